From an optimization exercise on the open Yosys and OpenROAD flow, aimed at a short achievable clock period and few clock cycles; shortcuts taken in it are not production practice.
In this exercise RTL edits were held to simulation tests only and were not proved equivalent to the original.
Order is by start time. A run may have started before the one above it ended, and the first run may already hold edits.
The series may have gaps, and a smaller design here may also do less where the tests do not look.
Power figures rest on the tool's default switching activity, not on a simulated workload.

**design/flow/config.mk**
```make
export PLATFORM = sky130hd
export DESIGN_NAME = le_core
export DESIGN_NICKNAME = le_core
export VERILOG_FILES = /design/flow/design.v
export SDC_FILE = /design/flow/constraint.sdc
export NUM_CORES = 4
export LEC_CHECK = 0
export CAP_MARGIN = 20
export CORE_MARGIN = 2
export CORE_UTILIZATION = 25
export SLEW_MARGIN = 20
```
**design/flow/constraint.sdc**
```tcl
create_clock -name core_clock -period 25.0 [get_ports {clk}]
set_input_delay 5.0000 -clock core_clock [delete_from_list [all_inputs] [get_ports {clk}]]
set_output_delay 5.0000 -clock core_clock [all_outputs]
set_load 0.01 [all_outputs]
```
**design/flow/design.v**
```verilog
module le_core (
    input  wire        clk,
    input  wire        rst,           
    input  wire        start,         
    input  wire [11:0] entry,         
    input  wire        first,         
    output wire        busy,
    output reg         done,          
    output reg         fault,         
    output reg  [2:0]  fault_cause,   
    output reg  [11:0] fault_pc,
    output wire        imem_en,
    output wire [11:0] imem_addr,
    input  wire [31:0] imem_rdata,
    output wire        dmem_en,
    output wire        dmem_we,
    output wire [11:0] dmem_addr,
    output wire [31:0] dmem_wdata,
    input  wire [31:0] dmem_rdata
);
    localparam [2:0] C_ILLEGAL = 3'd1, C_BRANCH = 3'd2, C_DADDR = 3'd3;
    localparam [5:0] OP_NOP  = 6'h00, OP_END  = 6'h01, OP_LDI  = 6'h02,
                     OP_LUI  = 6'h03, OP_MOV  = 6'h04, OP_LDD  = 6'h05,
                     OP_STD  = 6'h06, OP_ADD  = 6'h09, OP_SUB  = 6'h0A,
                     OP_ADDS = 6'h0B, OP_SUBS = 6'h0C, OP_MULQ = 6'h0D,
                     OP_NEG  = 6'h0E, OP_ABS  = 6'h0F, OP_MIN  = 6'h10,
                     OP_MAX  = 6'h11, OP_CLMP = 6'h12, OP_SHL  = 6'h13,
                     OP_SAR  = 6'h14, OP_CLRA = 6'h15, OP_WRA  = 6'h16,
                     OP_RDA  = 6'h17, OP_MACW = 6'h19, OP_MACP = 6'h1A,
                     OP_CMP  = 6'h1E, OP_SEL  = 6'h1F, OP_BF   = 6'h20,
                     OP_JMP  = 6'h21;
    localparam [1:0] S_IDLE = 2'd0, S_FETCH = 2'd1, S_EXEC = 2'd2, S_LOAD = 2'd3;
    reg  [1:0]  state;
    reg  [11:0] pc;
    reg         flag;
    reg  [3:0]  ld_dest;
    reg  [31:0] q   [0:15];
    reg  [63:0] acc [0:3];
    wire [31:0] ir    = imem_rdata;
    wire [5:0]  op    = ir[31:26];
    wire [3:0]  fd    = ir[25:22];
    wire [3:0]  fa    = ir[21:18];
    wire [3:0]  fb    = ir[17:14];
    wire [13:0] imm14 = ir[13:0];
    wire [17:0] imm18 = ir[17:0];
    wire signed [31:0] qa = q[fa];
    wire signed [31:0] qb = q[fb];
    wire signed [31:0] qd = q[fd];
    wire signed [63:0] acc_d = acc[fd[1:0]];
    wire signed [63:0] acc_a = acc[fa[1:0]];
    function [31:0] sat33;
        input [32:0] v;
        begin
            if (v[32] != v[31])
                sat33 = v[32] ? 32'h8000_0000 : 32'h7FFF_FFFF;
            else
                sat33 = v[31:0];
        end
    endfunction
    function [63:0] sat65;
        input [64:0] v;
        begin
            if (v[64] != v[63])
                sat65 = v[64] ? 64'h8000_0000_0000_0000 : 64'h7FFF_FFFF_FFFF_FFFF;
            else
                sat65 = v[63:0];
        end
    endfunction
    wire signed [32:0] sum33  = {qa[31], qa} + {qb[31], qb};
    wire signed [32:0] diff33 = {qa[31], qa} - {qb[31], qb};
    wire signed [32:0] neg33  = 33'sd0 - {qa[31], qa};
    wire signed [63:0] prod   = qa * qb;
    wire signed [63:0] mulq_r = (prod + 64'sd1073741824) >>> 31;
    wire        [31:0] mulq_v = sat33(mulq_r[32:0]);
    wire        [4:0]  macw_sh  = 5'd16 - {1'b0, imm14[3:0]};
    wire signed [63:0] macw_add = prod >>> macw_sh;
    wire signed [64:0] macw_sum = {acc_d[63], acc_d} + {macw_add[63], macw_add};
    wire        [63:0] macw_v   = sat65(macw_sum);
    wire signed [31:0] macp_hi  = $signed(qa[31:16]) * $signed(qb[31:16]);
    wire signed [31:0] macp_lo  = $signed(qa[15:0])  * $signed(qb[15:0]);
    wire signed [64:0] macp_sum = {acc_d[63], acc_d} + {{33{macp_hi[31]}}, macp_hi}
                                                     + {{33{macp_lo[31]}}, macp_lo};
    reg         [63:0] macp_v;
    always @(*) begin
        if ($signed(macp_sum) > 65'sd549755813887)
            macp_v = 64'h0000_007F_FFFF_FFFF;
        else if ($signed(macp_sum) < -65'sd549755813888)
            macp_v = 64'hFFFF_FF80_0000_0000;
        else
            macp_v = macp_sum[63:0];
    end
    wire signed [64:0] rda_r = ($signed({acc_a[63], acc_a}) + 65'sd16384) >>> 15;
    reg         [31:0] rda_v;
    always @(*) begin
        if (rda_r > 65'sd2147483647)
            rda_v = 32'h7FFF_FFFF;
        else if (rda_r < -65'sd2147483648)
            rda_v = 32'h8000_0000;
        else
            rda_v = rda_r[31:0];
    end
    wire        [4:0]  sh_n   = imm14[4:0];
    wire signed [63:0] shl_w  = {{32{qa[31]}}, qa} <<< sh_n;
    reg         [31:0] shl_v;
    always @(*) begin
        if (shl_w > 64'sd2147483647)
            shl_v = 32'h7FFF_FFFF;
        else if (shl_w < -64'sd2147483648)
            shl_v = 32'h8000_0000;
        else
            shl_v = shl_w[31:0];
    end
    reg cmp_v;
    always @(*) begin
        case (imm14[1:0])
            2'd0: cmp_v = (qa == qb);
            2'd1: cmp_v = (qa != qb);
            2'd2: cmp_v = (qa <  qb);
            default: cmp_v = (qa >= qb);
        endcase
    end
    wire [31:0] daddr    = qa + {16'd0, imm14, 2'b00};
    wire        daddr_ok = (daddr[31:14] == 18'd0) && (daddr[1:0] == 2'b00);
    wire        staddr_ok = daddr_ok && (daddr[13:0] >= 14'h0480);
    wire        br_taken  = (op == OP_JMP) || (flag != fd[0]);
    wire [12:0] br_target = {1'b0, pc} + {1'b0, imm14[11:0]};
    wire        br_far    = (imm14[13:12] != 2'b00) || br_target[12];
    wire [12:0] pc_inc    = {1'b0, pc} + 13'd1;
    reg legal;
    always @(*) begin
        case (op)
            OP_NOP, OP_END, OP_LDI, OP_LUI, OP_MOV, OP_LDD, OP_STD, OP_ADD,
            OP_SUB, OP_ADDS, OP_SUBS, OP_MULQ, OP_NEG, OP_ABS, OP_MIN, OP_MAX,
            OP_CLMP, OP_SHL, OP_SAR, OP_CLRA, OP_WRA, OP_RDA, OP_MACW, OP_MACP,
            OP_CMP, OP_SEL, OP_BF, OP_JMP:
                legal = 1'b1;
            default:
                legal = 1'b0;
        endcase
    end
    wire exec = (state == S_EXEC);
    assign busy      = (state != S_IDLE);
    assign imem_en   = (state == S_FETCH);
    assign imem_addr = pc;
    assign dmem_en    = exec && ((op == OP_LDD && daddr_ok) || (op == OP_STD && staddr_ok));
    assign dmem_we    = exec && (op == OP_STD) && staddr_ok;
    assign dmem_addr  = daddr[13:2];
    assign dmem_wdata = qb;
    integer i;
    task end_run;
        input       is_fault;
        input [2:0] cause;
        begin
            state       <= S_IDLE;
            done        <= 1'b1;
            fault       <= is_fault;
            fault_cause <= is_fault ? cause : 3'd0;
            fault_pc    <= is_fault ? pc : 12'd0;
        end
    endtask
    task next_pc;
        begin
            if (pc_inc[12])
                end_run(1'b1, C_BRANCH);
            else begin
                pc    <= pc_inc[11:0];
                state <= S_FETCH;
            end
        end
    endtask
    always @(posedge clk) begin
        if (rst) begin
            state       <= S_IDLE;
            done        <= 1'b0;
            fault       <= 1'b0;
            fault_cause <= 3'd0;
            fault_pc    <= 12'd0;
        end else begin
            done <= 1'b0;
            case (state)
                S_IDLE: begin
                    if (start) begin
                        pc          <= entry;
                        flag        <= first;
                        fault       <= 1'b0;
                        fault_cause <= 3'd0;
                        fault_pc    <= 12'd0;
                        for (i = 0; i < 16; i = i + 1)
                            q[i] <= 32'd0;
                        for (i = 0; i < 4; i = i + 1)
                            acc[i] <= 64'd0;
                        state <= S_FETCH;
                    end
                end
                S_FETCH: begin
                    state <= S_EXEC;
                end
                S_EXEC: begin
                    if (!legal)
                        end_run(1'b1, C_ILLEGAL);
                    else begin
                        case (op)
                            OP_END:  end_run(1'b0, 3'd0);
                            OP_LDI:  begin q[fd] <= {{14{imm18[17]}}, imm18}; next_pc; end
                            OP_LUI:  begin q[fd] <= {imm14, qd[17:0]}; next_pc; end
                            OP_MOV:  begin q[fd] <= qa; next_pc; end
                            OP_LDD: begin
                                if (!daddr_ok)
                                    end_run(1'b1, C_DADDR);
                                else begin
                                    ld_dest <= fd;
                                    state   <= S_LOAD;
                                end
                            end
                            OP_STD: begin
                                if (!staddr_ok)
                                    end_run(1'b1, C_DADDR);
                                else
                                    next_pc;
                            end
                            OP_ADD:  begin q[fd] <= qa + qb; next_pc; end
                            OP_SUB:  begin q[fd] <= qa - qb; next_pc; end
                            OP_ADDS: begin q[fd] <= sat33(sum33); next_pc; end
                            OP_SUBS: begin q[fd] <= sat33(diff33); next_pc; end
                            OP_MULQ: begin q[fd] <= mulq_v; next_pc; end
                            OP_NEG:  begin q[fd] <= sat33(neg33); next_pc; end
                            OP_ABS:  begin q[fd] <= qa[31] ? sat33(neg33) : qa; next_pc; end
                            OP_MIN:  begin q[fd] <= (qa < qb) ? qa : qb; next_pc; end
                            OP_MAX:  begin q[fd] <= (qa > qb) ? qa : qb; next_pc; end
                            OP_CLMP: begin
                                if (qa > qb)
                                    q[fd] <= qa;
                                else if (qd < qa)
                                    q[fd] <= qa;
                                else if (qd > qb)
                                    q[fd] <= qb;
                                next_pc;
                            end
                            OP_SHL:  begin q[fd] <= shl_v; next_pc; end
                            OP_SAR:  begin q[fd] <= qa >>> sh_n; next_pc; end
                            OP_CLRA: begin acc[fd[1:0]] <= 64'd0; next_pc; end
                            OP_WRA:  begin acc[fd[1:0]] <= {{17{qa[31]}}, qa, 15'd0}; next_pc; end
                            OP_RDA:  begin q[fd] <= rda_v; next_pc; end
                            OP_MACW: begin acc[fd[1:0]] <= macw_v; next_pc; end
                            OP_MACP: begin acc[fd[1:0]] <= macp_v; next_pc; end
                            OP_CMP:  begin flag <= cmp_v; next_pc; end
                            OP_SEL:  begin q[fd] <= flag ? qa : qb; next_pc; end
                            OP_BF, OP_JMP: begin
                                if (imm14 == 14'd0)
                                    end_run(1'b1, C_BRANCH);
                                else if (br_taken) begin
                                    if (br_far)
                                        end_run(1'b1, C_BRANCH);
                                    else begin
                                        pc    <= br_target[11:0];
                                        state <= S_FETCH;
                                    end
                                end else
                                    next_pc;
                            end
                            default: next_pc;    
                        endcase
                    end
                end
                S_LOAD: begin
                    q[ld_dest] <= dmem_rdata;
                    next_pc;
                end
                default: state <= S_IDLE;
            endcase
        end
    end
endmodule
```
**design/flow/run.sh**
```bash
#!/bin/bash
# synth_recipe.tcl (not shown) runs the flow's synth.tcl, then flattens the netlist and writes it again
# the make line also repeats each setting of config.mk as NAME=value (left out here)
make -C /OpenROAD-flow-scripts/flow DESIGN_CONFIG=/design/flow/config.mk WORK_HOME=/design/flow/orfs CLKGATE_MAP_FILE= SYNTH_SCRIPT=/design/flow/synth_recipe.tcl finish
```
==> impl_results.md, run 1 <==
* Multi-input gate area at between 90000 and 100000 um^2
* Status: timing/DRC/antenna clean
* Max incr delay on CP at ~1100 ps
* Syn_nets at about 17000
* Crit path launch: imem_rdata[20]
* Via count at about 120k
* Worst Setup Start Kind: input pin
* Clock Sinks at between 800 and 900
* Fin area at 145000 um^2
* CTS H-tree depth at 3
* Chip width at about 730 um
* Drt total wl at approximately 640 mm
* Final core occ at between 20 and 30%
* Synth async-reset ratio at 0%
* EDFF count, synth at 785
* Clock latency at the later pin of the worst-skew pair at 830 ps
* Worst R2R End: acc[0][9]
* Min-Delay Endpoint: fault_cause[2]
* WL/cell at around 30 um
* Worst hold start: fault_cause[2]
* HPWL after DPL at between 400 and 500 mm
* Largest delay share family, worst path: compound AO/OA/AOI/OAI gates
* Hold path depth at 2
* Root buf cell: clkbuf_16
* Flop2flop setup slack at about 6900 ps
* Worst-case clock buffer depth at 3
* Max_cap viols at 0
* Yosys cell types at 125
* Reg clk slew, reported paths at ~60 ps
* Slew Limit Fails at 0
* Count of final setup violators at 0
* Starting density of the core at 25.1%
* Average via count per standard cell at 5.57
* TritonRoute pass-1 iters at 9
* Minimum clock period after layout at between 20000 and 25000 ps
* Seq/Total Area, Yosys at 18.3%
* DIE AREA at ~530000 um^2
* Row count at 265
* TritonCTS Buffers at slightly above 90
* Worst-margin pin slew at around 1400 ps
* Iter 0 DRT Violations at roughly 17000
* Synth Instances at roughly 14000
* Initial antenna violation count at 67
* Largest net degree at the start of global routing at between 60 and 70
* Crit path required time at approximately 26000 ps
* Total grt overflow at 0
* TritonCTS clock tree: done
* Syn Area/Cell at slightly above 9 um^2
* Mapped Area at between 100000 and 150000 um^2
* Worst Path Class, Setup: in -> reg
* Fillers at 55146
* Hold violation count in the final report at 0
* Placed Area at ~140000 um^2
* Period utilization at 95.4%
* Post-Route Skew at about 100 ps
* CP endpoint kind: flip-flop
* Post-CTS sizing at 0
* Buffers & Inverters on Critical Path at 10
* Final WS setup at 1150 ps
* GPL Wtd Cong at 1.06
* Fraction of layout cells with a size suffix above 1 at under 10%
* Slew HR at about 7.0%
* Post-route DRC at 0
* Number of post-CTS setup repair buffers at 0
* R2R cell count at 53
* Storage element area at between 20000 and 25000 um^2
* GR Util All Layers at between 20% and 30%
* Area grow syn2layout at 10.6%
* Core Area at 521000 um^2
* Fmax at 0.0419 GHz
* Worst Path Max Fanout at 28
* First-pass GRT wire length at about 900 mm
* Crit path DAT at about 24000 ps
* I/O pin cnt at about 160
* Routed Antenna Nets at 0
* Ys flop type: edfxtp_1
* Number of global-route vias before repair at ~120k
* Port buffer count at ~160
* Crit-path slowest cell: nor2b_4
* RSZ-0062 raised after global routing: no
* Worst flop-to-flop path startpoint: q[6][19]
* Hold buffer count at cts at 0
* Nets at ~16000
* Die Ht at 727 um
* Setup_tns at 0 ps
* Register bit total from synthesis at ~800
* Pre-CTS setup slack at around 1100 ps
* Hold WC Path Type: reg -> reg
* YS warnings at 1
* Most frequent CP cell: fa_1
through the flow:
| step | hold WS (ps) | cells |
|---|---|---|
| after floorplan | 480 | 14104 |
| after global placement | 476 | 20749 |
| after detailed placement | 474 | 20750 |
| after CTS | 497 | 20918 |
| after global routing | 525 | 20925 |
| final | 500 | 20968 |
synth_stat cells, drive strengths merged, types with 197 or more instances:
cell / instances / area share [%]
o21ai: 594 / 2.3
inv: 2246 / 6.4
ha: 666 / 6.4
a21oi: 620 / 2.4
buf: 238 / 0.94
nor3: 197 / 0.77
nor2: 1560 / 4.5
edfxtp: 785 / 18
nand2: 1351 / 3.9
clkbuf: 626 / 1.8
fa: 1673 / 26
xnor2: 265 / 1.8
mux2i: 348 / 2.7
mux4: 482 / 8.3
tightest hold or removal path, stage by stage, from the launching register on:
cell,delay [ps]
dfxtp_1,330
nand2b_1,80
a221oi_1,50
layout by cell type (no fill, tap or decap), types with 44 or more instances in the layout:
cell type,count
and2_1,87
inv_1,2212
nor2_1,1538
a22oi_1,119
diode_2,49
a21oi_1,613
nor4_1,45
nor2b_1,162
o21a_1,69
o211ai_1,133
or3_1,44
a211oi_1,127
nand3_1,180
clkdlybuf4s50_1,140
ha_1,665
buf_4,410
mux2_2,55
o221ai_1,51
nand2_1,1315
mux4_2,481
mux2i_1,342
a21o_1,183
xor2_1,112
fa_1,1673
o21bai_1,47
xnor2_1,258
nand2b_1,82
and3_1,70
nand4_1,96
a31oi_1,69
clkbuf_16,92
edfxtp_1,785
o21ai_0,542
nor3_1,191
o22ai_1,49
worst max path at each step:
stage / endpoint / slack, ps / cells after the start
2_1_floorplan: acc[0][19] / 590 / 64
6_report: acc[0][9] / 1150 / 55
4_1_cts: acc[1][61] / 1800 / 58
3_3_place_gp: acc[2][61] / 1140 / 58
5_1_grt: acc[1][61] / 430 / 58
3_5_place_dp: acc[0][9] / 1080 / 55
sequential cells by signal, summed over array words and instances (netlist names):
signal	count
ld_dest	4
q	512
done	1
pc	12
fault	1
fault_cause	3
flag	1
state	2
fault_pc	12
acc	256
final cells by class:
type                    count  share of cell area, %
multi-input cells       10173                   66.0
flip-flops and latches    804                   16.6
well taps                6942                   6.01
inverters                2263                   5.88
repair buffers            569                   3.28
clock buffers             104                   1.62
clock inverters            64                  0.554
diodes                     49                 0.0848
cell families after synthesis:
family	count (synthesis)	share of synthesized area, %
AND/OR/NAND/NOR	4028	13.6
buffers and inverters	3127	9.24
AO/OA/AOI/OAI	2521	12.7
adder cells (fa/ha/maj)	2360	32.1
multiplexers	885	11.4
flip-flops	804	18.3
XOR/XNOR	379	2.54
metal layers:
layer / wire length [um] / global-route usage [%]
met1: 238000 / 29.7
met2: 267000 / 34.6
met3: 86800 / 8.28
met4: 52400 / 15.6
met5: 633 / 0
Testbench counts, summed over its fixed seeds: cycles 523,666.
Power of run 1 is not shown: default switching activity piles up to over one toggle a cycle in this logic, so the estimate is an artifact.
==> inputs of run 2 (changes only) <==
==> design/flow/design.v (replaced) <==
module le_core (
    input  wire        clk,
    input  wire        rst,           
    input  wire        start,         
    input  wire [11:0] entry,         
    input  wire        first,         
    output wire        busy,
    output reg         done,          
    output reg         fault,         
    output reg  [2:0]  fault_cause,   
    output reg  [11:0] fault_pc,
    output wire        imem_en,
    output wire [11:0] imem_addr,
    input  wire [31:0] imem_rdata,
    output wire        dmem_en,
    output wire        dmem_we,
    output wire [11:0] dmem_addr,
    output wire [31:0] dmem_wdata,
    input  wire [31:0] dmem_rdata
);
    localparam [2:0] C_ILLEGAL = 3'd1, C_BRANCH = 3'd2, C_DADDR = 3'd3;
    localparam [5:0] OP_NOP  = 6'h00, OP_END  = 6'h01, OP_LDI  = 6'h02,
                     OP_LUI  = 6'h03, OP_MOV  = 6'h04, OP_LDD  = 6'h05,
                     OP_STD  = 6'h06, OP_ADD  = 6'h09, OP_SUB  = 6'h0A,
                     OP_ADDS = 6'h0B, OP_SUBS = 6'h0C, OP_MULQ = 6'h0D,
                     OP_NEG  = 6'h0E, OP_ABS  = 6'h0F, OP_MIN  = 6'h10,
                     OP_MAX  = 6'h11, OP_CLMP = 6'h12, OP_SHL  = 6'h13,
                     OP_SAR  = 6'h14, OP_CLRA = 6'h15, OP_WRA  = 6'h16,
                     OP_RDA  = 6'h17, OP_MACW = 6'h19, OP_MACP = 6'h1A,
                     OP_CMP  = 6'h1E, OP_SEL  = 6'h1F, OP_BF   = 6'h20,
                     OP_JMP  = 6'h21;
    integer i;
    reg         busy_r;
    reg         flag;
    reg  [31:0] q   [0:15];
    reg  [63:0] acc [0:3];
    reg         fetch_en;             
    reg  [12:0] fetch_pc;             
    reg         arr_v;                
    reg  [12:0] arr_pc;
    reg         iq_v  [0:2];
    reg  [31:0] iq_w  [0:2];
    reg  [12:0] iq_pc [0:2];
    reg         kill_arr;             
    reg         m2_mulq, m2_macw, m2_macp, m2_rda;
    reg  [3:0]  m2_dest;
    reg  [1:0]  m2_asel;
    reg  [3:0]  m2_sh;
    reg  [63:0] m2_ws, m2_wc;
    reg  [33:0] m2_ps, m2_pc;
    reg         l1_v, l2_v, l3_v;
    reg  [3:0]  l1_d, l2_d, l3_d;
    reg  [31:0] l3_data;
    reg         d_en, d_we;
    reg  [11:0] d_addr;
    reg  [31:0] d_wdata;
    assign busy       = busy_r;
    assign imem_en    = fetch_en;
    assign imem_addr  = fetch_pc[11:0];
    assign dmem_en    = d_en;
    assign dmem_we    = d_we;
    assign dmem_addr  = d_addr;
    assign dmem_wdata = d_wdata;
    wire [31:0] ir    = iq_w[0];
    wire [12:0] epc   = iq_pc[0];
    wire [5:0]  op    = ir[31:26];
    wire [3:0]  fd    = ir[25:22];
    wire [3:0]  fa    = ir[21:18];
    wire [3:0]  fb    = ir[17:14];
    wire [13:0] imm14 = ir[13:0];
    wire [17:0] imm18 = ir[17:0];
    wire signed [31:0] qa = q[fa];
    wire signed [31:0] qb = q[fb];
    wire signed [31:0] qd = q[fd];
    reg legal;
    always @(*) begin
        case (op)
            OP_NOP, OP_END, OP_LDI, OP_LUI, OP_MOV, OP_LDD, OP_STD, OP_ADD,
            OP_SUB, OP_ADDS, OP_SUBS, OP_MULQ, OP_NEG, OP_ABS, OP_MIN, OP_MAX,
            OP_CLMP, OP_SHL, OP_SAR, OP_CLRA, OP_WRA, OP_RDA, OP_MACW, OP_MACP,
            OP_CMP, OP_SEL, OP_BF, OP_JMP:
                legal = 1'b1;
            default:
                legal = 1'b0;
        endcase
    end
    reg use_a, use_b, use_d, wr_q;
    always @(*) begin
        use_a = 1'b0; use_b = 1'b0; use_d = 1'b0; wr_q = 1'b0;
        case (op)
            OP_LDI:  wr_q = 1'b1;
            OP_LUI:  begin use_d = 1'b1; wr_q = 1'b1; end
            OP_MOV, OP_NEG, OP_ABS, OP_SHL, OP_SAR:
                     begin use_a = 1'b1; wr_q = 1'b1; end
            OP_LDD:  begin use_a = 1'b1; wr_q = 1'b1; end
            OP_STD:  begin use_a = 1'b1; use_b = 1'b1; end
            OP_ADD, OP_SUB, OP_ADDS, OP_SUBS, OP_MIN, OP_MAX, OP_SEL, OP_MULQ:
                     begin use_a = 1'b1; use_b = 1'b1; wr_q = 1'b1; end
            OP_CLMP: begin use_a = 1'b1; use_b = 1'b1; use_d = 1'b1; wr_q = 1'b1; end
            OP_RDA:  wr_q = 1'b1;
            OP_WRA:  use_a = 1'b1;
            OP_MACW, OP_MACP, OP_CMP:
                     begin use_a = 1'b1; use_b = 1'b1; end
            default: ;
        endcase
    end
    wire m2_wq = m2_mulq || m2_rda;
    function pend_m2;
        input [3:0] r;
        begin
            pend_m2 = m2_wq && m2_dest == r;
        end
    endfunction
    function pend_ld;
        input [3:0] r;
        begin
            pend_ld = (l1_v && l1_d == r) || (l2_v && l2_d == r) || (l3_v && l3_d == r);
        end
    endfunction
    wire is_std  = (op == OP_STD);
    wire hazard  = (use_a && (pend_m2(fa) || pend_ld(fa))) ||
                   (use_d && (pend_m2(fd) || pend_ld(fd))) ||
                   (use_b && !is_std && pend_m2(fb)) ||
                   (use_b && (l1_v && l1_d == fb || l2_v && l2_d == fb ||
                              (!is_std && l3_v && l3_d == fb)));
    wire e_valid = busy_r && iq_v[0];
    wire e_go    = e_valid && !hazard;
    wire consume = e_go;
    function [31:0] sat33;
        input [32:0] v;
        begin
            if (v[32] != v[31])
                sat33 = v[32] ? 32'h8000_0000 : 32'h7FFF_FFFF;
            else
                sat33 = v[31:0];
        end
    endfunction
    wire [32:0] sum33  = {qa[31], qa} + {qb[31], qb};
    wire [32:0] diff33 = {qa[31], qa} - {qb[31], qb};
    wire [31:0] neg_v  = (qa == 32'h8000_0000) ? 32'h7FFF_FFFF : (32'd0 - qa);
    wire lt_ab = qa < qb;
    wire gt_ab = qb < qa;
    wire eq_ab = qa == qb;
    wire lt_da = qd < qa;
    wire gt_db = qb < qd;
    wire [4:0]  sh_n   = imm14[4:0];
    wire [31:0] shl_raw = qa << sh_n;
    wire [30:0] sgn_x  = qa[30:0] ^ {31{qa[31]}};
    wire [30:0] sh_msk = ~(31'h7FFF_FFFF >> sh_n);
    wire        shl_ovf = |(sgn_x & sh_msk);
    wire [31:0] shl_v  = shl_ovf ? (qa[31] ? 32'h8000_0000 : 32'h7FFF_FFFF) : shl_raw;
    wire [31:0] sar_v  = qa >>> sh_n;
    reg cmp_v;
    always @(*) begin
        case (imm14[1:0])
            2'd0: cmp_v = eq_ab;
            2'd1: cmp_v = !eq_ab;
            2'd2: cmp_v = lt_ab;
            default: cmp_v = !lt_ab;
        endcase
    end
    reg [31:0] e_res;
    always @(*) begin
        case (op)
            OP_LDI:  e_res = {{14{imm18[17]}}, imm18};
            OP_LUI:  e_res = {imm14, qd[17:0]};
            OP_MOV:  e_res = qa;
            OP_ADD:  e_res = sum33[31:0];
            OP_SUB:  e_res = diff33[31:0];
            OP_ADDS: e_res = sat33(sum33);
            OP_SUBS: e_res = sat33(diff33);
            OP_NEG:  e_res = neg_v;
            OP_ABS:  e_res = qa[31] ? neg_v : qa;
            OP_MIN:  e_res = lt_ab ? qa : qb;
            OP_MAX:  e_res = gt_ab ? qa : qb;
            OP_CLMP: e_res = (gt_ab || lt_da) ? qa : (gt_db ? qb : qd);
            OP_SHL:  e_res = shl_v;
            OP_SAR:  e_res = sar_v;
            default: e_res = flag ? qa : qb;    
        endcase
    end
    wire e_wq_now = e_go && wr_q && (op != OP_LDD) && (op != OP_MULQ) && (op != OP_RDA) && !epc[12];
    wire e_claim  = e_go && wr_q && !epc[12];
    wire [31:0] daddr     = qa + {16'd0, imm14, 2'b00};
    wire        daddr_ok  = (daddr[31:14] == 18'd0) && (daddr[1:0] == 2'b00);
    wire        staddr_ok = daddr_ok && (daddr[13:7] >= 7'h09);
    wire        is_br     = (op == OP_BF) || (op == OP_JMP);
    wire        br_taken  = (op == OP_JMP) || (flag != fd[0]);
    wire [14:0] br_target = {3'b0, epc[11:0]} + {1'b0, imm14};
    wire        br_far    = br_target[14:12] != 3'd0;
    wire        br_zero   = imm14 == 14'd0;
    reg        e_end, e_fault;
    reg [2:0]  e_cause;
    always @(*) begin
        e_end = 1'b1; e_fault = 1'b1; e_cause = C_BRANCH;
        if (epc[12])
            e_cause = C_BRANCH;
        else if (!legal)
            e_cause = C_ILLEGAL;
        else if (op == OP_END)
            e_fault = 1'b0;
        else if (is_br && (br_zero || (br_taken && br_far)))
            e_cause = C_BRANCH;
        else if (op == OP_LDD && !daddr_ok)
            e_cause = C_DADDR;
        else if (op == OP_STD && !staddr_ok)
            e_cause = C_DADDR;
        else begin
            e_end = 1'b0; e_fault = 1'b0;
        end
    end
    wire run_end  = e_go && e_end;
    wire ok_go    = e_go && !e_end;
    wire br_do    = e_go && is_br && br_taken && !epc[12] && !br_zero && !br_far;
    wire redirect = br_do && (imm14[13:1] != 13'd0) && (imm14 != 14'd2);
    wire kill_set = br_do && (imm14 == 14'd2);
    wire [63:0] mw_a  = {{32{qa[31]}}, qa};
    wire [32:0] mw_b  = {qb, 1'b0};
    wire        is_mulq = (op == OP_MULQ);
    genvar g;
    generate
        for (g = 0; g < 16; g = g + 1) begin : bw
            wire b2 = mw_b[2*g+2], b1 = mw_b[2*g+1], b0 = mw_b[2*g];
            wire one = b1 ^ b0;
            wire two = (b2 & ~b1 & ~b0) | (~b2 & b1 & b0);
            wire [63:0] x = one ? mw_a : (two ? {mw_a[62:0], 1'b0} : 64'd0);
            wire [63:0] xs = b2 ? ~x : x;
            wire [63:0] row = xs << (2*g);
        end
    endgenerate
    wire [63:0] mw_neg;
    generate
        for (g = 0; g < 32; g = g + 1) begin : bwn
            if (g % 2 == 0) assign mw_neg[g] = mw_b[g+2];
            else            assign mw_neg[g] = 1'b0;
        end
    endgenerate
    assign mw_neg[63:32] = 32'd0;
    wire [63:0] mw_r0 = bw[0].row,  mw_r1 = bw[1].row,  mw_r2 = bw[2].row,  mw_r3 = bw[3].row;
    wire [63:0] mw_r4 = bw[4].row,  mw_r5 = bw[5].row,  mw_r6 = bw[6].row,  mw_r7 = bw[7].row;
    wire [63:0] mw_r8 = bw[8].row,  mw_r9 = bw[9].row,  mw_r10 = bw[10].row, mw_r11 = bw[11].row;
    wire [63:0] mw_r12 = bw[12].row, mw_r13 = bw[13].row, mw_r14 = bw[14].row, mw_r15 = bw[15].row;
    wire [63:0] mw_r16 = mw_neg;
    wire [63:0] mw_r17 = {33'd0, is_mulq, 30'd0};
    wire [63:0] mw_l0_0_s = mw_r0 ^ mw_r1 ^ mw_r2;
    wire [63:0] mw_l0_0_m = (mw_r0 & mw_r1) | (mw_r0 & mw_r2) | (mw_r1 & mw_r2);
    wire [63:0] mw_l0_0_c = {mw_l0_0_m[62:0], 1'b0};
    wire [63:0] mw_l0_1_s = mw_r3 ^ mw_r4 ^ mw_r5;
    wire [63:0] mw_l0_1_m = (mw_r3 & mw_r4) | (mw_r3 & mw_r5) | (mw_r4 & mw_r5);
    wire [63:0] mw_l0_1_c = {mw_l0_1_m[62:0], 1'b0};
    wire [63:0] mw_l0_2_s = mw_r6 ^ mw_r7 ^ mw_r8;
    wire [63:0] mw_l0_2_m = (mw_r6 & mw_r7) | (mw_r6 & mw_r8) | (mw_r7 & mw_r8);
    wire [63:0] mw_l0_2_c = {mw_l0_2_m[62:0], 1'b0};
    wire [63:0] mw_l0_3_s = mw_r9 ^ mw_r10 ^ mw_r11;
    wire [63:0] mw_l0_3_m = (mw_r9 & mw_r10) | (mw_r9 & mw_r11) | (mw_r10 & mw_r11);
    wire [63:0] mw_l0_3_c = {mw_l0_3_m[62:0], 1'b0};
    wire [63:0] mw_l0_4_s = mw_r12 ^ mw_r13 ^ mw_r14;
    wire [63:0] mw_l0_4_m = (mw_r12 & mw_r13) | (mw_r12 & mw_r14) | (mw_r13 & mw_r14);
    wire [63:0] mw_l0_4_c = {mw_l0_4_m[62:0], 1'b0};
    wire [63:0] mw_l0_5_s = mw_r15 ^ mw_r16 ^ mw_r17;
    wire [63:0] mw_l0_5_m = (mw_r15 & mw_r16) | (mw_r15 & mw_r17) | (mw_r16 & mw_r17);
    wire [63:0] mw_l0_5_c = {mw_l0_5_m[62:0], 1'b0};
    wire [63:0] mw_l1_0_s = mw_l0_0_s ^ mw_l0_0_c ^ mw_l0_1_s;
    wire [63:0] mw_l1_0_m = (mw_l0_0_s & mw_l0_0_c) | (mw_l0_0_s & mw_l0_1_s) | (mw_l0_0_c & mw_l0_1_s);
    wire [63:0] mw_l1_0_c = {mw_l1_0_m[62:0], 1'b0};
    wire [63:0] mw_l1_1_s = mw_l0_1_c ^ mw_l0_2_s ^ mw_l0_2_c;
    wire [63:0] mw_l1_1_m = (mw_l0_1_c & mw_l0_2_s) | (mw_l0_1_c & mw_l0_2_c) | (mw_l0_2_s & mw_l0_2_c);
    wire [63:0] mw_l1_1_c = {mw_l1_1_m[62:0], 1'b0};
    wire [63:0] mw_l1_2_s = mw_l0_3_s ^ mw_l0_3_c ^ mw_l0_4_s;
    wire [63:0] mw_l1_2_m = (mw_l0_3_s & mw_l0_3_c) | (mw_l0_3_s & mw_l0_4_s) | (mw_l0_3_c & mw_l0_4_s);
    wire [63:0] mw_l1_2_c = {mw_l1_2_m[62:0], 1'b0};
    wire [63:0] mw_l1_3_s = mw_l0_4_c ^ mw_l0_5_s ^ mw_l0_5_c;
    wire [63:0] mw_l1_3_m = (mw_l0_4_c & mw_l0_5_s) | (mw_l0_4_c & mw_l0_5_c) | (mw_l0_5_s & mw_l0_5_c);
    wire [63:0] mw_l1_3_c = {mw_l1_3_m[62:0], 1'b0};
    wire [63:0] mw_l2_0_s = mw_l1_0_s ^ mw_l1_0_c ^ mw_l1_1_s;
    wire [63:0] mw_l2_0_m = (mw_l1_0_s & mw_l1_0_c) | (mw_l1_0_s & mw_l1_1_s) | (mw_l1_0_c & mw_l1_1_s);
    wire [63:0] mw_l2_0_c = {mw_l2_0_m[62:0], 1'b0};
    wire [63:0] mw_l2_1_s = mw_l1_1_c ^ mw_l1_2_s ^ mw_l1_2_c;
    wire [63:0] mw_l2_1_m = (mw_l1_1_c & mw_l1_2_s) | (mw_l1_1_c & mw_l1_2_c) | (mw_l1_2_s & mw_l1_2_c);
    wire [63:0] mw_l2_1_c = {mw_l2_1_m[62:0], 1'b0};
    wire [63:0] mw_l3_0_s = mw_l2_0_s ^ mw_l2_0_c ^ mw_l2_1_s;
    wire [63:0] mw_l3_0_m = (mw_l2_0_s & mw_l2_0_c) | (mw_l2_0_s & mw_l2_1_s) | (mw_l2_0_c & mw_l2_1_s);
    wire [63:0] mw_l3_0_c = {mw_l3_0_m[62:0], 1'b0};
    wire [63:0] mw_l3_1_s = mw_l2_1_c ^ mw_l1_3_s ^ mw_l1_3_c;
    wire [63:0] mw_l3_1_m = (mw_l2_1_c & mw_l1_3_s) | (mw_l2_1_c & mw_l1_3_c) | (mw_l1_3_s & mw_l1_3_c);
    wire [63:0] mw_l3_1_c = {mw_l3_1_m[62:0], 1'b0};
    wire [63:0] mw_l4_0_s = mw_l3_0_s ^ mw_l3_0_c ^ mw_l3_1_s;
    wire [63:0] mw_l4_0_m = (mw_l3_0_s & mw_l3_0_c) | (mw_l3_0_s & mw_l3_1_s) | (mw_l3_0_c & mw_l3_1_s);
    wire [63:0] mw_l4_0_c = {mw_l4_0_m[62:0], 1'b0};
    wire [63:0] mw_l5_0_s = mw_l4_0_s ^ mw_l4_0_c ^ mw_l3_1_c;
    wire [63:0] mw_l5_0_m = (mw_l4_0_s & mw_l4_0_c) | (mw_l4_0_s & mw_l3_1_c) | (mw_l4_0_c & mw_l3_1_c);
    wire [63:0] mw_l5_0_c = {mw_l5_0_m[62:0], 1'b0};
    wire [63:0] mw_s = mw_l5_0_s;
    wire [63:0] mw_c = mw_l5_0_c;
    wire [33:0] mp_ah = {{18{qa[31]}}, qa[31:16]};
    wire [33:0] mp_al = {{18{qa[15]}}, qa[15:0]};
    wire [16:0] mp_bh = {qb[31:16], 1'b0};
    wire [16:0] mp_bl = {qb[15:0], 1'b0};
    generate
        for (g = 0; g < 8; g = g + 1) begin : bp
            wire hb2 = mp_bh[2*g+2], hb1 = mp_bh[2*g+1], hb0 = mp_bh[2*g];
            wire hone = hb1 ^ hb0;
            wire htwo = (hb2 & ~hb1 & ~hb0) | (~hb2 & hb1 & hb0);
            wire [33:0] hx = hone ? mp_ah : (htwo ? {mp_ah[32:0], 1'b0} : 34'd0);
            wire [33:0] hrow = (hb2 ? ~hx : hx) << (2*g);
            wire lb2 = mp_bl[2*g+2], lb1 = mp_bl[2*g+1], lb0 = mp_bl[2*g];
            wire lone = lb1 ^ lb0;
            wire ltwo = (lb2 & ~lb1 & ~lb0) | (~lb2 & lb1 & lb0);
            wire [33:0] lx = lone ? mp_al : (ltwo ? {mp_al[32:0], 1'b0} : 34'd0);
            wire [33:0] lrow = (lb2 ? ~lx : lx) << (2*g);
        end
    endgenerate
    wire [33:0] mp_hneg, mp_lneg;
    generate
        for (g = 0; g < 16; g = g + 1) begin : bpn
            if (g % 2 == 0) begin
                assign mp_hneg[g] = mp_bh[g+2];
                assign mp_lneg[g] = mp_bl[g+2];
            end else begin
                assign mp_hneg[g] = 1'b0;
                assign mp_lneg[g] = 1'b0;
            end
        end
    endgenerate
    assign mp_hneg[33:16] = 18'd0;
    assign mp_lneg[33:16] = 18'd0;
    wire [33:0] mp_r0 = bp[0].hrow, mp_r1 = bp[1].hrow, mp_r2 = bp[2].hrow, mp_r3 = bp[3].hrow;
    wire [33:0] mp_r4 = bp[4].hrow, mp_r5 = bp[5].hrow, mp_r6 = bp[6].hrow, mp_r7 = bp[7].hrow;
    wire [33:0] mp_r8 = bp[0].lrow, mp_r9 = bp[1].lrow, mp_r10 = bp[2].lrow, mp_r11 = bp[3].lrow;
    wire [33:0] mp_r12 = bp[4].lrow, mp_r13 = bp[5].lrow, mp_r14 = bp[6].lrow, mp_r15 = bp[7].lrow;
    wire [33:0] mp_r16 = mp_hneg, mp_r17 = mp_lneg;
    wire [33:0] mp_l0_0_s = mp_r0 ^ mp_r1 ^ mp_r2;
    wire [33:0] mp_l0_0_m = (mp_r0 & mp_r1) | (mp_r0 & mp_r2) | (mp_r1 & mp_r2);
    wire [33:0] mp_l0_0_c = {mp_l0_0_m[32:0], 1'b0};
    wire [33:0] mp_l0_1_s = mp_r3 ^ mp_r4 ^ mp_r5;
    wire [33:0] mp_l0_1_m = (mp_r3 & mp_r4) | (mp_r3 & mp_r5) | (mp_r4 & mp_r5);
    wire [33:0] mp_l0_1_c = {mp_l0_1_m[32:0], 1'b0};
    wire [33:0] mp_l0_2_s = mp_r6 ^ mp_r7 ^ mp_r8;
    wire [33:0] mp_l0_2_m = (mp_r6 & mp_r7) | (mp_r6 & mp_r8) | (mp_r7 & mp_r8);
    wire [33:0] mp_l0_2_c = {mp_l0_2_m[32:0], 1'b0};
    wire [33:0] mp_l0_3_s = mp_r9 ^ mp_r10 ^ mp_r11;
    wire [33:0] mp_l0_3_m = (mp_r9 & mp_r10) | (mp_r9 & mp_r11) | (mp_r10 & mp_r11);
    wire [33:0] mp_l0_3_c = {mp_l0_3_m[32:0], 1'b0};
    wire [33:0] mp_l0_4_s = mp_r12 ^ mp_r13 ^ mp_r14;
    wire [33:0] mp_l0_4_m = (mp_r12 & mp_r13) | (mp_r12 & mp_r14) | (mp_r13 & mp_r14);
    wire [33:0] mp_l0_4_c = {mp_l0_4_m[32:0], 1'b0};
    wire [33:0] mp_l0_5_s = mp_r15 ^ mp_r16 ^ mp_r17;
    wire [33:0] mp_l0_5_m = (mp_r15 & mp_r16) | (mp_r15 & mp_r17) | (mp_r16 & mp_r17);
    wire [33:0] mp_l0_5_c = {mp_l0_5_m[32:0], 1'b0};
    wire [33:0] mp_l1_0_s = mp_l0_0_s ^ mp_l0_0_c ^ mp_l0_1_s;
    wire [33:0] mp_l1_0_m = (mp_l0_0_s & mp_l0_0_c) | (mp_l0_0_s & mp_l0_1_s) | (mp_l0_0_c & mp_l0_1_s);
    wire [33:0] mp_l1_0_c = {mp_l1_0_m[32:0], 1'b0};
    wire [33:0] mp_l1_1_s = mp_l0_1_c ^ mp_l0_2_s ^ mp_l0_2_c;
    wire [33:0] mp_l1_1_m = (mp_l0_1_c & mp_l0_2_s) | (mp_l0_1_c & mp_l0_2_c) | (mp_l0_2_s & mp_l0_2_c);
    wire [33:0] mp_l1_1_c = {mp_l1_1_m[32:0], 1'b0};
    wire [33:0] mp_l1_2_s = mp_l0_3_s ^ mp_l0_3_c ^ mp_l0_4_s;
    wire [33:0] mp_l1_2_m = (mp_l0_3_s & mp_l0_3_c) | (mp_l0_3_s & mp_l0_4_s) | (mp_l0_3_c & mp_l0_4_s);
    wire [33:0] mp_l1_2_c = {mp_l1_2_m[32:0], 1'b0};
    wire [33:0] mp_l1_3_s = mp_l0_4_c ^ mp_l0_5_s ^ mp_l0_5_c;
    wire [33:0] mp_l1_3_m = (mp_l0_4_c & mp_l0_5_s) | (mp_l0_4_c & mp_l0_5_c) | (mp_l0_5_s & mp_l0_5_c);
    wire [33:0] mp_l1_3_c = {mp_l1_3_m[32:0], 1'b0};
    wire [33:0] mp_l2_0_s = mp_l1_0_s ^ mp_l1_0_c ^ mp_l1_1_s;
    wire [33:0] mp_l2_0_m = (mp_l1_0_s & mp_l1_0_c) | (mp_l1_0_s & mp_l1_1_s) | (mp_l1_0_c & mp_l1_1_s);
    wire [33:0] mp_l2_0_c = {mp_l2_0_m[32:0], 1'b0};
    wire [33:0] mp_l2_1_s = mp_l1_1_c ^ mp_l1_2_s ^ mp_l1_2_c;
    wire [33:0] mp_l2_1_m = (mp_l1_1_c & mp_l1_2_s) | (mp_l1_1_c & mp_l1_2_c) | (mp_l1_2_s & mp_l1_2_c);
    wire [33:0] mp_l2_1_c = {mp_l2_1_m[32:0], 1'b0};
    wire [33:0] mp_l3_0_s = mp_l2_0_s ^ mp_l2_0_c ^ mp_l2_1_s;
    wire [33:0] mp_l3_0_m = (mp_l2_0_s & mp_l2_0_c) | (mp_l2_0_s & mp_l2_1_s) | (mp_l2_0_c & mp_l2_1_s);
    wire [33:0] mp_l3_0_c = {mp_l3_0_m[32:0], 1'b0};
    wire [33:0] mp_l3_1_s = mp_l2_1_c ^ mp_l1_3_s ^ mp_l1_3_c;
    wire [33:0] mp_l3_1_m = (mp_l2_1_c & mp_l1_3_s) | (mp_l2_1_c & mp_l1_3_c) | (mp_l1_3_s & mp_l1_3_c);
    wire [33:0] mp_l3_1_c = {mp_l3_1_m[32:0], 1'b0};
    wire [33:0] mp_l4_0_s = mp_l3_0_s ^ mp_l3_0_c ^ mp_l3_1_s;
    wire [33:0] mp_l4_0_m = (mp_l3_0_s & mp_l3_0_c) | (mp_l3_0_s & mp_l3_1_s) | (mp_l3_0_c & mp_l3_1_s);
    wire [33:0] mp_l4_0_c = {mp_l4_0_m[32:0], 1'b0};
    wire [33:0] mp_l5_0_s = mp_l4_0_s ^ mp_l4_0_c ^ mp_l3_1_c;
    wire [33:0] mp_l5_0_m = (mp_l4_0_s & mp_l4_0_c) | (mp_l4_0_s & mp_l3_1_c) | (mp_l4_0_c & mp_l3_1_c);
    wire [33:0] mp_l5_0_c = {mp_l5_0_m[32:0], 1'b0};
    wire [33:0] mp_s = mp_l5_0_s;
    wire [33:0] mp_c = mp_l5_0_c;
    wire [63:0] acc_r  = acc[m2_asel];
    wire [49:0] rda_r  = {acc_r[63], acc_r[63:15]} + {49'd0, acc_r[14]};
    wire        rda_ok = (rda_r[49:31] == {19{rda_r[31]}});
    wire [31:0] rda_v  = rda_ok ? rda_r[31:0] : (rda_r[49] ? 32'h8000_0000 : 32'h7FFF_FFFF);
    wire [63:0] m2_acc   = acc[m2_dest[1:0]];
    wire [63:0] m2_prod  = m2_ws + m2_wc;
    wire [32:0] mulq_r   = m2_prod[63:31];
    wire [31:0] mulq_v   = sat33(mulq_r);
    wire [31:0] m2_res   = m2_rda ? rda_v : mulq_v;
    wire [4:0]  macw_n   = 5'd16 - {1'b0, m2_sh};
    wire [63:0] macw_add = $signed(m2_prod) >>> macw_n;
    wire [64:0] macw_sum = {m2_acc[63], m2_acc} + {macw_add[63], macw_add};
    wire [63:0] macw_v   = (macw_sum[64] != macw_sum[63]) ?
                           (macw_sum[64] ? 64'h8000_0000_0000_0000 : 64'h7FFF_FFFF_FFFF_FFFF) :
                           macw_sum[63:0];
    wire [33:0] macp_r   = m2_ps + m2_pc;
    wire [64:0] macp_sum = {m2_acc[63], m2_acc} + {{31{macp_r[33]}}, macp_r};
    wire        macp_hi  = !macp_sum[64] && (macp_sum[63:39] != 25'd0);
    wire        macp_lo  =  macp_sum[64] && (macp_sum[63:39] != {25{1'b1}});
    wire [63:0] macp_v   = macp_hi ? 64'h0000_007F_FFFF_FFFF :
                           (macp_lo ? 64'hFFFF_FF80_0000_0000 : macp_sum[63:0]);
    wire flush = !busy_r || redirect;
    wire pop2  = kill_set && iq_v[1];
    wire drop_arr = arr_v && (kill_arr || (kill_set && !iq_v[1]));
    wire take_arr = arr_v && !drop_arr;
    reg  [1:0] cnt, cnt_pop;
    always @(*) begin
        cnt = {1'b0, iq_v[0]} + {1'b0, iq_v[1]} + {1'b0, iq_v[2]};
        cnt_pop = cnt - {1'b0, consume} - {1'b0, pop2};
    end
    wire [2:0] cnt_after = {1'b0, cnt_pop} + {2'b0, take_arr};
    wire       fetch_ok  = (cnt_after + {2'b0, fetch_en}) <= 3'd2;
    reg         nq_v  [0:2];
    reg  [31:0] nq_w  [0:2];
    reg  [12:0] nq_pc [0:2];
    reg  [1:0]  npop;
    integer j;
    always @(*) begin
        npop = pop2 ? 2'd2 : (consume ? 2'd1 : 2'd0);
        for (j = 0; j < 3; j = j + 1) begin
            if (j + npop < 3 && iq_v[j + npop]) begin
                nq_v[j] = 1'b1; nq_w[j] = iq_w[j + npop]; nq_pc[j] = iq_pc[j + npop];
            end else begin
                nq_v[j] = take_arr && (j == cnt_pop); nq_w[j] = imem_rdata; nq_pc[j] = arr_pc;
            end
        end
    end
    always @(posedge clk) begin
        if (rst) begin
            busy_r      <= 1'b0;
            done        <= 1'b0;
            fault       <= 1'b0;
            fault_cause <= 3'd0;
            fault_pc    <= 12'd0;
        end else if (!busy_r) begin
            done <= 1'b0;
            if (start) begin
                busy_r      <= 1'b1;
                fault       <= 1'b0;
                fault_cause <= 3'd0;
                fault_pc    <= 12'd0;
            end
        end else begin
            done <= run_end;
            if (run_end) begin
                busy_r      <= 1'b0;
                fault       <= e_fault;
                fault_cause <= e_fault ? e_cause : 3'd0;
                fault_pc    <= e_fault ? (epc[12] ? 12'hFFF : epc[11:0]) : 12'd0;
            end
        end
        if (rst) begin
            fetch_en <= 1'b0;
        end else if (!busy_r) begin
            fetch_en <= start;
        end else if (run_end) begin
            fetch_en <= 1'b0;
        end else if (redirect) begin
            fetch_en <= 1'b1;
        end else begin
            fetch_en <= fetch_ok;
        end
        if (!busy_r)
            fetch_pc <= {1'b0, entry};
        else if (redirect)
            fetch_pc <= {1'b0, br_target[11:0]};
        else if (fetch_en)
            fetch_pc <= fetch_pc + 13'd1;
        arr_v  <= !rst && busy_r && fetch_en && !redirect;
        arr_pc <= fetch_pc;
        for (i = 0; i < 3; i = i + 1) begin
            iq_v[i]  <= !flush && nq_v[i];
            iq_w[i]  <= nq_w[i];
            iq_pc[i] <= nq_pc[i];
        end
        if (flush)
            kill_arr <= 1'b0;
        else if (kill_set && !iq_v[1] && !arr_v)
            kill_arr <= 1'b1;
        else if (arr_v)
            kill_arr <= 1'b0;
        if (!busy_r)
            flag <= first;
        else if (ok_go && op == OP_CMP)
            flag <= cmp_v;
        if (rst) begin
            d_en <= 1'b0;
            d_we <= 1'b0;
        end else begin
            d_en <= ok_go && (op == OP_LDD || op == OP_STD);
            d_we <= ok_go && (op == OP_STD);
        end
        d_addr  <= daddr[13:2];
        d_wdata <= (m2_wq && m2_dest == fb) ? m2_res :
                   ((l3_v && l3_d == fb) ? l3_data : qb);
        l1_v <= busy_r && e_go && (op == OP_LDD);
        l1_d <= fd;
        l2_v <= busy_r && l1_v && !(e_claim && fd == l1_d);
        l2_d <= l1_d;
        l3_v <= busy_r && l2_v && !(e_claim && fd == l2_d);
        l3_d <= l2_d;
        l3_data <= dmem_rdata;
        m2_mulq <= busy_r && e_go && (op == OP_MULQ);
        m2_macw <= busy_r && e_go && (op == OP_MACW);
        m2_macp <= busy_r && e_go && (op == OP_MACP);
        m2_rda  <= busy_r && e_go && (op == OP_RDA);
        m2_dest <= fd;
        m2_asel <= fa[1:0];
        m2_sh   <= imm14[3:0];
        m2_ws   <= mw_s;
        m2_wc   <= mw_c;
        m2_ps   <= mp_s;
        m2_pc   <= mp_c;
        for (i = 0; i < 16; i = i + 1) begin
            if (!busy_r)
                q[i] <= 32'd0;
            else if (e_wq_now && fd == i)
                q[i] <= e_res;
            else if (m2_wq && m2_dest == i)
                q[i] <= m2_res;
            else if (l3_v && l3_d == i && !(e_claim && fd == i))
                q[i] <= l3_data;
        end
        for (i = 0; i < 4; i = i + 1) begin
            if (!busy_r)
                acc[i] <= 64'd0;
            else if (ok_go && op == OP_CLRA && fd[1:0] == i)
                acc[i] <= 64'd0;
            else if (ok_go && op == OP_WRA && fd[1:0] == i)
                acc[i] <= {{17{qa[31]}}, qa, 15'd0};
            else if (m2_macw && m2_dest[1:0] == i)
                acc[i] <= macw_v;
            else if (m2_macp && m2_dest[1:0] == i)
                acc[i] <= macp_v;
        end
    end
endmodule
==> design/flow/flow/run.sh (new file) <==
#!/bin/bash
# The standard layout (standard.sh), with the timing repair aiming for
# more setup slack than the clock needs, so the resizer keeps working after
# the 25 ns clock is met. Clock, constraints and all other settings are the
# standard ones.
set -euo pipefail
bash standard.sh SETUP_SLACK_MARGIN=18 finish > standard_flow.log 2>&1
==> design/flow/standard.sh (new file) <==
#!/bin/bash
# synth_recipe.tcl (not shown) runs the flow's synth.tcl, then flattens the netlist and writes it again
# the make line also repeats each setting of config.mk as NAME=value (left out here)
make -C /OpenROAD-flow-scripts/flow DESIGN_CONFIG=/design/flow/config.mk WORK_HOME=/design/flow/orfs CLKGATE_MAP_FILE= SYNTH_SCRIPT=/design/flow/synth_recipe.tcl "${@:-finish}"
--- a/design/flow/config.mk
+++ b/design/flow/config.mk
@@ -7,2 +7,3 @@
 export LEC_CHECK = 0
+export ABC_CLOCK_PERIOD_IN_PS = 5000
 export CAP_MARGIN = 20
removed: design/flow/run.sh
==> impl_results.md, run 2 <==
* Largest net degree at the start of global routing at approximately 210
* Total grt overflow at 1
* Syn_nets at 19838 (was 16523)
* Worst-case clock buffer depth at 4 (was 3)
* TritonCTS Buffers at 162 (was 92)
* Yosys top cell area share at 15.5% (was 25.6%)
* Yosys cell types at 118 (was 125)
* Register bit total from synthesis at 1250 (was 804)
* Hold buffer count at cts at 0 (unchanged)
* Mapped Area at 142000 um^2 (was 131000 um^2)
* Status: aborted with a tool error (was timing/DRC/antenna clean)
* Starting density of the core at 25.1% (about the same)
* First Err: [ERROR GRT-0232] Routing congestion too high. Check the congestion heatmap in the GUI.
* Root buf cell: clkbuf_16 (unchanged)
* GR Util All Layers at between 30% and 40%
* Port buffer count at 155 (was 156)
* YS warnings at 9 (was 1)
* Seq/Total Area, Yosys at 18.7% (was 18.3%)
* Clock Sinks at 1250 (was 804)
* Halt Stage: global routing
* EDFF count, synth at 148 (was 785)
* Die Ht at 758 um (was 727 um)
* Synth Instances at 18352 (was 14104)
* I/O pin cnt at 157 (unchanged)
* Chip width at 758 um (was 727 um)
* Ys flop type: dfxtp_1 (was edfxtp_1)
* Top-count cell post-synth: a21oi_1 (was inv_1)
* Largest area contributor in the netlist: dfxtp_1 (was fa_1)
* Synth async-reset ratio at 0% (unchanged)
* Synth top area cells: dfxtp_1 16%, fa_1 12%, a21oi_1 7.9% (was fa_1 26%, edfxtp_1 18%, mux4_2 8.3%)
* GPL Wtd Cong at 1.14 (was 1.06)
* Syn Area/Cell at 7.74 um^2 (was 9.27 um^2)
* CTS H-tree depth at 4 (was 3)
* Top cells by count, synth: 2240 x a21oi_1, 1627 x o21ai_0, 1585 x nand2_1 (was 2236 x inv_1, 1673 x fa_1, 1546 x nor2_1)
* HPWL after DPL at 720 mm (was 491 mm)
* Row count at 276 (was 265)
[run 2: kinds of logic after synthesis]
kind of cell | share of synthesized area [%]
AOI/OAI and AO/OA | 32.9
xor gates and xnor gates | 2.45
adders and majority gates | 17.0
buffers and inverters | 8.48
DFF | 18.7
muxes | 6.65
other | 0.00264
and+or+nand+nor | 13.9
[run 2: per-layer routing]
metal,global-route usage (%),overflow
met1,43.9,0
met2,48.7,0
met3,28.0,1
met4,33.1,0
met5,10.6,0
[run 2: how the worst min path moves through the flow]
stage	start	endpoint	slack, ps	cells after the start
after floorplan	m2_dest[0]	l2_d[0]	330	0
after global placement	fetch_pc[12]	arr_pc[12]	350	0
after detailed placement	fetch_pc[12]	arr_pc[12]	360	0
after CTS	fetch_pc[12]	arr_pc[12]	370	0
[run 2: repair_timing]
item,in CTS
gates resized for setup,2895
endpoints found under the setup margin,1039
gates cloned,173
setup buffers,867
pin swaps,722
[run 2: stage by stage]
step | setup slack (ps) | utilization, % | std cells | hold slack (ps) | cell area [um^2]
floorplan | 17760 | - | 18352 | 329 | 143000
global placement | 14540 | 27.2 | 24871 | 354 | 154000
detailed placement | 14780 | 27.2 | 24881 | 360 | 154000
CTS | 17230 | 32.5 | 26205 | 369 | 184000
Testbench counts for the RTL of run 2, summed over its fixed seeds: cycles 290,248.
==> inputs of run 3 (changes only) <==
==> design/flow/design.v (replaced) <==
module le_core (
    input  wire        clk,
    input  wire        rst,           
    input  wire        start,         
    input  wire [11:0] entry,         
    input  wire        first,         
    output wire        busy,
    output reg         done,          
    output reg         fault,         
    output reg  [2:0]  fault_cause,   
    output reg  [11:0] fault_pc,
    output wire        imem_en,
    output wire [11:0] imem_addr,
    input  wire [31:0] imem_rdata,
    output wire        dmem_en,
    output wire        dmem_we,
    output wire [11:0] dmem_addr,
    output wire [31:0] dmem_wdata,
    input  wire [31:0] dmem_rdata
);
    localparam [2:0] C_ILLEGAL = 3'd1, C_BRANCH = 3'd2, C_DADDR = 3'd3;
    localparam [5:0] OP_NOP  = 6'h00, OP_END  = 6'h01, OP_LDI  = 6'h02,
                     OP_LUI  = 6'h03, OP_MOV  = 6'h04, OP_LDD  = 6'h05,
                     OP_STD  = 6'h06, OP_ADD  = 6'h09, OP_SUB  = 6'h0A,
                     OP_ADDS = 6'h0B, OP_SUBS = 6'h0C, OP_MULQ = 6'h0D,
                     OP_NEG  = 6'h0E, OP_ABS  = 6'h0F, OP_MIN  = 6'h10,
                     OP_MAX  = 6'h11, OP_CLMP = 6'h12, OP_SHL  = 6'h13,
                     OP_SAR  = 6'h14, OP_CLRA = 6'h15, OP_WRA  = 6'h16,
                     OP_RDA  = 6'h17, OP_MACW = 6'h19, OP_MACP = 6'h1A,
                     OP_CMP  = 6'h1E, OP_SEL  = 6'h1F, OP_BF   = 6'h20,
                     OP_JMP  = 6'h21;
    localparam [2:0] B_Q = 3'd0, B_DLD = 3'd1, B_RES = 3'd2, B_M2 = 3'd3,
                     B_LD = 3'd4, B_STALL = 3'd5, B_FWD = 3'd6;
    integer i;
    reg         busy_r;
    reg         flag;
    reg  [31:0] q   [0:15];
    reg  [63:0] acc [0:3];
    reg         fetch_en;             
    reg  [12:0] fetch_pc;             
    reg         arr_v;                
    reg  [12:0] arr_pc;
    reg         iq_v  [0:2];
    reg  [31:0] iq_w  [0:2];
    reg  [12:0] iq_pc [0:2];
    reg         kill_arr;             
    reg         x_v;
    reg  [5:0]  x_op;
    reg  [3:0]  x_fd;
    reg  [1:0]  x_fa2;
    reg  [13:0] x_imm14;
    reg  [31:0] x_ldi;
    reg  [12:0] x_pc;
    reg  [31:0] x_ra, x_rb, x_rd;
    reg         x_fwdb;               
    reg  [81:0] x_asht;               
    reg         x_legal, x_ovf, x_end_op, x_br, x_jmp, x_inv, x_brzero, x_brfar;
    reg         x_off2, x_long;
    reg  [11:0] x_target;
    reg         x_ldd, x_std, x_mulq, x_macw, x_macp, x_rda, x_clra, x_wra, x_cmp;
    reg         x_wq_early, x_wq_late;
    reg         m2_mulq, m2_macw, m2_macp, m2_rda;
    reg  [3:0]  m2_dest;
    reg  [1:0]  m2_asel;
    reg  [81:0] m2_ws, m2_wc;
    reg  [65:0] m2_ps, m2_pc;
    reg         l1_v, l2_v, l3_v;
    reg  [3:0]  l1_d, l2_d, l3_d;
    reg  [31:0] ld_q;
    reg         d_en, d_we;
    reg  [11:0] d_addr;
    reg  [31:0] d_wdata;
    assign busy       = busy_r;
    assign imem_en    = fetch_en;
    assign imem_addr  = fetch_pc[11:0];
    assign dmem_en    = d_en;
    assign dmem_we    = d_we;
    assign dmem_addr  = d_addr;
    assign dmem_wdata = d_wdata;
    wire [31:0] ir    = iq_w[0];
    wire [12:0] dpc   = iq_pc[0];
    wire [5:0]  op    = ir[31:26];
    wire [3:0]  fd    = ir[25:22];
    wire [3:0]  fa    = ir[21:18];
    wire [3:0]  fb    = ir[17:14];
    wire [13:0] imm14 = ir[13:0];
    wire [17:0] imm18 = ir[17:0];
    reg legal;
    always @(*) begin
        case (op)
            OP_NOP, OP_END, OP_LDI, OP_LUI, OP_MOV, OP_LDD, OP_STD, OP_ADD,
            OP_SUB, OP_ADDS, OP_SUBS, OP_MULQ, OP_NEG, OP_ABS, OP_MIN, OP_MAX,
            OP_CLMP, OP_SHL, OP_SAR, OP_CLRA, OP_WRA, OP_RDA, OP_MACW, OP_MACP,
            OP_CMP, OP_SEL, OP_BF, OP_JMP:
                legal = 1'b1;
            default:
                legal = 1'b0;
        endcase
    end
    reg use_a, use_b, use_d, w_early, w_late;
    always @(*) begin
        use_a = 1'b0; use_b = 1'b0; use_d = 1'b0; w_early = 1'b0; w_late = 1'b0;
        case (op)
            OP_LDI:  w_early = 1'b1;
            OP_LUI:  begin use_d = 1'b1; w_early = 1'b1; end
            OP_MOV, OP_NEG, OP_ABS, OP_SHL, OP_SAR:
                     begin use_a = 1'b1; w_early = 1'b1; end
            OP_LDD:  begin use_a = 1'b1; w_late = 1'b1; end
            OP_STD:  begin use_a = 1'b1; use_b = 1'b1; end
            OP_ADD, OP_SUB, OP_ADDS, OP_SUBS, OP_MIN, OP_MAX, OP_SEL:
                     begin use_a = 1'b1; use_b = 1'b1; w_early = 1'b1; end
            OP_MULQ: begin use_a = 1'b1; use_b = 1'b1; w_late = 1'b1; end
            OP_CLMP: begin use_a = 1'b1; use_b = 1'b1; use_d = 1'b1; w_early = 1'b1; end
            OP_RDA:  w_late = 1'b1;
            OP_WRA:  use_a = 1'b1;
            OP_MACW, OP_MACP, OP_CMP:
                     begin use_a = 1'b1; use_b = 1'b1; end
            default: ;
        endcase
    end
    function [2:0] byp;
        input [3:0] r;
        begin
            if (x_v && (x_wq_early || x_wq_late) && x_fd == r)
                byp = x_wq_early ? B_RES : (x_ldd ? B_STALL : B_FWD);
            else if ((m2_mulq || m2_rda) && m2_dest == r)
                byp = B_M2;
            else if (l1_v && l1_d == r)
                byp = B_STALL;
            else if (l2_v && l2_d == r)
                byp = B_LD;
            else if (l3_v && l3_d == r)
                byp = B_DLD;
            else
                byp = B_Q;
        end
    endfunction
    wire [2:0] ba = byp(fa);
    wire [2:0] bb = byp(fb);
    wire [2:0] bd = byp(fd);
    wire       is_std  = (op == OP_STD);
    wire       mul_a   = (op == OP_MULQ) || (op == OP_MACW);    
    wire       d_stall = (use_a && (ba == B_STALL || ba == B_FWD ||
                                    (mul_a && (ba == B_RES || ba == B_M2 || ba == B_LD)))) ||
                         (use_b && (bb == B_STALL || (bb == B_FWD && !is_std))) ||
                         (use_d && (bd == B_STALL || bd == B_FWD));
    wire [12:0] d_target  = {1'b0, dpc[11:0]} + {1'b0, imm14[11:0]};
    wire        d_brfar   = (imm14[13:12] != 2'b00) || d_target[12];
    wire        d_long    = (imm14[13:1] != 13'd0) && (imm14 != 14'd2);
    wire [31:0] xa = x_ra;
    wire [31:0] xb = x_rb;
    wire [31:0] xd = x_rd;
    function [31:0] sat33;
        input [32:0] v;
        begin
            if (v[32] != v[31])
                sat33 = v[32] ? 32'h8000_0000 : 32'h7FFF_FFFF;
            else
                sat33 = v[31:0];
        end
    endfunction
    wire [32:0] sum33  = {xa[31], xa} + {xb[31], xb};
    wire [32:0] diff33 = {xa[31], xa} - {xb[31], xb};
    wire [31:0] neg_v  = (xa == 32'h8000_0000) ? 32'h7FFF_FFFF : (32'd0 - xa);
    wire lt_ab = $signed(xa) < $signed(xb);
    wire gt_ab = $signed(xb) < $signed(xa);
    wire eq_ab = xa == xb;
    wire lt_da = $signed(xd) < $signed(xa);
    wire gt_db = $signed(xb) < $signed(xd);
    wire [4:0]  sh_n    = x_imm14[4:0];
    wire [31:0] shl_raw = xa << sh_n;
    wire [30:0] sgn_x   = xa[30:0] ^ {31{xa[31]}};
    wire [30:0] sh_msk  = ~(31'h7FFF_FFFF >> sh_n);
    wire        shl_ovf = |(sgn_x & sh_msk);
    wire [31:0] shl_v   = shl_ovf ? (xa[31] ? 32'h8000_0000 : 32'h7FFF_FFFF) : shl_raw;
    wire [31:0] sar_v   = $signed(xa) >>> sh_n;
    reg cmp_v;
    always @(*) begin
        case (x_imm14[1:0])
            2'd0: cmp_v = eq_ab;
            2'd1: cmp_v = !eq_ab;
            2'd2: cmp_v = lt_ab;
            default: cmp_v = !lt_ab;
        endcase
    end
    reg [31:0] e_res;
    always @(*) begin
        case (x_op)
            OP_LDI:  e_res = x_ldi;
            OP_LUI:  e_res = {x_imm14, xd[17:0]};
            OP_MOV:  e_res = xa;
            OP_ADD:  e_res = sum33[31:0];
            OP_SUB:  e_res = diff33[31:0];
            OP_ADDS: e_res = sat33(sum33);
            OP_SUBS: e_res = sat33(diff33);
            OP_NEG:  e_res = neg_v;
            OP_ABS:  e_res = xa[31] ? neg_v : xa;
            OP_MIN:  e_res = lt_ab ? xa : xb;
            OP_MAX:  e_res = gt_ab ? xa : xb;
            OP_CLMP: e_res = (gt_ab || lt_da) ? xa : (gt_db ? xb : xd);
            OP_SHL:  e_res = shl_v;
            OP_SAR:  e_res = sar_v;
            default: e_res = flag ? xa : xb;    
        endcase
    end
    wire [31:0] daddr     = xa + {16'd0, x_imm14, 2'b00};
    wire        daddr_ok  = (daddr[31:14] == 18'd0) && (daddr[1:0] == 2'b00);
    wire        staddr_ok = daddr_ok && (daddr[13:7] >= 7'h09);
    wire x_go     = busy_r && x_v;
    wire br_taken = x_jmp || (flag != x_inv);
    reg        e_end, e_fault;
    reg [2:0]  e_cause;
    always @(*) begin
        e_end = 1'b1; e_fault = 1'b1; e_cause = C_BRANCH;
        if (x_ovf)
            e_cause = C_BRANCH;
        else if (!x_legal)
            e_cause = C_ILLEGAL;
        else if (x_end_op)
            e_fault = 1'b0;
        else if (x_br && (x_brzero || (br_taken && x_brfar)))
            e_cause = C_BRANCH;
        else if (x_ldd && !daddr_ok)
            e_cause = C_DADDR;
        else if (x_std && !staddr_ok)
            e_cause = C_DADDR;
        else begin
            e_end = 1'b0; e_fault = 1'b0;
        end
    end
    wire run_x    = x_go && e_end;
    wire ok_go    = x_go && !e_end;
    wire br_do    = x_go && x_br && br_taken && !x_ovf && !x_brzero && !x_brfar;
    wire redir_x  = br_do && x_long;
    wire x_kill   = br_do && x_off2;
    wire d_br     = (op == OP_BF) || (op == OP_JMP);
    wire d_taken  = (op == OP_JMP) || (flag != fd[0]);
    wire redir_d  = busy_r && iq_v[0] && d_br && !dpc[12] && (imm14 != 14'd0) && !d_brfar &&
                    d_long && d_taken && !(x_v && x_cmp) && !redir_x && !x_kill;
    wire redirect = redir_x || redir_d;
    wire end_d    = busy_r && iq_v[0] && (op == OP_END) && !dpc[12] &&
                    !(x_v && x_std) && !redir_x && !x_kill;
    wire run_end  = run_x || end_d;
    wire [32:0] mw_b = {xb, 1'b0};
    genvar g;
    generate
        for (g = 0; g < 16; g = g + 1) begin : bw
            wire b2 = mw_b[2*g+2], b1 = mw_b[2*g+1], b0 = mw_b[2*g];
            wire one = b1 ^ b0;
            wire two = (b2 & ~b1 & ~b0) | (~b2 & b1 & b0);
            wire [81:0] x = one ? x_asht : (two ? {x_asht[80:0], 1'b0} : 82'd0);
            wire [81:0] row = (b2 ? ~x : x) << (2*g);
        end
    endgenerate
    wire [81:0] mw_neg;
    generate
        for (g = 0; g < 32; g = g + 1) begin : bwn
            if (g % 2 == 0) assign mw_neg[g] = mw_b[g+2];
            else            assign mw_neg[g] = 1'b0;
        end
    endgenerate
    assign mw_neg[81:32] = 50'd0;
    wire [81:0] mw_r0 = bw[0].row,  mw_r1 = bw[1].row,  mw_r2 = bw[2].row,  mw_r3 = bw[3].row;
    wire [81:0] mw_r4 = bw[4].row,  mw_r5 = bw[5].row,  mw_r6 = bw[6].row,  mw_r7 = bw[7].row;
    wire [81:0] mw_r8 = bw[8].row,  mw_r9 = bw[9].row,  mw_r10 = bw[10].row, mw_r11 = bw[11].row;
    wire [81:0] mw_r12 = bw[12].row, mw_r13 = bw[13].row, mw_r14 = bw[14].row, mw_r15 = bw[15].row;
    wire [81:0] mw_r16 = mw_neg;
    wire [81:0] mw_r17 = {51'd0, x_mulq, 30'd0};
    wire [81:0] mw_l0_0_s = mw_r0 ^ mw_r1 ^ mw_r2;
    wire [81:0] mw_l0_0_m = (mw_r0 & mw_r1) | (mw_r0 & mw_r2) | (mw_r1 & mw_r2);
    wire [81:0] mw_l0_0_c = {mw_l0_0_m[80:0], 1'b0};
    wire [81:0] mw_l0_1_s = mw_r3 ^ mw_r4 ^ mw_r5;
    wire [81:0] mw_l0_1_m = (mw_r3 & mw_r4) | (mw_r3 & mw_r5) | (mw_r4 & mw_r5);
    wire [81:0] mw_l0_1_c = {mw_l0_1_m[80:0], 1'b0};
    wire [81:0] mw_l0_2_s = mw_r6 ^ mw_r7 ^ mw_r8;
    wire [81:0] mw_l0_2_m = (mw_r6 & mw_r7) | (mw_r6 & mw_r8) | (mw_r7 & mw_r8);
    wire [81:0] mw_l0_2_c = {mw_l0_2_m[80:0], 1'b0};
    wire [81:0] mw_l0_3_s = mw_r9 ^ mw_r10 ^ mw_r11;
    wire [81:0] mw_l0_3_m = (mw_r9 & mw_r10) | (mw_r9 & mw_r11) | (mw_r10 & mw_r11);
    wire [81:0] mw_l0_3_c = {mw_l0_3_m[80:0], 1'b0};
    wire [81:0] mw_l0_4_s = mw_r12 ^ mw_r13 ^ mw_r14;
    wire [81:0] mw_l0_4_m = (mw_r12 & mw_r13) | (mw_r12 & mw_r14) | (mw_r13 & mw_r14);
    wire [81:0] mw_l0_4_c = {mw_l0_4_m[80:0], 1'b0};
    wire [81:0] mw_l0_5_s = mw_r15 ^ mw_r16 ^ mw_r17;
    wire [81:0] mw_l0_5_m = (mw_r15 & mw_r16) | (mw_r15 & mw_r17) | (mw_r16 & mw_r17);
    wire [81:0] mw_l0_5_c = {mw_l0_5_m[80:0], 1'b0};
    wire [81:0] mw_l1_0_s = mw_l0_0_s ^ mw_l0_0_c ^ mw_l0_1_s;
    wire [81:0] mw_l1_0_m = (mw_l0_0_s & mw_l0_0_c) | (mw_l0_0_s & mw_l0_1_s) | (mw_l0_0_c & mw_l0_1_s);
    wire [81:0] mw_l1_0_c = {mw_l1_0_m[80:0], 1'b0};
    wire [81:0] mw_l1_1_s = mw_l0_1_c ^ mw_l0_2_s ^ mw_l0_2_c;
    wire [81:0] mw_l1_1_m = (mw_l0_1_c & mw_l0_2_s) | (mw_l0_1_c & mw_l0_2_c) | (mw_l0_2_s & mw_l0_2_c);
    wire [81:0] mw_l1_1_c = {mw_l1_1_m[80:0], 1'b0};
    wire [81:0] mw_l1_2_s = mw_l0_3_s ^ mw_l0_3_c ^ mw_l0_4_s;
    wire [81:0] mw_l1_2_m = (mw_l0_3_s & mw_l0_3_c) | (mw_l0_3_s & mw_l0_4_s) | (mw_l0_3_c & mw_l0_4_s);
    wire [81:0] mw_l1_2_c = {mw_l1_2_m[80:0], 1'b0};
    wire [81:0] mw_l1_3_s = mw_l0_4_c ^ mw_l0_5_s ^ mw_l0_5_c;
    wire [81:0] mw_l1_3_m = (mw_l0_4_c & mw_l0_5_s) | (mw_l0_4_c & mw_l0_5_c) | (mw_l0_5_s & mw_l0_5_c);
    wire [81:0] mw_l1_3_c = {mw_l1_3_m[80:0], 1'b0};
    wire [81:0] mw_l2_0_s = mw_l1_0_s ^ mw_l1_0_c ^ mw_l1_1_s;
    wire [81:0] mw_l2_0_m = (mw_l1_0_s & mw_l1_0_c) | (mw_l1_0_s & mw_l1_1_s) | (mw_l1_0_c & mw_l1_1_s);
    wire [81:0] mw_l2_0_c = {mw_l2_0_m[80:0], 1'b0};
    wire [81:0] mw_l2_1_s = mw_l1_1_c ^ mw_l1_2_s ^ mw_l1_2_c;
    wire [81:0] mw_l2_1_m = (mw_l1_1_c & mw_l1_2_s) | (mw_l1_1_c & mw_l1_2_c) | (mw_l1_2_s & mw_l1_2_c);
    wire [81:0] mw_l2_1_c = {mw_l2_1_m[80:0], 1'b0};
    wire [81:0] mw_l3_0_s = mw_l2_0_s ^ mw_l2_0_c ^ mw_l2_1_s;
    wire [81:0] mw_l3_0_m = (mw_l2_0_s & mw_l2_0_c) | (mw_l2_0_s & mw_l2_1_s) | (mw_l2_0_c & mw_l2_1_s);
    wire [81:0] mw_l3_0_c = {mw_l3_0_m[80:0], 1'b0};
    wire [81:0] mw_l3_1_s = mw_l2_1_c ^ mw_l1_3_s ^ mw_l1_3_c;
    wire [81:0] mw_l3_1_m = (mw_l2_1_c & mw_l1_3_s) | (mw_l2_1_c & mw_l1_3_c) | (mw_l1_3_s & mw_l1_3_c);
    wire [81:0] mw_l3_1_c = {mw_l3_1_m[80:0], 1'b0};
    wire [81:0] mw_l4_0_s = mw_l3_0_s ^ mw_l3_0_c ^ mw_l3_1_s;
    wire [81:0] mw_l4_0_m = (mw_l3_0_s & mw_l3_0_c) | (mw_l3_0_s & mw_l3_1_s) | (mw_l3_0_c & mw_l3_1_s);
    wire [81:0] mw_l4_0_c = {mw_l4_0_m[80:0], 1'b0};
    wire [81:0] mw_l5_0_s = mw_l4_0_s ^ mw_l4_0_c ^ mw_l3_1_c;
    wire [81:0] mw_l5_0_m = (mw_l4_0_s & mw_l4_0_c) | (mw_l4_0_s & mw_l3_1_c) | (mw_l4_0_c & mw_l3_1_c);
    wire [81:0] mw_l5_0_c = {mw_l5_0_m[80:0], 1'b0};
    wire [81:0] mw_s = mw_l5_0_s;
    wire [81:0] mw_c = mw_l5_0_c;
    wire [65:0] mp_ah = {{50{xa[31]}}, xa[31:16]};
    wire [65:0] mp_al = {{50{xa[15]}}, xa[15:0]};
    wire [16:0] mp_bh = {xb[31:16], 1'b0};
    wire [16:0] mp_bl = {xb[15:0], 1'b0};
    generate
        for (g = 0; g < 8; g = g + 1) begin : bp
            wire hb2 = mp_bh[2*g+2], hb1 = mp_bh[2*g+1], hb0 = mp_bh[2*g];
            wire hone = hb1 ^ hb0;
            wire htwo = (hb2 & ~hb1 & ~hb0) | (~hb2 & hb1 & hb0);
            wire [65:0] hx = hone ? mp_ah : (htwo ? {mp_ah[64:0], 1'b0} : 66'd0);
            wire [65:0] hrow = (hb2 ? ~hx : hx) << (2*g);
            wire lb2 = mp_bl[2*g+2], lb1 = mp_bl[2*g+1], lb0 = mp_bl[2*g];
            wire lone = lb1 ^ lb0;
            wire ltwo = (lb2 & ~lb1 & ~lb0) | (~lb2 & lb1 & lb0);
            wire [65:0] lx = lone ? mp_al : (ltwo ? {mp_al[64:0], 1'b0} : 66'd0);
            wire [65:0] lrow = (lb2 ? ~lx : lx) << (2*g);
        end
    endgenerate
    wire [65:0] mp_hneg, mp_lneg;
    generate
        for (g = 0; g < 16; g = g + 1) begin : bpn
            if (g % 2 == 0) begin
                assign mp_hneg[g] = mp_bh[g+2];
                assign mp_lneg[g] = mp_bl[g+2];
            end else begin
                assign mp_hneg[g] = 1'b0;
                assign mp_lneg[g] = 1'b0;
            end
        end
    endgenerate
    assign mp_hneg[65:16] = 50'd0;
    assign mp_lneg[65:16] = 50'd0;
    wire [65:0] mp_r0 = bp[0].hrow, mp_r1 = bp[1].hrow, mp_r2 = bp[2].hrow, mp_r3 = bp[3].hrow;
    wire [65:0] mp_r4 = bp[4].hrow, mp_r5 = bp[5].hrow, mp_r6 = bp[6].hrow, mp_r7 = bp[7].hrow;
    wire [65:0] mp_r8 = bp[0].lrow, mp_r9 = bp[1].lrow, mp_r10 = bp[2].lrow, mp_r11 = bp[3].lrow;
    wire [65:0] mp_r12 = bp[4].lrow, mp_r13 = bp[5].lrow, mp_r14 = bp[6].lrow, mp_r15 = bp[7].lrow;
    wire [65:0] mp_r16 = mp_hneg, mp_r17 = mp_lneg;
    wire [65:0] mp_l0_0_s = mp_r0 ^ mp_r1 ^ mp_r2;
    wire [65:0] mp_l0_0_m = (mp_r0 & mp_r1) | (mp_r0 & mp_r2) | (mp_r1 & mp_r2);
    wire [65:0] mp_l0_0_c = {mp_l0_0_m[64:0], 1'b0};
    wire [65:0] mp_l0_1_s = mp_r3 ^ mp_r4 ^ mp_r5;
    wire [65:0] mp_l0_1_m = (mp_r3 & mp_r4) | (mp_r3 & mp_r5) | (mp_r4 & mp_r5);
    wire [65:0] mp_l0_1_c = {mp_l0_1_m[64:0], 1'b0};
    wire [65:0] mp_l0_2_s = mp_r6 ^ mp_r7 ^ mp_r8;
    wire [65:0] mp_l0_2_m = (mp_r6 & mp_r7) | (mp_r6 & mp_r8) | (mp_r7 & mp_r8);
    wire [65:0] mp_l0_2_c = {mp_l0_2_m[64:0], 1'b0};
    wire [65:0] mp_l0_3_s = mp_r9 ^ mp_r10 ^ mp_r11;
    wire [65:0] mp_l0_3_m = (mp_r9 & mp_r10) | (mp_r9 & mp_r11) | (mp_r10 & mp_r11);
    wire [65:0] mp_l0_3_c = {mp_l0_3_m[64:0], 1'b0};
    wire [65:0] mp_l0_4_s = mp_r12 ^ mp_r13 ^ mp_r14;
    wire [65:0] mp_l0_4_m = (mp_r12 & mp_r13) | (mp_r12 & mp_r14) | (mp_r13 & mp_r14);
    wire [65:0] mp_l0_4_c = {mp_l0_4_m[64:0], 1'b0};
    wire [65:0] mp_l0_5_s = mp_r15 ^ mp_r16 ^ mp_r17;
    wire [65:0] mp_l0_5_m = (mp_r15 & mp_r16) | (mp_r15 & mp_r17) | (mp_r16 & mp_r17);
    wire [65:0] mp_l0_5_c = {mp_l0_5_m[64:0], 1'b0};
    wire [65:0] mp_l1_0_s = mp_l0_0_s ^ mp_l0_0_c ^ mp_l0_1_s;
    wire [65:0] mp_l1_0_m = (mp_l0_0_s & mp_l0_0_c) | (mp_l0_0_s & mp_l0_1_s) | (mp_l0_0_c & mp_l0_1_s);
    wire [65:0] mp_l1_0_c = {mp_l1_0_m[64:0], 1'b0};
    wire [65:0] mp_l1_1_s = mp_l0_1_c ^ mp_l0_2_s ^ mp_l0_2_c;
    wire [65:0] mp_l1_1_m = (mp_l0_1_c & mp_l0_2_s) | (mp_l0_1_c & mp_l0_2_c) | (mp_l0_2_s & mp_l0_2_c);
    wire [65:0] mp_l1_1_c = {mp_l1_1_m[64:0], 1'b0};
    wire [65:0] mp_l1_2_s = mp_l0_3_s ^ mp_l0_3_c ^ mp_l0_4_s;
    wire [65:0] mp_l1_2_m = (mp_l0_3_s & mp_l0_3_c) | (mp_l0_3_s & mp_l0_4_s) | (mp_l0_3_c & mp_l0_4_s);
    wire [65:0] mp_l1_2_c = {mp_l1_2_m[64:0], 1'b0};
    wire [65:0] mp_l1_3_s = mp_l0_4_c ^ mp_l0_5_s ^ mp_l0_5_c;
    wire [65:0] mp_l1_3_m = (mp_l0_4_c & mp_l0_5_s) | (mp_l0_4_c & mp_l0_5_c) | (mp_l0_5_s & mp_l0_5_c);
    wire [65:0] mp_l1_3_c = {mp_l1_3_m[64:0], 1'b0};
    wire [65:0] mp_l2_0_s = mp_l1_0_s ^ mp_l1_0_c ^ mp_l1_1_s;
    wire [65:0] mp_l2_0_m = (mp_l1_0_s & mp_l1_0_c) | (mp_l1_0_s & mp_l1_1_s) | (mp_l1_0_c & mp_l1_1_s);
    wire [65:0] mp_l2_0_c = {mp_l2_0_m[64:0], 1'b0};
    wire [65:0] mp_l2_1_s = mp_l1_1_c ^ mp_l1_2_s ^ mp_l1_2_c;
    wire [65:0] mp_l2_1_m = (mp_l1_1_c & mp_l1_2_s) | (mp_l1_1_c & mp_l1_2_c) | (mp_l1_2_s & mp_l1_2_c);
    wire [65:0] mp_l2_1_c = {mp_l2_1_m[64:0], 1'b0};
    wire [65:0] mp_l3_0_s = mp_l2_0_s ^ mp_l2_0_c ^ mp_l2_1_s;
    wire [65:0] mp_l3_0_m = (mp_l2_0_s & mp_l2_0_c) | (mp_l2_0_s & mp_l2_1_s) | (mp_l2_0_c & mp_l2_1_s);
    wire [65:0] mp_l3_0_c = {mp_l3_0_m[64:0], 1'b0};
    wire [65:0] mp_l3_1_s = mp_l2_1_c ^ mp_l1_3_s ^ mp_l1_3_c;
    wire [65:0] mp_l3_1_m = (mp_l2_1_c & mp_l1_3_s) | (mp_l2_1_c & mp_l1_3_c) | (mp_l1_3_s & mp_l1_3_c);
    wire [65:0] mp_l3_1_c = {mp_l3_1_m[64:0], 1'b0};
    wire [65:0] mp_l4_0_s = mp_l3_0_s ^ mp_l3_0_c ^ mp_l3_1_s;
    wire [65:0] mp_l4_0_m = (mp_l3_0_s & mp_l3_0_c) | (mp_l3_0_s & mp_l3_1_s) | (mp_l3_0_c & mp_l3_1_s);
    wire [65:0] mp_l4_0_c = {mp_l4_0_m[64:0], 1'b0};
    wire [65:0] mp_l5_0_s = mp_l4_0_s ^ mp_l4_0_c ^ mp_l3_1_c;
    wire [65:0] mp_l5_0_m = (mp_l4_0_s & mp_l4_0_c) | (mp_l4_0_s & mp_l3_1_c) | (mp_l4_0_c & mp_l3_1_c);
    wire [65:0] mp_l5_0_c = {mp_l5_0_m[64:0], 1'b0};
    wire [65:0] mp_s = mp_l5_0_s;
    wire [65:0] mp_c = mp_l5_0_c;
    wire [63:0] m2_acc = acc[m2_dest[1:0]];
    wire [81:0] m2_arow = m2_macw ? {{2{m2_acc[63]}}, m2_acc, 16'd0} : 82'd0;
    wire [81:0] m2_sum  = m2_arow + m2_ws + m2_wc;
    wire [31:0] mulq_v  = sat33(m2_sum[63:31]);
    wire [65:0] macw_r  = m2_sum[81:16];
    wire [63:0] macw_v  = (macw_r[65:63] == 3'b000 || macw_r[65:63] == 3'b111) ? macw_r[63:0] :
                          (macw_r[65] ? 64'h8000_0000_0000_0000 : 64'h7FFF_FFFF_FFFF_FFFF);
    wire [65:0] macp_sum = {{2{m2_acc[63]}}, m2_acc} + m2_ps + m2_pc;
    wire        macp_hi  = !macp_sum[65] && (macp_sum[64:39] != 26'd0);
    wire        macp_lo  =  macp_sum[65] && (macp_sum[64:39] != {26{1'b1}});
    wire [63:0] macp_v   = macp_hi ? 64'h0000_007F_FFFF_FFFF :
                           (macp_lo ? 64'hFFFF_FF80_0000_0000 : macp_sum[63:0]);
    wire [63:0] acc_r  = acc[m2_asel];
    wire [49:0] rda_r  = {acc_r[63], acc_r[63:15]} + {49'd0, acc_r[14]};
    wire        rda_ok = (rda_r[49:31] == {19{rda_r[31]}});
    wire [31:0] rda_v  = rda_ok ? rda_r[31:0] : (rda_r[49] ? 32'h8000_0000 : 32'h7FFF_FFFF);
    wire        m2_wq  = m2_mulq || m2_rda;
    wire [31:0] m2_res = m2_rda ? rda_v : mulq_v;
    wire [31:0] qa_e = (ba == B_DLD) ? ld_q : q[fa];
    wire [31:0] qb_e = (bb == B_DLD) ? ld_q : q[fb];
    wire [31:0] qd_e = (bd == B_DLD) ? ld_q : q[fd];
    wire [31:0] rqa  = (ba == B_RES) ? e_res : ((ba == B_M2) ? m2_res : ((ba == B_LD) ? dmem_rdata : qa_e));
    wire [31:0] rqb  = (bb == B_RES) ? e_res : ((bb == B_M2) ? m2_res : ((bb == B_LD) ? dmem_rdata : qb_e));
    wire [31:0] rqd  = (bd == B_RES) ? e_res : ((bd == B_M2) ? m2_res : ((bd == B_LD) ? dmem_rdata : qd_e));
    wire [3:0]  d_sh      = (op == OP_MACW) ? imm14[3:0] : 4'd0;
    wire [81:0] d_asht    = {{50{qa_e[31]}}, qa_e} << d_sh;
    wire flush    = !busy_r || redirect;
    wire d_valid  = busy_r && iq_v[0];
    wire kill_d   = x_kill && iq_v[0];
    wire d_go     = d_valid && !d_stall && !redir_x && !x_kill;
    wire consume  = d_go || kill_d;
    wire drop_arr = arr_v && (kill_arr || (x_kill && !iq_v[0]));
    wire take_arr = arr_v && !drop_arr;
    reg  [1:0] cnt, cnt_pop;
    always @(*) begin
        cnt = {1'b0, iq_v[0]} + {1'b0, iq_v[1]} + {1'b0, iq_v[2]};
        cnt_pop = cnt - {1'b0, consume};
    end
    wire [2:0] cnt_after = {1'b0, cnt_pop} + {2'b0, take_arr};
    wire       fetch_ok  = (cnt_after + {2'b0, fetch_en}) <= 3'd2;
    reg         nq_v  [0:2];
    reg  [31:0] nq_w  [0:2];
    reg  [12:0] nq_pc [0:2];
    integer j;
    always @(*) begin
        for (j = 0; j < 3; j = j + 1) begin
            if (j + consume < 3 && iq_v[j + consume]) begin
                nq_v[j] = 1'b1; nq_w[j] = iq_w[j + consume]; nq_pc[j] = iq_pc[j + consume];
            end else begin
                nq_v[j] = take_arr && (j == cnt_pop); nq_w[j] = imem_rdata; nq_pc[j] = arr_pc;
            end
        end
    end
    wire x_claim = x_go && (x_wq_early || x_wq_late);
    always @(posedge clk) begin
        if (rst) begin
            busy_r      <= 1'b0;
            done        <= 1'b0;
            fault       <= 1'b0;
            fault_cause <= 3'd0;
            fault_pc    <= 12'd0;
        end else if (!busy_r) begin
            done <= 1'b0;
            if (start) begin
                busy_r      <= 1'b1;
                fault       <= 1'b0;
                fault_cause <= 3'd0;
                fault_pc    <= 12'd0;
            end
        end else begin
            done <= run_end;
            if (run_end) begin
                busy_r      <= 1'b0;
                fault       <= run_x && e_fault;
                fault_cause <= (run_x && e_fault) ? e_cause : 3'd0;
                fault_pc    <= (run_x && e_fault) ? (x_pc[12] ? 12'hFFF : x_pc[11:0]) : 12'd0;
            end
        end
        if (rst) begin
            fetch_en <= 1'b0;
        end else if (!busy_r) begin
            fetch_en <= start;
        end else if (run_end) begin
            fetch_en <= 1'b0;
        end else if (redirect) begin
            fetch_en <= 1'b1;
        end else begin
            fetch_en <= fetch_ok;
        end
        if (!busy_r)
            fetch_pc <= {1'b0, entry};
        else if (redir_x)
            fetch_pc <= {1'b0, x_target};
        else if (redir_d)
            fetch_pc <= {1'b0, d_target[11:0]};
        else if (fetch_en)
            fetch_pc <= fetch_pc + 13'd1;
        arr_v  <= !rst && busy_r && fetch_en && !redirect;
        arr_pc <= fetch_pc;
        for (i = 0; i < 3; i = i + 1) begin
            iq_v[i]  <= !flush && nq_v[i];
            iq_w[i]  <= nq_w[i];
            iq_pc[i] <= nq_pc[i];
        end
        if (flush)
            kill_arr <= 1'b0;
        else if (x_kill && !iq_v[0] && !arr_v)
            kill_arr <= 1'b1;
        else if (arr_v)
            kill_arr <= 1'b0;
        x_v        <= busy_r && d_go && !redir_d;
        x_op       <= op;
        x_fd       <= fd;
        x_fa2      <= fa[1:0];
        x_imm14    <= imm14;
        x_ldi      <= {{14{imm18[17]}}, imm18};
        x_pc       <= dpc;
        x_ra       <= rqa;
        x_rb       <= rqb;
        x_rd       <= rqd;
        x_fwdb     <= (bb == B_FWD);
        x_asht     <= d_asht;
        x_legal    <= legal;
        x_ovf      <= dpc[12];
        x_end_op   <= (op == OP_END);
        x_br       <= (op == OP_BF) || (op == OP_JMP);
        x_jmp      <= (op == OP_JMP);
        x_inv      <= fd[0];
        x_brzero   <= (imm14 == 14'd0);
        x_brfar    <= (imm14[13:12] != 2'b00) || d_target[12];
        x_off2     <= (imm14 == 14'd2);
        x_long     <= (imm14[13:1] != 13'd0) && (imm14 != 14'd2);
        x_target   <= d_target[11:0];
        x_ldd      <= (op == OP_LDD);
        x_std      <= (op == OP_STD);
        x_mulq     <= (op == OP_MULQ);
        x_macw     <= (op == OP_MACW);
        x_macp     <= (op == OP_MACP);
        x_rda      <= (op == OP_RDA);
        x_clra     <= (op == OP_CLRA);
        x_wra      <= (op == OP_WRA);
        x_cmp      <= (op == OP_CMP);
        x_wq_early <= w_early && !dpc[12];
        x_wq_late  <= w_late && !dpc[12];
        if (!busy_r)
            flag <= first;
        else if (x_go && x_cmp)
            flag <= cmp_v;
        if (rst) begin
            d_en <= 1'b0;
            d_we <= 1'b0;
        end else begin
            d_en <= ok_go && (x_ldd || x_std);
            d_we <= ok_go && x_std;
        end
        d_addr  <= daddr[13:2];
        d_wdata <= x_fwdb ? m2_res : xb;
        l1_v <= busy_r && x_go && x_ldd;
        l1_d <= x_fd;
        l2_v <= busy_r && l1_v && !(x_claim && x_fd == l1_d);
        l2_d <= l1_d;
        l3_v <= busy_r && l2_v && !(x_claim && x_fd == l2_d);
        l3_d <= l2_d;
        ld_q <= dmem_rdata;
        m2_mulq <= busy_r && x_go && x_mulq;
        m2_macw <= busy_r && x_go && x_macw;
        m2_macp <= busy_r && x_go && x_macp;
        m2_rda  <= busy_r && x_go && x_rda;
        m2_dest <= x_fd;
        m2_asel <= x_fa2;
        m2_ws   <= mw_s;
        m2_wc   <= mw_c;
        m2_ps   <= mp_s;
        m2_pc   <= mp_c;
        for (i = 0; i < 16; i = i + 1) begin
            if (!busy_r)
                q[i] <= 32'd0;
            else if (x_go && x_wq_early && x_fd == i)
                q[i] <= e_res;
            else if (m2_wq && m2_dest == i)
                q[i] <= m2_res;
            else if (l3_v && l3_d == i)
                q[i] <= ld_q;
        end
        for (i = 0; i < 4; i = i + 1) begin
            if (!busy_r)
                acc[i] <= 64'd0;
            else if (x_go && x_clra && x_fd[1:0] == i)
                acc[i] <= 64'd0;
            else if (x_go && x_wra && x_fd[1:0] == i)
                acc[i] <= {{17{xa[31]}}, xa, 15'd0};
            else if (m2_macw && m2_dest[1:0] == i)
                acc[i] <= macw_v;
            else if (m2_macp && m2_dest[1:0] == i)
                acc[i] <= macp_v;
        end
    end
endmodule
==> design/flow/flow/run.sh (replaced) <==
#!/bin/bash
# The standard layout (standard.sh), with the timing repair aiming for
# more setup slack than the clock needs, so the resizer keeps working after
# the 25 ns clock is met. Clock, constraints and all other settings are the
# standard ones. If the repair after global routing cannot finish (routing
# congestion), global routing is redone with the standard repair target.
set -uo pipefail
M=17
bash standard.sh SETUP_SLACK_MARGIN=$M cts > flow_cts.log 2>&1 || exit 1
if ! bash standard.sh SETUP_SLACK_MARGIN=$M grt > flow_grt.log 2>&1; then
    bash standard.sh grt > flow_grt_retry.log 2>&1 || exit 1
fi
bash standard.sh SETUP_SLACK_MARGIN=$M finish > flow_finish.log 2>&1 || exit 1
--- a/design/flow/config.mk
+++ b/design/flow/config.mk
@@ -9,4 +9,7 @@
 export CAP_MARGIN = 20
+export CELL_PAD_IN_SITES_DETAIL_PLACEMENT = 1
+export CELL_PAD_IN_SITES_GLOBAL_PLACEMENT = 2
 export CORE_MARGIN = 2
-export CORE_UTILIZATION = 25
+export CORE_UTILIZATION = 20
+export PLACE_DENSITY = 0.35
 export SLEW_MARGIN = 20
==> impl_results.md, run 3 <==
* Largest register by flop count: q
* Mapped Area at 167000 um^2 (was 142000 um^2)
* Top-count cell post-synth: clkbuf_1 (was a21oi_1)
* Core Area at around 830000 um^2
* Crit path DAT at a little under 9000 ps
* Period utilization at 31.6%
* Logic pwr share at between 60% and 70%
* CP endpoint kind: flip-flop
* RSZ-0062 raised after global routing: no
* Starting density of the core at 20.0% (was 25.1%)
* Most common cell after layout, fill and taps aside: a21oi_1
* YS warnings at 9 (unchanged)
* TritonRoute pass-1 iters at 8
* Via count at 192136
* PD cells at 89.5 nW/um^2
* I/O pin cnt at 157 (unchanged)
* Seq/Total Area, Yosys at 18.9% (was 18.7%)
* Fillers at between 90000 and 100k
* Iter 0 DRT Violations at 24514
* Top cells by count, synth: 2098 x clkbuf_1, 1925 x nor2_1, 1921 x a21oi_1 (was 2240 x a21oi_1, 1627 x o21ai_0, 1585 x nand2_1)
* Minimum clock period after layout at 7900 ps
* Yosys cell types at 123 (was 118)
* Leakage at around 67 nW
* Total grt overflow at 0
* Ys flop type: dfxtp_1 (unchanged)
* Max reg flops at 512
* GPL Wtd Cong at 0.954 (was 1.14)
* Nets at around 22000
* Root buf cell: clkbuf_16 (unchanged)
* Fin area at roughly 190000 um^2
* Post-Route Skew at 186 ps
* Post-route DRC at 0
* Setup_tns at 0 ps
* Number of global-route vias before repair at 188073
* TritonCTS Buffers at 230 (was 162)
* Chip width at 917 um (was 758 um)
* Routed Antenna Nets at 0
* Average via count per standard cell at 5.98
* Syn_nets at 23518 (was 19838)
* Worst-case clock buffer depth at 4 (unchanged)
* Largest net degree at the start of global routing at ~120
* Placed Area at 183000 um^2 (was 154000 um^2)
* EDFF count, synth at 148 (unchanged)
* Clock latency at the later pin of the worst-skew pair at about 1200 ps
* First-pass GRT wire length at 1980 mm
* Worst Path Class, Setup: reg -> reg
* Row count at 335 (was 276)
* Synth async-reset ratio at 0% (unchanged)
* GR Util All Layers at about a third
* Area grow syn2layout at 14.8%
* Fmax at around 0.13 GHz
* Flop pwr share at 18.9%
* Worst-margin pin slew at between 1000 and 1500 ps
* Synth top area cells: dfxtp_1 16%, fa_1 14%, a21oi_1 5.8% (was dfxtp_1 16%, fa_1 12%, a21oi_1 7.9%)
* Switching portion of total power at between 50% and 60%
* Die Ht at 917 um (was 758 um)
* Clock Sinks at 1499 (was 1250)
* DIE AREA at between 800000 and 900000 um^2
* Worst Path Max Fanout at 18
* Register bit total from synthesis at 1499 (was 1250)
* Largest registers: q x512, acc x256, iq_w x96
* CTS H-tree depth at 4 (unchanged)
* Reg clk slew, reported paths at approximately 60 ps
* Hold violation count in the final report at 0
* Synth Instances at 21744 (was 18352)
* Clk pwr share at 21.0%
* Pint at approximately 7.2 mW
* Slew Limit Fails at 0
* Yosys top cell area share at 16.2% (was 15.5%)
* Status: timing/DRC/antenna clean (was aborted with a tool error)
* Largest area contributor in the netlist: dfxtp_1 (unchanged)
* Crit path required time at 26020 ps
* Commonest cells after routing, fill and taps aside: 1890 x a21oi_1, 1825 x nor2_1, 1667 x nand2_1
* HPWL after DPL at 1140 mm (was 720 mm)
* Fraction of layout cells with a size suffix above 1 at a little over a tenth
* Initial antenna violation count at 271
* TritonCTS clock tree: done
* Max_cap viols at 0
* Syn Area/Cell at 7.66 um^2 (was 7.74 um^2)
* Drt total wl at roughly 1500 mm
* Worst-case vdd ir drop at about 0.17 mV
* Hold WC Path Type: reg -> reg
* Port buffer count at 155 (unchanged)
* Slew HR at roughly 8.4%
* P_sw at approximately 10 mW
* Count of final setup violators at 0
* Worst Setup Start Kind: flip-flop
* WL/cell at between 40 and 50 um
==> run 3: changes by cell type after synthesis, sizes merged, moves of 90 or more <==
cell	before	now
nand2	1586	1702
a211oi	225	346
maj3	19	141
a21oi	2240	1923
fa	844	1186
a21o	243	90
clkbuf	1484	2098
o22ai	392	956
a31oi	154	244
nor2	1145	1926
a22oi	292	1061
nand4	126	251
inv	1184	1465
dfxtp	1102	1351
==> run 3: layout make-up <==
cell class / instances / area (um^2) / share of cell area (%)
Clock buffer: 320 / 6460 / 3.38
Sequential cell: 1499 / 31900 / 16.7
Tap cell: 11121 / 13900 / 7.27
Clock inverter: 104 / 1300 / 0.680
Timing Repair Buffer: 1218 / 9920 / 5.19
Inverter: 1480 / 5560 / 2.91
Multi-Input combinational cell: 16252 / 122000 / 63.7
Antenna cell: 126 / 315 / 0.165
==> run 3: stage by stage <==
| step | worst slack [ps] | total power, mW | hold slack (ps) | utilization [%] | std cells |
|---|---|---|---|---|---|
| 2_1_floorplan | 18190 | 7.52 | 310 | - | 21744 |
| 3_3_place_gp | 16050 | 13.3 | 401 | 22.0 | 31552 |
| 3_5_place_dp | 16040 | 13.3 | 391 | 22.0 | 31561 |
| 4_1_cts | 17010 | 17.0 | 409 | 23.0 | 31987 |
| 5_1_grt | 17010 | 17.7 | 404 | 23.0 | 32021 |
| 6_report | 17100 | 17.1 | 384 | 23.0 | 32120 |
==> run 3: worst paths after layout <==
kind	endpoint	start	cells after the start	slack [ps]
setup / recovery	q[13][15]	m2_dest[0]	19	17100
hold / removal	arr_pc[12]	fetch_pc[12]	0	380
setup reg to reg	q[13][15]	m2_dest[0]	19	17100
hold reg to reg	arr_pc[12]	fetch_pc[12]	0	380
==> run 3: kinds of logic after synthesis <==
group                      after synthesis  synth area share [%]
xor gates and xnor gates               352                  1.85
muxes                                  652                  4.98
and+or+nand+nor                       5256                  14.1
DFF                                   1499                  18.9
other                                    1               0.00225
AOI/OAI and AO/OA                     8156                  32.1
adders and majority gates             1835                  18.9
buffers and inverters                 3993                  9.21
==> run 3: worst max-delay path, cell delays in order, from the launching register on <==
cell and delay (ps):
dfxtp_4 610, buf_6 370, buf_6 340, mux4_2 630, and2_1 230, fa_1 450, ha_1 430, a21oi_1 230
o21a_1 170, a21boi_0 270, o21bai_1 170, a221o_1 360, a21o_1 360, o211ai_1 380, nand3b_1 210, and3_1 410
o21bai_2 890, and3_2 730, mux2i_1 180, a221oi_1 380
==> run 3: routing by layer <==
layer	wire [um]	global-route usage [%]	up-vias	share of wire (%)
li1	-	-	77213	-
met1	688000	48.5	103027	45
met2	644000	52.2	9700	42
met3	127000	8.59	2118	8.3
met4	72100	13.6	78	4.7
met5	698	0	-	0.046
==> run 3: power groups by stage <==
| stage | sequential [mW] | clock (mW) | combinational, mW |
|---|---|---|---|
| detailed placement | 3.27 | 0 | 10.0 |
| global placement | 3.28 | 0 | 10.0 |
| global route | 3.24 | 3.75 | 10.7 |
| floorplan | 2.80 | 0 | 4.71 |
| CTS | 3.22 | 3.68 | 10.1 |
| finish | 3.24 | 3.60 | 10.3 |
==> run 3: timing repair <==
action | CTS | global route
hold buffers | 0 | 0
pin swaps | 2 | 4
endpoints found under the setup margin | 245 | 289
gates resized for setup | 11 | 18
setup buffers | 2 | 6
Testbench counts for the RTL of run 3, summed over its fixed seeds: cycles 290,072.
==> inputs of run 4 (changes only) <==
--- a/design/flow/flow/run.sh
+++ b/design/flow/flow/run.sh
@@ -7,3 +7,3 @@
 set -uo pipefail
-M=17
+M=18.8
 bash standard.sh SETUP_SLACK_MARGIN=$M cts > flow_cts.log 2>&1 || exit 1
==> impl_results.md, run 4 <==
* Critical Path End: dmem_wdata[13] (was q[13][15])
* Multi-input gate area at 125000 um^2 (was 122000 um^2)
* Largest delay share family, worst path: flip-flops (was compound AO/OA/AOI/OAI gates)
* Leakage at 70.0 nW (was 66.7 nW)
* WL/cell at 49.0 um (was 47.7 um)
* HPWL after DPL at 1140 mm (about the same)
* Largest register by flop count: q (unchanged)
* Crit path DAT at 1820 ps (was 8910 ps)
* Hold violation count in the final report at 0 (unchanged)
* Seq/Total Area, Yosys at 18.9% (unchanged)
* Syn_nets at 23518 (unchanged)
* DIE AREA at 840000 um^2 (unchanged)
* PD cells at 96.6 nW/um^2 (was 89.5 nW/um^2)
* Hold buffer count at cts at 0 (unchanged)
* Largest area contributor in the netlist: dfxtp_1 (unchanged)
* Root buf cell: clkbuf_16 (unchanged)
* Cell count along the critical path at 1 (was 19)
* CTS H-tree depth at 4 (unchanged)
* Nets at 22848 (was 22455)
* Drt total wl at 1600 mm (was 1530 mm)
* Ys flop type: dfxtp_1 (unchanged)
* Worst-case clock buffer depth at 4 (unchanged)
* Buffers & Inverters on Critical Path at 1 (was 2)
* GR Util All Layers at 36.3% (was 35.0%)
* Synth top area cells: dfxtp_1 16%, fa_1 14%, a21oi_1 5.8% (unchanged)
* Flop2flop setup slack at 18630 ps (was 17100 ps)
* Post-synthesis simple-gate area fraction at 14.1% (unchanged)
* Placed Cells at 31568 (was 31561)
* Max reg flops at 512 (unchanged)
* Area grow syn2layout at 20.4% (was 14.8%)
* Fmax at 0.147 GHz (was 0.127 GHz)
* Slew Limit Fails at 0 (unchanged)
* Number of global-route vias before repair at 189875 (was 188073)
* Hold WC Path Type: reg -> reg (unchanged)
* Final WS setup at 18180 ps (was 17100 ps)
* Most common cell after layout, fill and taps aside: a21oi_1 (unchanged)
* Register bit total from synthesis at 1499 (unchanged)
* Crit path launch: d_wdata[13] (was m2_dest[0])
* Iter 0 DRT Violations at 24585 (was 24514)
* Crit path required time at 20000 ps (was 26020 ps)
* Post-Route Skew at 198 ps (was 186 ps)
* Worst Path Max Fanout at 1 (was 18)
* EDFF count, synth at 148 (unchanged)
* R2R cell count at 21 (was 19)
* Pre-CTS setup slack at 16280 ps (was 16040 ps)
* TritonRoute pass-1 iters at 6 (was 8)
* Compound-Gate Fraction of Synth Area at 32.1% (unchanged)
* Synth Instances at 21744 (unchanged)
* Setup_tns at 0 ps (unchanged)
* Fin area at 201000 um^2 (was 191000 um^2)
* Total grt overflow at 0 (unchanged)
* Worst-margin pin slew at 1370 ps (about the same)
* Clock latency at the later pin of the worst-skew pair at 1150 ps (about the same)
* Worst flop-to-flop path startpoint: x_rb[1] (was m2_dest[0])
* CP endpoint kind: output pin (was flip-flop)
* Largest net degree at the start of global routing at 100 (was 122)
* Minimum clock period after layout at 6820 ps (was 7900 ps)
* Worst Setup Start Kind: flip-flop (unchanged)
* Hold slack at 360 ps (was 384 ps)
* Period utilization at 27.3% (was 31.6%)
* Yosys top cell area share at 16.2% (unchanged)
* Core Area at 831000 um^2 (unchanged)
* Multiplexer share of the synthesized area at 4.98% (unchanged)
* Worst-case vdd ir drop at 0.152 mV (was 0.169 mV)
* Adder-cell share of the synthesized area at 18.9% (unchanged)
* Synth async-reset ratio at 0% (unchanged)
* Xor/xnor share of the synthesized area at 1.85% (unchanged)
* Placed Area at 183000 um^2 (about the same)
* Post-route DRC at 0 (unchanged)
* Yosys cell types at 123 (unchanged)
* Top-count cell post-synth: clkbuf_1 (unchanged)
* Top cells by count, synth: 2098 x clkbuf_1, 1925 x nor2_1, 1921 x a21oi_1 (unchanged)
* Mapped Area at 167000 um^2 (unchanged)
* CP Cell Sequence: buf_6 (was buf_6 -> buf_6 -> mux4_2 -> and2_1 -> fa_1 -> ha_1 -> a21oi_1 -> o21a_1 -> a21boi_0 -> o21bai_1 -> a221o_1 -> a21o_1 -> o211ai_1 -> nand3b_1 -> and3_1 -> o21bai_2 -> and3_2 -> mux2i_1 -> a221oi_1)
* Slew HR at 8.81% (was 8.36%)
* Starting density of the core at 20.0% (unchanged)
* Via count at 196098 (was 192136)
* Chip width at 917 um (unchanged)
* Status: timing/DRC/antenna clean (unchanged)
* Layout Cells excl Fill at 32589 (was 32120)
* Syn Area/Cell at 7.66 um^2 (unchanged)
* Max_cap viols at 0 (unchanged)
* TritonCTS clock tree: done (unchanged)
* Commonest cells after routing, fill and taps aside: 1839 x a21oi_1, 1761 x nor2_1, 1640 x nand2_1 (was 1890 x a21oi_1, 1825 x nor2_1, 1667 x nand2_1)
* Port buffer count at 155 (unchanged)
* Routed Antenna Nets at 0 (unchanged)
* Clock Sinks at 1499 (unchanged)
* Reg clk slew, reported paths at 60 ps (about the same)
* YS warnings at 9 (unchanged)
* Count of final setup violators at 0 (unchanged)
* Row count at 335 (unchanged)
* Main combinational cell family by area after synthesis: compound AO/OA/AOI/OAI gates (unchanged)
* Largest registers: q x512, acc x256, iq_w x96 (unchanged)
* Fraction of layout cells with a size suffix above 1 at 15.5% (was 10.9%)
* Final core occ at 24.1% (was 23.0%)
* Storage element area at 32000 um^2 (was 31900 um^2)
* Fillers at 97005 (was 97495)
* GPL Wtd Cong at 0.966 (was 0.954)
* TritonCTS Buffers at 225 (was 230)
* Total power at 19.4 mW (was 17.1 mW)
* Worst R2R End: m2_ws[68] (was q[13][15])
* Max incr delay on CP at 560 ps (was 890 ps)
* First-pass GRT wire length at 2040 mm (was 1980 mm)
* Initial antenna violation count at 242 (was 271)
* Die Ht at 917 um (unchanged)
* RSZ-0062 raised after global routing: yes (was no)
* Worst Path Class, Setup: reg -> out (was reg -> reg)
* Average via count per standard cell at 6.02 (was 5.98)
* Crit-path slowest cell: dfxtp_4 (was o21bai_2)
* I/O pin cnt at 157 (unchanged)
run 4: repair_timing:
item,in CTS,in global routing
cloned,41,13
hold endpoints to repair,0,0
setup buffers,244,100
endpoints found under the setup margin,1380,843
gates resized for setup,1199,434
pin swaps,63,105
run 4: cell type report:
class	count	area share (%)
timing repair buffer	1587	7.68
antenna	208	0.260
clock buffer	334	3.33
clock inverter	79	0.421
tap	11121	6.94
inverter	1480	2.82
sequential	1499	16.0
multi-input combinational	16281	62.6
run 4: routing by layer:
| layer | vias up | track usage [%] | part of all wire, % |
|---|---|---|---|
| li1 | 78186 | - | - |
| met1 | 104781 | 49.5 | 44 |
| met2 | 10375 | 53.8 | 42 |
| met3 | 2658 | 8.12 | 8.1 |
| met4 | 98 | 17.9 | 6.1 |
| met5 | - | 0 | 0.058 |
run 4: cell families (layout without fill, tap and decap cells):
group | Yosys count | after routing
muxes | 652 | 659
adders and majority gates | 1835 | 1835
xor gates and xnor gates | 352 | 352
DFF | 1499 | 1499
and+or+nand+nor | 5256 | 5276
AOI/OAI and AO/OA | 8156 | 8158
other | 1 | 209
buffers and inverters | 3993 | 3480
run 4: report_power, final:
group | switching, mW | internal [mW] | leakage, nW
clock network | 1.54 | 1.94 | 3.70
registers | 0.580 | 2.66 | 12.7
logic | 8.94 | 3.71 | 53.6
total | 11.1 | 8.31 | 70.0
run 4: worst min path at each step:
stage	startpoint	end	slack (ps)	depth (start not counted)
floorplan	x_fa2[0]	m2_asel[0]	310	0
global placement	x_fd[3]	m2_dest[3]	340	0
detailed placement	x_fd[3]	m2_dest[3]	350	0
CTS	x_fd[3]	m2_dest[3]	360	0
global route	x_fd[3]	m2_dest[3]	380	0
finish	x_fd[3]	m2_dest[3]	360	0

## static timing again, ports no longer ideal
No port has a modelled driver above. Below, the same layouts with a new extraction and two added sets of constraints.
Step 1 assumes that a clkbuf_16 drives the clock port and a buf_2 every other input.
Step 2 also shifts input and output timing later by t, the mid clock arrival at the registers, as if the neighbouring blocks saw the same clock.
a / b / c = ideal ports / drivers / drivers and shift; a / b = the first two.
| run | shift t [ns] | setup WS [ns] | worst hold slack (ns) |
|---|---|---|---|
| run 1 | 0.867 | 1.145 / 1.174 / 0.307 | 0.500 / 0.500 / 0.500 |
| run 3 | 1.222 | 17.104 / 17.104 / 17.104 | 0.384 / 0.384 / 0.384 |
| run 4 | 1.224 | 18.182 / 18.013 / 17.635 | 0.360 / 0.360 / 0.360 |
After both steps setup and hold are still met in every run listed. For run 1, which loses most, drivers alone change the setup slack by +0.029 ns; drivers and shift together by -0.838 ns.
